What follows belongs to an exercise in optimizing a design on an open flow for small area, a short achievable clock period and few clock cycles per item; a production flow would make more cautious choices. The RTL was checked by simulation tests, not by an equivalence proof against the original design. Order is by start time. A run may have started before the one above it ended, and the first run may already hold edits. Some runs may be left out. An edit can pass the tests and still lose a function that they never use. Power figures rest on the tool's default switching activity, not on a simulated workload.

File: run.sh
#!/bin/bash
# synth_recipe.tcl (not shown) runs the flow's synth.tcl, then flattens the netlist and writes it again
# the make line also repeats each setting of config.mk as NAME=value (left out here)
make -C /OpenROAD-flow-scripts/flow DESIGN_CONFIG=/design/flow/config.mk WORK_HOME=/design/flow/orfs CLKGATE_MAP_FILE= SYNTH_SCRIPT=/design/flow/synth_recipe.tcl finish
File: config.mk
export PLATFORM = sky130hd
export DESIGN_NAME = burr_prover
export DESIGN_NICKNAME = burr_prover
export VERILOG_FILES = /design/flow/design.v
export SDC_FILE = /design/flow/constraint.sdc
export NUM_CORES = 4
export LEC_CHECK = 0
export CAP_MARGIN = 20
export CORE_MARGIN = 2
export CORE_UTILIZATION = 40
export SLEW_MARGIN = 20
File: constraint.sdc
create_clock -name core_clock -period 12.0 [get_ports {clk}]
set_input_delay 2.4000 -clock core_clock [delete_from_list [all_inputs] [get_ports {clk}]]
set_output_delay 2.4000 -clock core_clock [all_outputs]
set_load 0.01 [all_outputs]
File: design.v
module burr_div #(
    parameter W = 44
) (
    input  wire         clk,
    input  wire         rst,
    input  wire         start,
    input  wire [W-1:0] dividend,
    input  wire [W-1:0] divisor,
    output reg          busy,
    output reg  [W-1:0] quo,
    output reg  [W-1:0] rem
);
    reg [W-1:0]         den;
    reg [$clog2(W+1)-1:0] count;
    wire [W:0]   trial = {rem, quo[W-1]};
    wire [W:0]   diff  = trial - {1'b0, den};
    always @(posedge clk) begin
        if (rst) begin
            busy  <= 1'b0;
            quo   <= {W{1'b0}};
            rem   <= {W{1'b0}};
            den   <= {W{1'b0}};
            count <= 0;
        end else if (start) begin
            busy  <= 1'b1;
            quo   <= dividend;
            rem   <= {W{1'b0}};
            den   <= divisor;
            count <= W[$clog2(W+1)-1:0];
        end else if (busy) begin
            if (!diff[W]) begin
                rem <= diff[W-1:0];
                quo <= {quo[W-2:0], 1'b1};
            end else begin
                rem <= trial[W-1:0];
                quo <= {quo[W-2:0], 1'b0};
            end
            count <= count - 1'b1;
            if (count == 1)
                busy <= 1'b0;
        end
    end
endmodule
module burr_isqrt (
    input  wire        clk,
    input  wire        rst,
    input  wire        start,
    input  wire [35:0] value,
    output reg         busy,
    output reg  [17:0] root,
    output wire        exact
);
    reg [35:0] rad;      
    reg [19:0] rem;
    reg [4:0]  count;
    wire [19:0] cur   = {rem[17:0], rad[35:34]};
    wire [19:0] trial = {root, 2'b01};
    wire        fits  = (cur >= trial);
    assign exact = (rem == 20'd0);
    always @(posedge clk) begin
        if (rst) begin
            busy  <= 1'b0;
            rad   <= 36'd0;
            rem   <= 20'd0;
            root  <= 18'd0;
            count <= 5'd0;
        end else if (start) begin
            busy  <= 1'b1;
            rad   <= value;
            rem   <= 20'd0;
            root  <= 18'd0;
            count <= 5'd18;
        end else if (busy) begin
            rad <= {rad[33:0], 2'b00};
            if (fits) begin
                rem  <= cur - trial;
                root <= {root[16:0], 1'b1};
            end else begin
                rem  <= cur;
                root <= {root[16:0], 1'b0};
            end
            count <= count - 5'd1;
            if (count == 5'd1)
                busy <= 1'b0;
        end
    end
endmodule
module burr_prover (
    input  wire               clk,
    input  wire               rst,
    output wire               ready,
    input  wire               start,
    input  wire        [10:0] n,        
    input  wire        [4:0]  s,        
    input  wire        [15:0] lf,       
    input  wire        [12:0] ln,       
    input  wire        [6:0]  lam,      
    input  wire signed [35:0] e,        
    input  wire signed [44:0] e2,       
    input  wire signed [25:0] pstar,    
    input  wire signed [25:0] qstar,    
    input  wire signed [13:0] cp1,      
    input  wire signed [13:0] cp2,      
    input  wire signed [7:0]  wp1,      
    input  wire signed [7:0]  wp2,      
    input  wire               plate_out,
    input  wire               bank_upset,
    input  wire               proof_clamp,
    input  wire               code_valid,
    input  wire signed [9:0]  code,     
    input  wire signed [7:0]  what,     
    input  wire               code_clip,
    output reg                done,
    output reg         [2:0]  cls,
    output reg         [15:0] beta,
    output reg         [17:0] limit,
    output reg  signed [34:0] d,
    output reg  signed [43:0] d2n,
    output reg         [19:0] m,
    output reg                line_valid,
    output reg         [9:0]  line
);
    localparam [2:0] C_PROVEN = 3'd0, C_COLUMN = 3'd1, C_ROW = 3'd2,
                     C_UNCLASS = 3'd3, C_CLIP = 3'd4, C_UPSET = 3'd5,
                     C_OUT = 3'd6;
    localparam [3:0] S_IDLE   = 4'd0,
                     S_STREAM = 4'd1,
                     S_ROUND  = 4'd2,    
                     S_RESID  = 4'd3,    
                     S_DIV1   = 4'd4,    
                     S_DIV1W  = 4'd5,
                     S_DIV2   = 4'd6,    
                     S_DIV2W  = 4'd7,
                     S_PREP   = 4'd8,    
                     S_BURR   = 4'd9,    
                     S_DIV3   = 4'd10,   
                     S_DIV3W  = 4'd11,
                     S_DONE   = 4'd12;
    reg [3:0] state;
    reg        [10:0] n_r;
    reg        [4:0]  s_r;
    reg        [15:0] lf_r;
    reg        [12:0] ln_r;
    reg        [6:0]  lam_r;
    reg signed [35:0] e_r;
    reg signed [44:0] e2_r;
    reg signed [25:0] pstar_r, qstar_r;
    reg signed [13:0] cp1_r, cp2_r;
    reg signed [7:0]  wp1_r, wp2_r;
    reg               out_r, upset_r, pclamp_r;
    reg               cv_r;
    reg signed [9:0]  code_r;
    reg signed [7:0]  what_r;
    reg               clip_r;
    reg        [10:0] j;           
    reg signed [20:0] sum_c;       
    reg signed [29:0] sum_jc;      
    reg signed [18:0] sum_w;       
    reg signed [27:0] sum_jw;      
    reg        [19:0] sum_m;       
    reg               clipped;
    reg signed [48:0] re_r, re2_r, rp_r, rq_r;
    reg        [30:0] lm16_r;      
    reg        [25:0] ln_sq_r;     
    reg        [35:0] sq_in_r;     
    reg signed [35:0] d_r;
    reg signed [43:0] d2_r;
    reg signed [43:0] d2n_r;
    reg signed [48:0] dp_r, dq_r;
    reg        [17:0] sq_r;        
    reg        [15:0] beta_r;
    reg        [17:0] limit_r;
    reg               column_r, row_r, locate_r;
    wire signed [11:0] jp1    = {1'b0, j + 11'd1};
    wire signed [21:0] prod_c = jp1 * code_r;
    wire signed [19:0] prod_w = jp1 * what_r;
    wire        [9:0]  abs_c  = code_r[9] ? -code_r : code_r;
    wire               last_code = (j + 11'd1 == n_r);
    function [48:0] rnd_shift49;
        input signed [48:0] x;
        input        [4:0]  sh;
        reg          [48:0] mag;
        reg          [48:0] half;
        reg          [48:0] q;
        begin
            mag  = x[48] ? -x : x;
            half = (sh == 5'd0) ? 49'd0 : (49'd1 << (sh - 5'd1));
            q    = (mag + half) >> sh;
            rnd_shift49 = x[48] ? -q : q;
        end
    endfunction
    wire        [4:0]  sp    = s_r - 5'd6;
    wire signed [48:0] e16   = {{9{e_r[35]}}, e_r, 4'b0};
    wire signed [48:0] e216  = {e2_r, 4'b0};
    wire signed [48:0] p16   = {{19{pstar_r[25]}}, pstar_r, 4'b0};
    wire signed [48:0] q16   = {{19{qstar_r[25]}}, qstar_r, 4'b0};
    wire signed [48:0] d_full  = ({{28{sum_c[20]}}, sum_c} <<< 4) - re_r
                                 - {{30{sum_w[18]}}, sum_w};
    wire signed [48:0] d2_full = ({{19{sum_jc[29]}}, sum_jc} <<< 4) - re2_r
                                 - {{21{sum_jw[27]}}, sum_jw};
    wire signed [48:0] dp_full = (({{35{cp1_r[13]}}, cp1_r} <<< 4)
                                  - {{41{wp1_r[7]}}, wp1_r} - rp_r) <<< 4;
    wire signed [48:0] dq_full = (({{35{cp2_r[13]}}, cp2_r} <<< 4)
                                  - {{41{wp2_r[7]}}, wp2_r} - rq_r) <<< 14;
    reg         div_start;
    reg  [43:0] div_a, div_b;
    wire [43:0] div_q, div_r;
    wire        div_busy;
    burr_div #(.W(44)) u_div (
        .clk(clk), .rst(rst),
        .start(div_start), .dividend(div_a), .divisor(div_b),
        .busy(div_busy), .quo(div_q), .rem(div_r)
    );
    reg         sq_start;
    wire [17:0] sq_root;
    wire        sq_exact;
    wire        sq_busy;
    burr_isqrt u_sqrt (
        .clk(clk), .rst(rst),
        .start(sq_start), .value(sq_in_r),
        .busy(sq_busy), .root(sq_root), .exact(sq_exact)
    );
    reg  [29:0] lm_q;     
    reg         lm_h;     
    wire [35:0] abs_d    = d_r[35] ? -d_r : d_r;
    wire [43:0] abs_d2   = d2_r[43] ? -d2_r : d2_r;
    wire [43:0] abs_d2n  = d2n_r[43] ? -d2n_r : d2n_r;
    wire signed [45:0] b1 = $signed({10'd0, abs_d}) - $signed({16'd0, lm_q});
    wire signed [45:0] b2 = $signed({2'd0, abs_d2n}) - $signed({15'd0, lm_q, lm_h});
    wire signed [45:0] bmax = (b1 > b2) ? b1 : b2;
    wire        [15:0] beta_calc = bmax[45] ? 16'd0 :
                                   (bmax > 46'sd65535) ? 16'hFFFF : bmax[15:0];
    wire signed [48:0] d49     = {{13{d_r[35]}}, d_r};
    wire signed [48:0] dpd     = dp_r - d49;
    wire        [48:0] abs_dp  = dp_r[48] ? -dp_r : dp_r;
    wire        [48:0] abs_dq  = dq_r[48] ? -dq_r : dq_r;
    wire        [48:0] abs_dpd = dpd[48]  ? -dpd  : dpd;
    wire        [49:0] abs_d_w  = {14'd0, abs_d};
    wire        [49:0] abs_d2_w = {6'd0, abs_d2};
    wire [44:0] loc_mag = {1'b0, div_q} + (({div_r, 1'b0} >= {8'd0, abs_d}) ? 45'd1 : 45'd0);
    wire        loc_neg = d2_r[43] ^ d_r[35];
    assign ready = (state == S_IDLE);
    always @(posedge clk) begin
        cv_r    <= code_valid && (state == S_STREAM) && !rst;
        code_r  <= code;
        what_r  <= what;
        clip_r  <= code_clip;
        ln_sq_r <= ln_r * ln_r;
        sq_in_r <= ln_sq_r * n_r;
    end
    always @(posedge clk) begin
        if (rst) begin
            state      <= S_IDLE;
            done       <= 1'b0;
            div_start  <= 1'b0;
            sq_start   <= 1'b0;
            cls        <= 3'd0;
            beta       <= 16'd0;
            limit      <= 18'd0;
            d          <= 35'sd0;
            d2n        <= 44'sd0;
            m          <= 20'd0;
            line_valid <= 1'b0;
            line       <= 10'd0;
        end else begin
            done      <= 1'b0;
            div_start <= 1'b0;
            sq_start  <= 1'b0;
            case (state)
            S_IDLE: begin
                if (start) begin
                    n_r      <= n;
                    s_r      <= s;
                    lf_r     <= lf;
                    ln_r     <= ln;
                    lam_r    <= lam;
                    e_r      <= e;
                    e2_r     <= e2;
                    pstar_r  <= pstar;
                    qstar_r  <= qstar;
                    cp1_r    <= cp1;
                    cp2_r    <= cp2;
                    wp1_r    <= wp1;
                    wp2_r    <= wp2;
                    out_r    <= plate_out;
                    upset_r  <= bank_upset;
                    pclamp_r <= proof_clamp;
                    j        <= 11'd0;
                    sum_c    <= 21'sd0;
                    sum_jc   <= 30'sd0;
                    sum_w    <= 19'sd0;
                    sum_jw   <= 28'sd0;
                    sum_m    <= 20'd0;
                    clipped  <= 1'b0;
                    state    <= S_STREAM;
                end
            end
            S_STREAM: begin
                if (cv_r) begin
                    sum_c   <= sum_c + code_r;
                    sum_jc  <= sum_jc + prod_c;
                    sum_w   <= sum_w + what_r;
                    sum_jw  <= sum_jw + prod_w;
                    sum_m   <= sum_m + abs_c;
                    clipped <= clipped | clip_r;
                    j       <= j + 11'd1;
                    if (last_code)
                        state <= S_ROUND;
                end
            end
            S_ROUND: begin
                re_r   <= rnd_shift49(e16, s_r);
                re2_r  <= rnd_shift49(e216, s_r);
                rp_r   <= rnd_shift49(p16, sp);
                rq_r   <= rnd_shift49(q16, sp);
                lm16_r <= lam_r * sum_m * 5'd16;
                state  <= S_RESID;
            end
            S_RESID: begin
                d_r   <= d_full[35:0];
                d2_r  <= d2_full[43:0];
                dp_r  <= dp_full;
                dq_r  <= dq_full;
                state <= S_DIV1;
            end
            S_DIV1: begin
                div_a     <= {abs_d2[42:0], 1'b0};
                div_b     <= {33'd0, n_r} + 44'd1;
                div_start <= 1'b1;
                sq_start  <= 1'b1;
                state     <= S_DIV1W;
            end
            S_DIV1W: begin
                if (!div_start && !sq_start && !div_busy && !sq_busy) begin
                    if ({div_r, 1'b0} >= {32'd0, n_r + 12'd1})
                        d2n_r <= d2_r[43] ? -$signed(div_q + 44'd1) : $signed(div_q + 44'd1);
                    else
                        d2n_r <= d2_r[43] ? -$signed(div_q) : $signed(div_q);
                    sq_r  <= sq_root + (sq_exact ? 18'd0 : 18'd1);
                    state <= S_DIV2;
                end
            end
            S_DIV2: begin
                div_a     <= {13'd0, lm16_r};
                div_b     <= 44'd10000;
                div_start <= 1'b1;
                state     <= S_DIV2W;
            end
            S_DIV2W: begin
                if (!div_start && !div_busy) begin
                    lm_q  <= div_q[29:0];
                    lm_h  <= ({div_r, 1'b0} >= 45'd10000);
                    state <= S_PREP;
                end
            end
            S_PREP: begin
                beta_r   <= beta_calc;
                limit_r  <= lf_r + sq_r;
                column_r <= ({abs_dp, 1'b0}  <  abs_d_w);
                row_r    <= ({abs_dpd, 1'b0} <= abs_d_w);
                locate_r <= ({abs_dq, 1'b0}  <  abs_d2_w) && (d_r != 36'sd0);
                state    <= S_BURR;
            end
            S_BURR: begin
                d          <= d_r[34:0];
                d2n        <= d2n_r;
                m          <= sum_m;
                limit      <= limit_r;
                line_valid <= 1'b0;
                line       <= 10'd0;
                state      <= S_DONE;
                if (out_r) begin
                    cls  <= C_OUT;
                    beta <= 16'hFFFF;
                end else if (upset_r) begin
                    cls  <= C_UPSET;
                    beta <= beta_r;
                end else if (clipped) begin
                    cls  <= C_CLIP;
                    beta <= 16'hFFFF;
                end else begin
                    beta <= beta_r;
                    if ({2'b0, beta_r} <= limit_r)
                        cls <= C_PROVEN;
                    else if (pclamp_r)
                        cls <= C_UNCLASS;
                    else if (column_r) begin
                        cls <= C_COLUMN;
                        if (locate_r)
                            state <= S_DIV3;
                    end else if (row_r)
                        cls <= C_ROW;
                    else
                        cls <= C_UNCLASS;
                end
            end
            S_DIV3: begin
                div_a     <= abs_d2;
                div_b     <= {8'd0, abs_d};
                div_start <= 1'b1;
                state     <= S_DIV3W;
            end
            S_DIV3W: begin
                if (!div_start && !div_busy) begin
                    if (!loc_neg && loc_mag >= 45'd1 && loc_mag <= {34'd0, n_r}) begin
                        line_valid <= 1'b1;
                        line       <= loc_mag[9:0] - 10'd1;
                    end
                    state <= S_DONE;
                end
            end
            S_DONE: begin
                done  <= 1'b1;
                state <= S_IDLE;
            end
            default: state <= S_IDLE;
            endcase
        end
    end
endmodule
==> out/metrics.yaml, run 1 <==
logic_synthesis:
  synth_edf_count: 919
  netlist_area_sq_um: 131000
  synth_seq_cells: 1365
  ys_warn_count: 3
  syn_inst: 14900
  ys_types: 102
  avgSynthCellArea_sq_um: 8.81
  async_flop_share_pct: 0
  yosys_most_used_dff: "edfxtp_1"
  ys_seq_area_share_pct: 27.9
grt:
  grt.met3_usage_pct: 2.64
  grt_max_degree: 138
  antenna_found_initial: 8
  grt_pass1_vias: 105000
  use_met1_pct: 32.3
  grt_pass1_wl_um: 623000
  grt-ovfl-total: 0
  busiest_layer: "met2"
  gr-usage-met2_pct: 38.2
  grtUsageTotal_pct: 23.7
power:
  leakagePower_uw: 0.0596
  ir_drop_mv: 0.966
  pwr_density_cell_nw_per_um2: 308
timing:
  setup_viol: 0
  fin_worst_skew_ns: 0.0517
  rsz0062_at_grt: "false"
  min_period_ns: 10.19
  finalMaxSlewViolations: 0
  setup_tns_ns: 0
  max-slew-margin-rel_pct: 26.2
  tightest_slew_ns: 1.11
  fin_crit_sh_pct: 84.9
  fmax_mhz: 98.2
  hold_viol_final: 0
setup_path:
  r2r_slack_ns: 1.81
  startpoint: "d_r[0]"
  crit_required_ns: 12.62
  reg2reg_from: "d_r[0]"
  cp_slowest_stage_delay_ns: 0.69
  crit_type: "reg2reg"
  crit_arrival_ns: 10.81
  cp_slowest_cell: "o41ai_1"
  cp-start-kind: "flip-flop"
  rr_worst_depth: 28
  endpoint_kind: "flip-flop"
  cp_max_fo: 37
clock_tree:
  cts_root_buf: "clkbuf_16"
  postCtsHoldBufs: 0
  cts_setup_buffers: 0
  htree_num_levels: 4
  cts_tree: "built"
  clk_latency_ns: 0.91
  clock_path_buffers: 4
  clk_pin_slew_ns: 0.06
  cts_resized: 0
  clkSinkCount: 1365
  numCtsBuffers: 173
route:
  dr.pass1.iters: 6
  wirelength_um: 400000
  via_per_inst: 5.59
  vias: 109000
  wl_per_cell_um: 20.6
  antenna_left: 0
  drc: 0
  drt_iter0_markers: 8788
final_layout:
  design_area_sq_um: 146000
  nNetsFinal: 17000
  area_delta_synth_final_pct: 11.1
  drive_gt1_share_pct: 4.91
  multi_input_area_sq_um: 87500
  n_fill_cell: 32100
  top_regs: "dp_r: 45 flops, e2_r: 45 flops, rp_r: 45 flops"
  ff_latch_area_sq_um: 36500
place:
  dpl.hpwl_um: 315000
  place.port_buffers: 403
  placed_cell_area_sq_um: 140000
  finalWeightedCongestion: 0.960
status:
  status: "timing/DRC/antenna clean"
floorplan:
  core_area_sq_um: 327000
  die_height_um: 577
  dieWidth_um: 577
  die_area_sq_um: 332000
  rows: 210
  io_pins: 404
  start_util_pct: 40.1
job:
  drv_cap: 0
hold_path:
  whs_path_depth: 2
  hp-class: "reg2reg"
  worstHoldStart: "m[17]"
## placed cells by master (no fill, tap or decap), drive strengths merged, types with 245 or more instances in the layout
cell type	count
nand2	1480
inv	1327
nor2	1252
ha	1136
a21oi	945
edfxtp	919
xnor2	908
o21ai	690
fa	642
dfxtp	446
clkdlybuf4s50	402
xor2	357
and2	343
nor3	331
nand3	281
mux2i	280
a21o	245
## critical path, delay by kind of cell, from the launching register on
family	cells	cell delay, ns
AO/OA/AOI/OAI	9	3.23
XOR/XNOR	1	0.39
adder cells (fa/ha/maj)	3	0.88
buffers and inverters	2	0.31
flip-flops	1	0.51
multiplexers	1	0.41
AND/OR/NAND/NOR	12	4.15
## cell type report
class | count | share of cell area [%]
antenna | 6 | 0.0103
clock buffer | 232 | 3.39
clock inverter | 87 | 0.660
inverter | 1308 | 3.38
multi-input combinational | 11600 | 60.1
sequential | 1365 | 25.1
tap | 4346 | 3.73
timing repair buffer | 570 | 3.67
## Yosys cell counts (280+ instances only)
cell type,n,area share (%)
o21ai_0,683,2.6
nor3_1,329,1.3
fa_1,642,9.8
xnor2_1,908,6.1
ha_1,1136,11
nand2_1,1480,4.2
clkbuf_1,557,1.6
nor2_1,1252,3.6
inv_1,1305,3.7
edfxtp_1,919,21
nand3_1,280,1.1
xor2_1,357,2.4
mux2i_1,280,2.1
a21oi_1,945,3.6
dfxtp_1,446,6.8
and2_1,338,1.6
## kinds of logic (layout without fill, tap and decap cells)
family	Yosys count	after routing	share of synthesized area, %
flip-flops	1365	1365	27.9
AO/OA/AOI/OAI	3283	3283	16.2
XOR/XNOR	1265	1265	8.45
other	2	14	0.00573
adder cells (fa/ha/maj)	1778	1778	20.6
multiplexers	383	383	3.51
buffers and inverters	1968	2197	5.65
AND/OR/NAND/NOR	4840	4840	17.7
## per-layer routing
layer | vias to the layer above | wire length (um)
li1 | 52700 | -
met3 | 665 | 21500
met4 | 0 | 17400
met2 | 3145 | 181000
met5 | - | 0
met1 | 52300 | 180000
## where the power goes
part	internal, uW	total [uW]	switching [uW]	leakage, uW
Combinational	13900	32200	18300	0.0446
Sequential	6570	7240	667	0.0121
Clock	3200	5460	2260	0.00289
Total	23700	44900	21200	0.0596
## stage by stage
stage / util (%) / hold WS [ns] / instances / total power, uW / setup slack (ns)
global route: 44.6 / 0.465 / 19500 / 50000 / 1.07
detailed placement: 42.8 / 0.446 / 19100 / 39500 / 1.55
floorplan: - / 0.406 / 14900 / 32400 / 1.45
CTS: 44.6 / 0.454 / 19500 / 45300 / 1.48
finish: 44.6 / 0.452 / 19500 / 44900 / 1.81
global placement: 42.8 / 0.441 / 19100 / 39200 / 1.64
## path summary, 6_finish.rpt
kind,end
max,beta_r[2]
min reg2reg,m[17]
min,m[17]
max reg2reg,beta_r[2]
Testbench counts, summed over its fixed seeds: cycles 508,403, passes 1,920.
==> run 2, diff against run 1 <==
==> design.v (replaced) <==
module burr_prover (
    input  wire               clk,
    input  wire               rst,
    output wire               ready,
    input  wire               start,
    input  wire        [10:0] n,
    input  wire        [4:0]  s,
    input  wire        [15:0] lf,
    input  wire        [12:0] ln,
    input  wire        [6:0]  lam,
    input  wire signed [35:0] e,
    input  wire signed [44:0] e2,
    input  wire signed [25:0] pstar,
    input  wire signed [25:0] qstar,
    input  wire signed [13:0] cp1,
    input  wire signed [13:0] cp2,
    input  wire signed [7:0]  wp1,
    input  wire signed [7:0]  wp2,
    input  wire               plate_out,
    input  wire               bank_upset,
    input  wire               proof_clamp,
    input  wire               code_valid,
    input  wire signed [9:0]  code,
    input  wire signed [7:0]  what,
    input  wire               code_clip,
    output reg                done,
    output reg         [2:0]  cls,
    output reg         [15:0] beta,
    output wire        [17:0] limit,
    output wire signed [34:0] d,
    output wire signed [43:0] d2n,
    output wire        [19:0] m,
    output reg                line_valid,
    output reg         [9:0]  line
);
    localparam [2:0] C_PROVEN = 3'd0, C_COLUMN = 3'd1, C_ROW = 3'd2,
                     C_UNCLASS = 3'd3, C_CLIP = 3'd4, C_UPSET = 3'd5,
                     C_OUT = 3'd6;
    localparam [3:0] S_IDLE = 4'd0, S_PREP = 4'd1, S_STRM = 4'd2,
                     S_F1 = 4'd3, S_F2 = 4'd4, S_DIV = 4'd5, S_Z1 = 4'd6,
                     S_Z2 = 4'd7, S_Z3 = 4'd8, S_Z4 = 4'd9, S_CLS = 4'd10,
                     S_LOC = 4'd11, S_DONE = 4'd12, S_Z5 = 4'd13;
    reg [3:0] st;
    reg [13:0] sto;        
    reg       rdy;
    assign ready = rdy;
    reg              cv_r;
    reg signed [9:0] code_r;
    reg signed [7:0] what_r;
    reg              clip_r;
    always @(posedge clk) begin
        cv_r   <= code_valid;
        code_r <= code;
        what_r <= what;
        clip_r <= code_clip;
    end
    reg [10:0] cnt;        
    reg [10:0] nr;         
    reg [10:0] dr;         
    reg [12:0] d3;         
    reg [4:0]  sr;         
    reg        out_r, upset_r, pclamp_r, clipped;
    reg        cD, cB;     
    reg        dval;       
    reg signed [35:0] accD;
    reg        [45:0] accB;
    reg        [19:0] mr;
    reg        [35:0] absD;
    assign d   = accD[34:0];
    assign d2n = accB[43:0];
    assign m   = mr;
    wire [3:0] k1 = sr[3:0] - 4'd4;      
    function rbit36;
        input [35:0] x;
        input [3:0]  k;
        reg   [35:0] lowmask;
        begin
            lowmask = (36'd1 << (k - 4'd1)) - 36'd1;
            rbit36  = x[k - 4'd1] & (~x[35] | (|(x & lowmask)));
        end
    endfunction
    function rbit46;
        input [45:0] x;
        input [3:0]  k;
        reg   [45:0] lowmask;
        begin
            lowmask = (46'd1 << (k - 4'd1)) - 46'd1;
            rbit46  = x[k - 4'd1] & (~x[45] | (|(x & lowmask)));
        end
    endfunction
    wire [35:0] accD_sh = ~($signed(accD) >>> k1);
    wire [45:0] accB_sh = ~($signed(accB) >>> k1);
    wire        rbD     = rbit36(accD, k1);
    wire        rbB     = rbit46(accB, k1);
    wire               c_neg = code_r[9];
    reg  [35:0] ad_a, ad_b, ad_w;
    reg         ad_c;
    wire [35:0] ad_sum = ad_a + ad_b + ad_w + {35'd0, ad_c};
    reg  [45:0] ab_a, ab_b;
    reg         ab_c;
    wire [45:0] ab_sum = ab_a + ab_b + {45'd0, ab_c};
    reg  [19:0] am_b;
    reg         am_c;
    wire [20:0] am_sum = {1'b0, mr} + {1'b0, am_b} + {20'd0, am_c};
    reg [10:0] rem;
    reg [5:0]  dcnt;
    reg        sgnF;
    reg        cfl;         
    wire [12:0] tq  = {rem, accB[45:44]};
    wire [13:0] tq1 = {1'b0, tq} - {3'b0, dr};
    wire [13:0] tq2 = {1'b0, tq} - {2'b0, dr, 1'b0};
    wire [13:0] tq3 = {1'b0, tq} - {1'b0, d3};
    wire        g3 = ~tq3[13];
    wire        g2 = ~tq2[13];
    wire        g1 = ~tq1[13];
    wire [10:0] r2 = g3 ? tq3[10:0] : g2 ? tq2[10:0] : g1 ? tq1[10:0] : tq[10:0];
    wire [1:0]  qd = g3 ? 2'd3 : g2 ? 2'd2 : g1 ? 2'd1 : 2'd0;
    wire        skip8 = (rem == 11'd0) && (accB[45:38] == 8'd0) && (dcnt <= 6'd38);
    wire [10:0] rtrue = sgnF ? (dr + ~rem) : rem;
    wire [11:0] rtrue2 = {rtrue, 1'b0};
    wire        c_gt = rtrue2 > {1'b0, dr};
    wire        c_eq = rtrue2 == {1'b0, dr};
    reg [6:0]  lamr;       
    reg [19:0] mp;         
    reg [9:0]  rem5;
    reg [4:0]  m5cnt;
    reg [1:0]  m5st;       
    wire [17:0] q5sh = {mp[10:0], lamr};
    wire [11:0] u4  = {rem5, q5sh[17:16]};
    wire        h3  = u4 >= 12'd1875;
    wire        h2  = u4 >= 12'd1250;
    wire        h1  = u4 >= 12'd625;
    wire [9:0]  v2  = h3 ? (u4 - 12'd1875) : h2 ? (u4 - 12'd1250) :
                      h1 ? (u4 - 12'd625) : u4[9:0];
    wire [1:0]  hq  = h3 ? 2'd3 : h2 ? 2'd2 : h1 ? 2'd1 : 2'd0;
    wire [16:0] q5 = q5sh[16:0];
    wire        h5 = rem5 >= 10'd313;
    reg [12:0] lnr;
    reg [10:0] nsh;
    reg [23:0] ph;
    reg [23:0] xr;         
    reg [17:0] root;
    reg [17:0] lr;         
    reg [2:0]  lst;
    reg [6:0]  lso;        
    reg [4:0]  lcnt;
    assign limit = lr;
    wire [35:0] rad  = {ph[22:0], lnr};
    wire [19:0] cur  = {xr[17:0], rad[35:34]};
    wire [19:0] trl  = {root, 2'b01};
    reg  [23:0] al_a, al_b;
    reg         al_c;
    wire [24:0] al_sum = {1'b0, al_a} + {1'b0, al_b} + {24'd0, al_c};
    reg [51:0] pr;
    reg [51:0] qr;
    reg [4:0]  pst;
    reg [21:0] pso;        
    reg [3:0]  pcnt;
    reg [3:0]  kcnt;       
    reg        lastP, stkP, lastQ, stkQ;
    reg        colf, rowf, locf, inv0, s2, sP;
    reg [10:0] qloc;
    reg [15:0] b1c;
    reg [19:0] a2;
    reg        big2;
    localparam [4:0] P_IDLE = 5'd0, P_A1 = 5'd1, P_B1 = 5'd2, P_SHW = 5'd3,
                     P_A2 = 5'd4, P_B2 = 5'd5, P_WAIT = 5'd6, P_ABS = 5'd7,
                     P_COL = 5'd8, P_Y = 5'd9, P_ABS2 = 5'd10,
                     P_ROW = 5'd11, P_DONE = 5'd12, P_MUL = 5'd13,
                     P_COR = 5'd14, P_ABS3 = 5'd15, P_QABS = 5'd16,
                     P_TST = 5'd17, P_NUM = 5'd18, P_DV0 = 5'd19,
                     P_DV = 5'd20, P_FIN = 5'd21;
    wire        rbP = lastP & (~pr[29] | stkP);
    wire        rbQ = lastQ & (~qr[29] | stkQ);
    wire [47:0] dext  = {{12{accD[35]}}, accD};
    wire        dsg   = accD[35];
    wire        psg   = pr[47];
    reg  [47:0] ap_a, ap_b;
    reg         ap_c;
    wire [47:0] ap_sum = ap_a + ap_b + {47'd0, ap_c};
    wire        ap_ge  = ~ap_sum[47];
    reg  [11:0] corr2;     
    wire [18:0] t1b = {1'b0, absD[17:0]} - {2'b0, q5};
    wire [15:0] b1n = (|absD[35:18]) ? 16'hFFFF :
                      t1b[18] ? 16'd0 :
                      t1b[17:16] != 2'b00 ? 16'hFFFF : t1b[15:0];
    wire [45:0] negB = ~accB + 46'd1;
    wire [20:0] t2b = {1'b0, a2} - {3'b0, q5, h5};
    wire [15:0] b2n = big2 ? 16'hFFFF :
                      t2b[20] ? 16'd0 :
                      t2b[19:16] != 4'd0 ? 16'hFFFF : t2b[15:0];
    reg  [15:0] b2c;
    wire [15:0] bmax = (b1c > b2c) ? b1c : b2c;
    reg  [15:0] beta_r;
    wire        proven = {2'b0, beta_r} <= lr;
    wire o_f1 = sto[S_F1], o_f2 = sto[S_F2], o_z1 = sto[S_Z1], o_z2 = sto[S_Z2];
    wire o_strm = sto[S_STRM];
    always @(*) begin
        ad_a = accD ^ {36{o_f2 & dsg}};
        ad_b = o_strm ? {{22{code_r[9]}}, code_r, 4'b0} : 36'd0;
        ad_w = o_strm ? ~{{28{what_r[7]}}, what_r} : 36'd0;
        ad_c = (o_strm & 1'b1) | (o_f1 & cD) | (o_f2 & dsg);
        ab_a = accB ^ ({46{o_f2}} | {46{o_z1 & ~sgnF}});
        ab_b = ({46{~(o_f2 | o_z1 | o_z2)}} & ~{{10{accD[35]}}, accD}) |
               ({46{o_f2 & cD}} & {35'd0, dr}) |
               ({46{o_z1}} & {{9{accD[35]}}, accD, 1'b0});
        ab_c = (~(o_f2 | o_z1 | o_z2)) | (o_f2 & ~cB) | (o_z2 & ~cfl);
        am_b = o_strm ? {10'd0, code_r ^ {10{c_neg}}} : mp;
        am_c = o_strm & c_neg;
        al_a = ({24{lso[1] | lso[3]}} & ph) |
               ({24{lso[4]}} & {4'd0, cur}) |
               ({24{lso[5]}} & {6'd0, lr});
        al_b = ({24{lso[1] & nsh[0]}} & {11'd0, lnr}) |
               ({24{lso[3] & lnr[0]}} & xr) |
               ({24{lso[4]}} & {4'hF, ~trl}) |
               ({24{lso[5]}} & {6'd0, root});
        al_c = lso[4] | (lso[5] & (xr[19:0] != 20'd0));
        ap_a = ({48{pso[P_A1]}} & {{30{pr[51]}}, pr[51:38], 4'b0}) |
               ({48{pso[P_B1]}} & {{30{qr[51]}}, qr[51:38], 4'b0}) |
               ({48{pso[P_A2]}} & {{26{pr[51]}}, pr[51:30]}) |
               ({48{pso[P_B2]}} & {{26{qr[51]}}, qr[51:30]}) |
               ({48{pso[P_ABS] | pso[P_ABS2] | pso[P_ABS3]}} & (pr[47:0] ^ {48{psg}})) |
               ({48{pso[P_QABS]}} & (qr[47:0] ^ {48{qr[47]}})) |
               ({48{pso[P_COL]}} & ~{pr[42:0], 5'd0}) |
               ({48{pso[P_Y]}} & {pr[43:0], 4'd0}) |
               ({48{pso[P_ROW]}} & ~{pr[46:0], 1'b0}) |
               ({48{pso[P_MUL]}} & {pr[46:0], 1'b0}) |
               ({48{pso[P_COR] | pso[P_TST] | pso[P_NUM] | pso[P_DV0] | pso[P_DV]}} & pr[47:0]);
        ap_b = ({48{pso[P_A1]}} & ~{{40{pr[37]}}, pr[37:30]}) |
               ({48{pso[P_B1]}} & ~{{40{qr[37]}}, qr[37:30]}) |
               ({48{pso[P_A2]}} & ~{{18{pr[29]}}, pr[29:0]}) |
               ({48{pso[P_B2]}} & ~{{18{qr[29]}}, qr[29:0]}) |
               ({48{pso[P_COL] | pso[P_ROW] | pso[P_NUM]}} & {12'd0, absD}) |
               ({48{pso[P_Y]}} & (dext ^ {48{~sP}})) |
               ({48{pso[P_MUL] & dr[pcnt]}} & {{2{accB[45]}}, accB}) |
               ({48{pso[P_COR]}} & {{36{corr2[11]}}, corr2}) |
               ({48{pso[P_TST]}} & ~{qr[31:0], 16'd0}) |
               ({48{pso[P_DV0] | pso[P_DV]}} & ~qr[47:0]);
        ap_c = pso[P_A1] | pso[P_B1] |
               (pso[P_A2] & ~rbP) | (pso[P_B2] & ~rbQ) |
               ((pso[P_ABS] | pso[P_ABS2] | pso[P_ABS3]) & psg) |
               (pso[P_QABS] & qr[47]) |
               (pso[P_Y] & ~sP) | pso[P_ROW] |
               pso[P_DV0] | pso[P_DV];
    end
    always @(posedge clk) begin
        begin
            done <= 1'b0;
            case (st)
            S_IDLE: begin
                begin
                    cnt      <= n;
                    nr       <= n;
                    sr       <= s;
                    accD     <= e;
                    accB     <= {e2[44], e2};
                    mr       <= 20'd0;
                    out_r    <= plate_out;
                    upset_r  <= bank_upset;
                    pclamp_r <= proof_clamp;
                    clipped  <= 1'b0;
                    dval     <= 1'b0;
                    if (start) begin
                        rdy <= 1'b0;
                        begin st  <= S_PREP; sto <= 14'd1 << S_PREP; end
                    end
                end
            end
            S_PREP: begin
                dr   <= nr + 11'd1;
                accD <= accD_sh;
                accB <= accB_sh;
                cD   <= ~rbD;
                cB   <= ~rbB;
                begin st   <= S_STRM; sto <= 14'd1 << S_STRM; end
            end
            S_STRM: begin
                d3 <= {1'b0, dr, 1'b0} + {2'b0, dr};
                if (cv_r) begin
                    accD    <= ad_sum;
                    accB    <= ab_sum;
                    mr      <= am_sum[19:0];
                    clipped <= clipped | clip_r;
                    cnt     <= cnt - 11'd1;
                    if (cnt == 11'd1)
                        begin st <= S_F1; sto <= 14'd1 << S_F1; end
                end
            end
            S_F1: begin
                accD <= ad_sum;           
                accB <= ab_sum;           
                begin st   <= S_F2; sto <= 14'd1 << S_F2; end
            end
            S_F2: begin
                absD <= ad_sum;
                dval <= 1'b1;
                sgnF <= ab_sum[45];
                accB <= {ab_sum[44:0] ^ {45{ab_sum[45]}}, ab_sum[45]};
                rem  <= 11'd0;
                dcnt <= 6'd0;
                begin st   <= S_DIV; sto <= 14'd1 << S_DIV; end
            end
            S_DIV: begin
                if (skip8) begin
                    accB <= {accB[37:0], 8'd0};
                    dcnt <= dcnt + 6'd8;
                    if (dcnt == 6'd38) begin st <= S_Z1; sto <= 14'd1 << S_Z1; end
                end else begin
                    accB <= {accB[43:0], qd};
                    rem  <= r2;
                    dcnt <= dcnt + 6'd2;
                    if (dcnt == 6'd44) begin st <= S_Z1; sto <= 14'd1 << S_Z1; end
                end
            end
            S_Z1: begin
                accB <= ab_sum;           
                rem  <= rtrue;
                sgnF <= 1'b0;
                begin st   <= S_Z2; sto <= 14'd1 << S_Z2; end
            end
            S_Z2: begin
                accB  <= ab_sum;          
                corr2 <= (cfl ? {1'b0, dr} : 12'd0) - {1'b0, rem};
                begin st   <= S_Z3; sto <= 14'd1 << S_Z3; end
            end
            S_Z3: begin
                if (m5st == 2'd3 && lst == 3'd6 && pst == P_DONE) begin
                    a2   <= accB[45] ? negB[19:0] : accB[19:0];
                    big2 <= accB[45] ? ~((&accB[45:19]) & (|accB[18:0]))
                                     : (|accB[45:19]);
                    begin st   <= S_Z4; sto <= 14'd1 << S_Z4; end
                end
            end
            S_Z4: begin
                b2c <= b2n;
                begin st  <= S_Z5; sto <= 14'd1 << S_Z5; end
            end
            S_Z5: begin
                beta_r <= bmax;
                begin st     <= S_CLS; sto <= 14'd1 << S_CLS; end
            end
            S_CLS: begin
                line_valid <= 1'b0;
                line       <= 10'd0;
                begin st         <= S_DONE; sto <= 14'd1 << S_DONE; end
                if (out_r) begin
                    cls  <= C_OUT;
                    beta <= 16'hFFFF;
                end else if (upset_r) begin
                    cls  <= C_UPSET;
                    beta <= beta_r;
                end else if (clipped) begin
                    cls  <= C_CLIP;
                    beta <= 16'hFFFF;
                end else begin
                    beta <= beta_r;
                    if (proven)
                        cls <= C_PROVEN;
                    else if (pclamp_r)
                        cls <= C_UNCLASS;
                    else if (colf) begin
                        cls <= C_COLUMN;
                        if (accD != 36'd0)
                            begin st <= S_LOC; sto <= 14'd1 << S_LOC; end
                    end else if (rowf)
                        cls <= C_ROW;
                    else
                        cls <= C_UNCLASS;
                end
            end
            S_LOC: begin
                if (pst == P_DONE) begin
                    line_valid <= locf;
                    line       <= locf ? (qloc[9:0] - 10'd1) : 10'd0;
                    begin st         <= S_DONE; sto <= 14'd1 << S_DONE; end
                end
            end
            S_DONE: begin
                done <= 1'b1;
                rdy  <= 1'b1;
                begin st   <= S_IDLE; sto <= 14'd1 << S_IDLE; end
            end
            default: begin st <= S_IDLE; sto <= 14'd1 << S_IDLE; end
            endcase
        end
        if (rst) begin
            begin st   <= S_IDLE; sto <= 14'd1 << S_IDLE; end
            rdy  <= 1'b1;
            done <= 1'b0;
        end
    end
    always @(posedge clk) begin
        if (st == S_Z1)
            cfl <= c_gt | (c_eq & ab_sum[45]);
    end
    always @(posedge clk) begin
        begin
            if (st == S_IDLE) begin
                lamr <= lam;
                mp   <= 20'd0;
                m5st <= 2'd0;
            end
            case (m5st)
            2'd0: begin
                if (st == S_F1) begin
                    m5st  <= 2'd1;
                    m5cnt <= 5'd0;
                end
            end
            2'd1: begin
                if (lamr[0]) begin
                    mp   <= am_sum[20:1];
                    lamr <= {am_sum[0], lamr[6:1]};
                end else begin
                    mp   <= {1'b0, mp[19:1]};
                    lamr <= {mp[0], lamr[6:1]};
                end
                m5cnt <= m5cnt + 5'd1;
                if (m5cnt == 5'd6) begin
                    m5st  <= 2'd2;
                    m5cnt <= 5'd0;
                end
            end
            2'd2: begin
                if (m5cnt == 5'd0) begin
                    rem5  <= {1'b0, mp[19:11]};
                    m5cnt <= 5'd1;
                end else begin
                    rem5 <= v2;
                    {mp[10:0], lamr} <= {q5sh[15:0], hq};
                    m5cnt <= m5cnt + 5'd1;
                    if (m5cnt == 5'd9)
                        m5st <= 2'd3;
                end
            end
            default: ;
            endcase
        end
        if (rst) m5st <= 2'd0;
    end
    always @(posedge clk) begin
        if (m5st == 2'd3 && st == S_Z3)
            b1c <= b1n;
    end
    always @(posedge clk) begin
        begin
            if (st == S_IDLE) begin
                lnr  <= ln;
                nsh  <= n;
                ph   <= 24'd0;
                lr   <= {2'b0, lf};
                lcnt <= 5'd0;
                begin lst  <=  3'd1; lso <= 7'd1 << 1; end
            end else begin
                case (lst)
                3'd1: begin    
                    ph   <= al_sum[24:1];
                    nsh  <= {al_sum[0], nsh[10:1]};
                    lcnt <= lcnt + 5'd1;
                    if (lcnt == 5'd10) begin lst <=  3'd2; lso <= 7'd1 << 2; end
                end
                3'd2: begin
                    xr   <= {ph[12:0], nsh};
                    ph   <= 24'd0;
                    lcnt <= 5'd0;
                    begin lst  <=  3'd3; lso <= 7'd1 << 3; end
                end
                3'd3: begin    
                    ph   <= al_sum[24:1];
                    lnr  <= {al_sum[0], lnr[12:1]};
                    lcnt <= lcnt + 5'd1;
                    if (lcnt == 5'd12) begin
                        begin lst  <=  3'd4; lso <= 7'd1 << 4; end
                        lcnt <= 5'd0;
                        xr   <= 24'd0;
                        root <= 18'd0;
                    end
                end
                3'd4: begin    
                    if (al_sum[24]) begin
                        xr   <= {4'd0, al_sum[19:0]};
                        root <= {root[16:0], 1'b1};
                    end else begin
                        xr   <= {4'd0, cur};
                        root <= {root[16:0], 1'b0};
                    end
                    {ph[22:0], lnr} <= {rad[33:0], 2'b00};
                    lcnt <= lcnt + 5'd1;
                    if (lcnt == 5'd17) begin lst <=  3'd5; lso <= 7'd1 << 5; end
                end
                3'd5: begin
                    lr  <= al_sum[17:0];
                    begin lst <=  3'd6; lso <= 7'd1 << 6; end
                end
                default: ;
                endcase
            end
        end
        if (rst) begin lst <=  3'd0; lso <= 7'd1 << 0; end
    end
    always @(posedge clk) begin
        begin
            if (st == S_IDLE) begin
                pr    <= {cp1, wp1, pstar, 4'b0};
                qr    <= {cp2, wp2, qstar, 4'b0};
                kcnt  <= s[3:0] - 4'd6;       
                lastP <= 1'b0;
                stkP  <= 1'b0;
                lastQ <= 1'b0;
                stkQ  <= 1'b0;
                begin pst   <= P_A1; pso <= 22'd1 << P_A1; end
            end else begin
                if (pst == P_A1 || pst == P_B1 || pst == P_SHW) begin
                    if (kcnt != 4'd0) begin
                        pr[29:0] <= {pr[29], pr[29:1]};
                        qr[29:0] <= {qr[29], qr[29:1]};
                        lastP    <= pr[0];
                        stkP     <= stkP | lastP;
                        lastQ    <= qr[0];
                        stkQ     <= stkQ | lastQ;
                        kcnt     <= kcnt - 4'd1;
                    end
                end
                case (pst)
                P_A1: begin pr[51:30] <= ap_sum[21:0]; begin pst <= P_B1; pso <= 22'd1 << P_B1; end end
                P_B1: begin qr[51:30] <= ap_sum[21:0]; begin pst <= P_SHW; pso <= 22'd1 << P_SHW; end end
                P_SHW: begin
                    if (kcnt == 4'd0) begin pst <= P_A2; pso <= 22'd1 << P_A2; end
                end
                P_A2: begin pr[47:0] <= ap_sum; begin pst <= P_B2; pso <= 22'd1 << P_B2; end end
                P_B2: begin qr[47:0] <= ap_sum; begin pst <= P_WAIT; pso <= 22'd1 << P_WAIT; end end
                P_WAIT: begin
                    if (dval) begin pst <= P_ABS; pso <= 22'd1 << P_ABS; end
                end
                P_ABS: begin
                    sP       <= psg;
                    pr[47:0] <= ap_sum;
                    begin pst      <= P_COL; pso <= 22'd1 << P_COL; end
                end
                P_COL: begin
                    colf <= ap_ge;
                    begin pst  <= P_Y; pso <= 22'd1 << P_Y; end
                end
                P_Y: begin
                    pr[47:0] <= ap_sum;
                    begin pst      <= P_ABS2; pso <= 22'd1 << P_ABS2; end
                end
                P_ABS2: begin
                    pr[47:0] <= ap_sum;
                    begin pst      <= P_ROW; pso <= 22'd1 << P_ROW; end
                end
                P_ROW: begin
                    rowf <= ap_ge;
                    begin pst  <= P_DONE; pso <= 22'd1 << P_DONE; end
                end
                P_DONE: begin
                    if (st == S_CLS && !out_r && !upset_r && !clipped && !proven &&
                        !pclamp_r && colf && accD != 36'd0) begin
                        pr[47:0] <= 48'd0;
                        pcnt     <= 4'd10;
                        begin pst      <= P_MUL; pso <= 22'd1 << P_MUL; end
                    end
                end
                P_MUL: begin
                    pr[47:0] <= ap_sum;
                    pcnt     <= pcnt - 4'd1;
                    if (pcnt == 4'd0) begin pst <= P_COR; pso <= 22'd1 << P_COR; end
                end
                P_COR: begin
                    pr[47:0] <= ap_sum;
                    begin pst      <= P_ABS3; pso <= 22'd1 << P_ABS3; end
                end
                P_ABS3: begin
                    s2       <= psg;
                    pr[47:0] <= ap_sum;
                    begin pst      <= P_QABS; pso <= 22'd1 << P_QABS; end
                end
                P_QABS: begin
                    qr[47:0] <= ap_sum;
                    begin pst      <= P_TST; pso <= 22'd1 << P_TST; end
                end
                P_TST: begin
                    locf <= ap_ge;
                    begin pst <= ap_ge ? P_NUM : P_DONE; pso <= ap_ge ? (22'd1 << P_NUM) : (22'd1 << P_DONE); end
                end
                P_NUM: begin
                    pr[47:0] <= ap_sum;
                    qr[47:0] <= {absD, 12'd0};        
                    begin pst      <= P_DV0; pso <= 22'd1 << P_DV0; end
                end
                P_DV0: begin
                    inv0     <= ap_ge;
                    qr[47:0] <= {1'b0, qr[47:1]};
                    pcnt     <= 4'd10;
                    begin pst      <= P_DV; pso <= 22'd1 << P_DV; end
                end
                P_DV: begin
                    if (ap_ge) pr[47:0] <= ap_sum;
                    qloc     <= {qloc[9:0], ap_ge};
                    qr[47:0] <= {1'b0, qr[47:1]};
                    pcnt     <= pcnt - 4'd1;
                    if (pcnt == 4'd0) begin pst <= P_FIN; pso <= 22'd1 << P_FIN; end
                end
                P_FIN: begin
                    locf <= ~inv0 && (s2 == dsg) && (qloc != 11'd0) && (qloc <= nr);
                    begin pst  <= P_DONE; pso <= 22'd1 << P_DONE; end
                end
                default: begin pst <= P_IDLE; pso <= 22'd1 << P_IDLE; end
                endcase
            end
        end
        if (rst) begin pst <= P_IDLE; pso <= 22'd1 << P_IDLE; end
    end
endmodule
--- a/config.mk
+++ b/config.mk
@@ -9,3 +9,4 @@
 export CORE_MARGIN = 2
 export CORE_UTILIZATION = 40
+export SETUP_SLACK_MARGIN = 5
 export SLEW_MARGIN = 20
==> run 2 against run 1 <==
Still clean on timing, DRC and antenna. Die area fell by 55%. Power shrank 51%. Critical path depth is 12 lower. Flip-flop and latch count shrank 691. Clock skew grew 0.033 ns. Non-clock buffer count down 6. Final cell count fell by 54%. Largest power group unchanged. Highest routed layer is now met5.
==> out/metrics.yaml, run 2 <==
timing:
  finalMaxSlewViolations: 0
  tightest_slew_ns: 1.22
  rsz0062_at_grt: "false"
  hold-worst-slack_ns: 0.471
  fin_worst_skew_ns: 0.0848
  fin_crit_sh_pct: 56.2
  max-slew-margin-rel_pct: 18.1
  hold_viol_final: 0
  setup_viol: 0
  postLayoutSetupSlackWorst_ns: 5.26
  setup_tns_ns: 0
  min_period_ns: 6.74
  fmax_mhz: 148
route:
  drc: 0
  wirelength_um: 257000
  via_per_inst: 6.36
  dr.pass1.iters: 10
  drt_iter0_markers: 8445
  antenna_left: 0
  vias: 57400
  wl_per_cell_um: 28.5
place:
  placed_cell_area_sq_um: 64600
  dpl_worst_slack_ns: 4.40
  dpl.hpwl_um: 193000
  finalWeightedCongestion: 1.03
  place.port_buffers: 402
setup_path:
  rr_worst_depth: 16
  cp_slowest_cell: "a2111oi_1"
  crit_required_ns: 12.36
  cp_max_fo: 34
  cp-start-kind: "flip-flop"
  r2r_slack_ns: 5.26
  endpoint_kind: "flip-flop"
  r2r-end: "pr[40]"
  path_cells: "nand2b_1 -> nand3_1 -> a2111oi_1 -> nand3_1 -> ha_1 -> a21oi_1 -> o21ai_0 -> a221oi_1 -> nor2_1 -> a211oi_1 -> a31oi_2 -> a2111o_1 -> o211ai_4 -> buf_4 -> o21ai_0 -> nand2_2"
  crit_arrival_ns: 7.10
  reg2reg_from: "pr[37]"
  crit_type: "reg2reg"
  cp_slowest_stage_delay_ns: 0.88
logic_synthesis:
  synth_edf_count: 526
  avgSynthCellArea_sq_um: 8.52
  synth_seq_cells: 674
  synthMuxAreaShare_pct: 6.29
  yosys_most_used_dff: "edfxtp_1"
  yosys.area.top_type_share_pct: 26.7
  ys_warn_count: 1
  synth_fa_ha_area_share_pct: 9.39
  synth_area_leaders: "edfxtp_1, ha_1, nand2_1"
  async_flop_share_pct: 0
  yosysTopAreaCell: "edfxtp_1"
  synth_xor_area_share_pct: 7.57
  synth_simple_gate_area_share_pct: 15.8
  ys_top_cells_by_count: "nand2_1, nor2_1, edfxtp_1, o21ai_0, a21oi_1"
  synth_comb_area_leader: "compound AO/OA/AOI/OAI gates"
  synth_compound_area_share_pct: 23.0
  ys_types: 90
  syn_inst: 6939
  ys_seq_area_share_pct: 31.7
  netlist_area_sq_um: 59100
  yosysMostFrequentCell: "nand2_1"
hold_path:
  whs_path_depth: 2
  min_to: "stkP"
  hp-class: "reg2reg"
  worstHoldStart: "stkP"
clock_tree:
  cts_root_buf: "clkbuf_16"
  clkSinkCount: 674
  htree_num_levels: 3
  postCtsHoldBufs: 0
  cts_tree: "built"
  numCtsBuffers: 85
  clk_pin_slew_ns: 0.06
  clk_latency_ns: 0.77
  clock_path_buffers: 3
final_layout:
  nNetsFinal: 7698
  layout_common_cells: "nand2_1, nor2_1, edfxtp_1"
  design_area_sq_um: 67700
  postLayoutCoreUtil_pct: 45.9
  top_regs: "pr: 52 flops, qr: 52 flops, accB: 46 flops"
  drive_gt1_share_pct: 7.10
  area_delta_synth_final_pct: 14.5
  layout_commonest_cell: "nand2_1"
power:
  leakagePower_uw: 0.0269
  ir_drop_mv: 0.440
  pwr_density_cell_nw_per_um2: 325
grt:
  grtUsageTotal_pct: 32.8
  antenna_found_initial: 12
  grt_pass1_wl_um: 369000
  grt-ovfl-total: 0
  grt_max_degree: 89
  grt_pass1_vias: 54100
floorplan:
  start_util_pct: 40.1
  die_height_um: 388
  io_pins: 404
  die_area_sq_um: 151000
  core_area_sq_um: 147000
  dieWidth_um: 388
  rows: 141
job:
  drv_cap: 0
status:
  status: "timing/DRC/antenna clean"
run 2: cell types whose count changed after synthesis, sizes merged, moves of 295 or more:
cell | before | now
nand2 | 1480 | 816
xnor2 | 908 | 315
fa | 642 | 49
nor2 | 1252 | 617
a21oi | 945 | 450
ha | 1136 | 365
dfxtp | 446 | 148
and2 | 343 | 48
edfxtp | 919 | 526
inv | 1307 | 349
run 2: report_power, final:
group	internal [uW]	switching [uW]
registers	3690	1430
logic	5200	8890
clock network	1570	1180
total	10500	11500
run 2: cell families (layout without fill, tap and decap cells):
logic type                 Yosys count  after routing
and+or+nand+nor                   2091           2091
DFF                                674            674
AOI/OAI and AO/OA                 2036           2036
muxes                              300            300
other                                0              1
adders and majority gates          414            414
xor gates and xnor gates           511            511
buffers and inverters              913           1075
run 2: worst max-delay path: cells and delay by family, from the launching register on:
| family | cells | cell delay (ns) |
|---|---|---|
| adder cells (fa/ha/maj) | 1 | 0.43 |
| buffers and inverters | 1 | 0.48 |
| AO/OA/AOI/OAI | 9 | 3.29 |
| AND/OR/NAND/NOR | 5 | 1.55 |
| flip-flops | 1 | 0.57 |
run 2: what timing repair did:
item                       4_1_cts  5_1_grt
setup endpoints to repair       32       42
setup buffers                    0        6
gates resized for setup          3       10
run 2: layer usage:
metal / part of all wire (%) / GRT usage [%]
met1: 40 / 43.4
met2: 43 / 50.0
met3: 11 / 8.01
met5: 0.023 / 0
met4: 5.7 / 15.7
run 2: worst max-delay path by stage:
stage	startpoint	end	slack, ns
2_1_floorplan	pcnt[1]	pr[30]	6.63
3_3_place_gp	dr[0]	pr[30]	4.40
3_5_place_dp	dr[0]	pr[31]	4.40
4_1_cts	dr[0]	qr[40]	5.01
5_1_grt	dr[4]	pr[40]	5.03
6_report	pr[37]	pr[40]	5.26
run 2: stage by stage:
step,instances,total power (uW)
after floorplan,6939,13900
after global placement,8865,18500
after detailed placement,8865,18700
after CTS,9024,21500
after global routing,9032,23100
final,9032,22000
run 2: final cells by class:
type	instances	area, sq um
Fill cell	14300	79700
Multi-Input combinational cell	5352	37000
Sequential cell	674	18800
Timing Repair Buffer	564	5240
Tap cell	1930	2410
Clock buffer	110	2250
Inverter	352	1330
Clock inverter	49	701
Antenna cell	1	2.50
Testbench counts for the RTL of run 2, summed over its fixed seeds: cycles 371,973, passes 1,920.
==> run 3, diff against run 2 <==
--- a/design.v
+++ b/design.v
@@ -49,4 +49,5 @@
     reg signed [7:0] what_r;
     reg              clip_r;
+    reg              cpos_r;    
     always @(posedge clk) begin
         cv_r   <= code_valid;
@@ -54,7 +55,7 @@
         what_r <= what;
         clip_r <= code_clip;
+        cpos_r <= ~code[9];
     end
     reg [10:0] cnt;        
-    reg [10:0] nr;         
     reg [10:0] dr;         
     reg [12:0] d3;         
@@ -93,5 +94,5 @@
     wire        rbD     = rbit36(accD, k1);
     wire        rbB     = rbit46(accB, k1);
-    wire               c_neg = code_r[9];
+    wire               c_neg = ~cpos_r;
     reg  [35:0] ad_a, ad_b, ad_w;
     reg         ad_c;
@@ -107,5 +108,6 @@
     reg        sgnF;
     reg        cfl;         
-    wire [12:0] tq  = {rem, accB[45:44]};
+    wire [7:0]  dtop = accB[45:38] ^ {8{sgnF}};
+    wire [12:0] tq  = {rem, dtop[7:6]};
     wire [13:0] tq1 = {1'b0, tq} - {3'b0, dr};
     wire [13:0] tq2 = {1'b0, tq} - {2'b0, dr, 1'b0};
@@ -116,5 +118,5 @@
     wire [10:0] r2 = g3 ? tq3[10:0] : g2 ? tq2[10:0] : g1 ? tq1[10:0] : tq[10:0];
     wire [1:0]  qd = g3 ? 2'd3 : g2 ? 2'd2 : g1 ? 2'd1 : 2'd0;
-    wire        skip8 = (rem == 11'd0) && (accB[45:38] == 8'd0) && (dcnt <= 6'd38);
+    wire        skip8 = (rem == 11'd0) && (dtop == 8'd0) && (dcnt <= 6'd38);
     wire [10:0] rtrue = sgnF ? (dr + ~rem) : rem;
     wire [11:0] rtrue2 = {rtrue, 1'b0};
@@ -136,7 +138,8 @@
     wire [16:0] q5 = q5sh[16:0];
     wire        h5 = rem5 >= 10'd313;
-    reg [12:0] lnr;
-    reg [10:0] nsh;
-    reg [23:0] ph;
+    reg [13:0] lnr;        
+    reg [11:0] nsh;        
+    reg [25:0] ph;         
+    reg        lqp;        
     reg [23:0] xr;         
     reg [17:0] root;
@@ -146,21 +149,48 @@
     reg [4:0]  lcnt;
     assign limit = lr;
-    wire [35:0] rad  = {ph[22:0], lnr};
+    wire [35:0] rad  = {ph[21:0], lnr};
     wire [19:0] cur  = {xr[17:0], rad[35:34]};
     wire [19:0] trl  = {root, 2'b01};
-    reg  [23:0] al_a, al_b;
+    reg  [25:0] al_a, al_b;
     reg         al_c;
-    wire [24:0] al_sum = {1'b0, al_a} + {1'b0, al_b} + {24'd0, al_c};
+    wire [25:0] al_sum = al_a + al_b + {25'd0, al_c};
+    wire [1:0]  bq   = lso[1] ? nsh[1:0] : lnr[1:0];
+    wire        b_one = bq[0] ^ lqp;
+    wire        b_two = (bq[1] & ~bq[0] & ~lqp) | (~bq[1] & bq[0] & lqp);
+    wire        b_neg = bq[1] & ~(bq[0] & lqp);
+    wire [25:0] b_m   = lso[1] ? {13'd0, lnr[12:0]} : {2'd0, xr};
+    wire [25:0] b_mag = ({26{b_one}} & b_m) | ({26{b_two}} & {b_m[24:0], 1'b0});
     reg [51:0] pr;
     reg [51:0] qr;
     reg [4:0]  pst;
     reg [21:0] pso;        
+    function [21:0] psel;
+        input [4:0] p;
+        begin
+            psel = 22'd0;
+            case (p)
+            5'd1:  begin psel[0] = 1'b1; psel[11] = 1'b1; psel[21] = 1'b1; end   
+            5'd2:  begin psel[1] = 1'b1; psel[12] = 1'b1; psel[21] = 1'b1; end   
+            5'd4:  begin psel[2] = 1'b1; psel[13] = 1'b1; end                    
+            5'd5:  begin psel[3] = 1'b1; psel[14] = 1'b1; end                    
+            5'd7, 5'd10, 5'd15: psel[4] = 1'b1;                                  
+            5'd16: psel[5] = 1'b1;                                               
+            5'd8:  begin psel[6] = 1'b1; psel[15] = 1'b1; end                    
+            5'd9:  begin psel[7] = 1'b1; psel[16] = 1'b1; end                    
+            5'd11: begin psel[8] = 1'b1; psel[15] = 1'b1; end                    
+            5'd13: begin psel[9] = 1'b1; psel[17] = 1'b1; end                    
+            5'd14: begin psel[10] = 1'b1; psel[18] = 1'b1; end                   
+            5'd17: begin psel[10] = 1'b1; psel[19] = 1'b1; end                   
+            5'd18: begin psel[10] = 1'b1; psel[15] = 1'b1; end                   
+            5'd20: begin psel[10] = 1'b1; psel[20] = 1'b1; end                   
+            default: ;
+            endcase
+        end
+    endfunction
     reg [3:0]  pcnt;
     reg [3:0]  kcnt;       
     reg        lastP, stkP, lastQ, stkQ;
     reg        colf, rowf, locf, inv0, s2, sP;
-    reg [10:0] qloc;
-    reg [15:0] b1c;
-    reg [19:0] a2;
+    reg [11:0] qloc;
     reg        big2;
     localparam [4:0] P_IDLE = 5'd0, P_A1 = 5'd1, P_B1 = 5'd2, P_SHW = 5'd3,
@@ -180,5 +210,9 @@
     wire [47:0] ap_sum = ap_a + ap_b + {47'd0, ap_c};
     wire        ap_ge  = ~ap_sum[47];
-    reg  [11:0] corr2;     
+    wire [19:0] a2    = ph[19:0];
+    wire [15:0] b1c   = root[15:0];
+    wire [11:0] corr2 = nsh[11:0];
+    wire [15:0] b2c   = xr[15:0];
+    wire        z3go  = (m5st == 2'd3) && (lst == 3'd6) && (pst == P_DONE);
     wire [18:0] t1b = {1'b0, absD[17:0]} - {2'b0, q5};
     wire [15:0] b1n = (|absD[35:18]) ? 16'hFFFF :
@@ -190,8 +224,6 @@
                       t2b[20] ? 16'd0 :
                       t2b[19:16] != 4'd0 ? 16'hFFFF : t2b[15:0];
-    reg  [15:0] b2c;
     wire [15:0] bmax = (b1c > b2c) ? b1c : b2c;
-    reg  [15:0] beta_r;
-    wire        proven = {2'b0, beta_r} <= lr;
+    wire        proven = {2'b0, beta} <= lr;
     wire o_f1 = sto[S_F1], o_f2 = sto[S_F2], o_z1 = sto[S_Z1], o_z2 = sto[S_Z2];
     wire o_strm = sto[S_STRM];
@@ -208,39 +240,37 @@
         am_b = o_strm ? {10'd0, code_r ^ {10{c_neg}}} : mp;
         am_c = o_strm & c_neg;
-        al_a = ({24{lso[1] | lso[3]}} & ph) |
-               ({24{lso[4]}} & {4'd0, cur}) |
-               ({24{lso[5]}} & {6'd0, lr});
-        al_b = ({24{lso[1] & nsh[0]}} & {11'd0, lnr}) |
-               ({24{lso[3] & lnr[0]}} & xr) |
-               ({24{lso[4]}} & {4'hF, ~trl}) |
-               ({24{lso[5]}} & {6'd0, root});
-        al_c = lso[4] | (lso[5] & (xr[19:0] != 20'd0));
-        ap_a = ({48{pso[P_A1]}} & {{30{pr[51]}}, pr[51:38], 4'b0}) |
-               ({48{pso[P_B1]}} & {{30{qr[51]}}, qr[51:38], 4'b0}) |
-               ({48{pso[P_A2]}} & {{26{pr[51]}}, pr[51:30]}) |
-               ({48{pso[P_B2]}} & {{26{qr[51]}}, qr[51:30]}) |
-               ({48{pso[P_ABS] | pso[P_ABS2] | pso[P_ABS3]}} & (pr[47:0] ^ {48{psg}})) |
-               ({48{pso[P_QABS]}} & (qr[47:0] ^ {48{qr[47]}})) |
-               ({48{pso[P_COL]}} & ~{pr[42:0], 5'd0}) |
-               ({48{pso[P_Y]}} & {pr[43:0], 4'd0}) |
-               ({48{pso[P_ROW]}} & ~{pr[46:0], 1'b0}) |
-               ({48{pso[P_MUL]}} & {pr[46:0], 1'b0}) |
-               ({48{pso[P_COR] | pso[P_TST] | pso[P_NUM] | pso[P_DV0] | pso[P_DV]}} & pr[47:0]);
-        ap_b = ({48{pso[P_A1]}} & ~{{40{pr[37]}}, pr[37:30]}) |
-               ({48{pso[P_B1]}} & ~{{40{qr[37]}}, qr[37:30]}) |
-               ({48{pso[P_A2]}} & ~{{18{pr[29]}}, pr[29:0]}) |
-               ({48{pso[P_B2]}} & ~{{18{qr[29]}}, qr[29:0]}) |
-               ({48{pso[P_COL] | pso[P_ROW] | pso[P_NUM]}} & {12'd0, absD}) |
-               ({48{pso[P_Y]}} & (dext ^ {48{~sP}})) |
-               ({48{pso[P_MUL] & dr[pcnt]}} & {{2{accB[45]}}, accB}) |
-               ({48{pso[P_COR]}} & {{36{corr2[11]}}, corr2}) |
-               ({48{pso[P_TST]}} & ~{qr[31:0], 16'd0}) |
-               ({48{pso[P_DV0] | pso[P_DV]}} & ~qr[47:0]);
-        ap_c = pso[P_A1] | pso[P_B1] |
-               (pso[P_A2] & ~rbP) | (pso[P_B2] & ~rbQ) |
-               ((pso[P_ABS] | pso[P_ABS2] | pso[P_ABS3]) & psg) |
-               (pso[P_QABS] & qr[47]) |
-               (pso[P_Y] & ~sP) | pso[P_ROW] |
-               pso[P_DV0] | pso[P_DV];
+        al_a = ({26{lso[1] | lso[3]}} & ph) |
+               ({26{lso[4]}} & {6'd0, cur}) |
+               ({26{lso[5]}} & {8'd0, lr});
+        al_b = ({26{lso[1] | lso[3]}} & (b_mag ^ {26{b_neg}})) |
+               ({26{lso[4]}} & {6'h3F, ~trl}) |
+               ({26{lso[5]}} & {8'd0, root});
+        al_c = ((lso[1] | lso[3]) & b_neg) | lso[4] | (lso[5] & (xr[19:0] != 20'd0));
+        ap_a = ({48{pso[0]}} & {{30{pr[51]}}, pr[51:38], 4'b0}) |
+               ({48{pso[1]}} & {{30{qr[51]}}, qr[51:38], 4'b0}) |
+               ({48{pso[2]}} & {{26{pr[51]}}, pr[51:30]}) |
+               ({48{pso[3]}} & {{26{qr[51]}}, qr[51:30]}) |
+               ({48{pso[4]}} & (pr[47:0] ^ {48{psg}})) |
+               ({48{pso[5]}} & (qr[47:0] ^ {48{qr[47]}})) |
+               ({48{pso[6]}} & ~{pr[42:0], 5'd0}) |
+               ({48{pso[7]}} & {pr[43:0], 4'd0}) |
+               ({48{pso[8]}} & ~{pr[46:0], 1'b0}) |
+               ({48{pso[9]}} & {pr[46:0], 1'b0}) |
+               ({48{pso[10]}} & pr[47:0]);
+        ap_b = ({48{pso[11]}} & ~{{40{pr[37]}}, pr[37:30]}) |
+               ({48{pso[12]}} & ~{{40{qr[37]}}, qr[37:30]}) |
+               ({48{pso[13]}} & ~{{18{pr[29]}}, pr[29:0]}) |
+               ({48{pso[14]}} & ~{{18{qr[29]}}, qr[29:0]}) |
+               ({48{pso[15]}} & {12'd0, absD}) |
+               ({48{pso[16]}} & (dext ^ {48{~sP}})) |
+               ({48{pso[17] & dr[pcnt]}} & {{2{accB[45]}}, accB}) |
+               ({48{pso[18]}} & {{36{corr2[11]}}, corr2}) |
+               ({48{pso[19]}} & ~{qr[31:0], 16'd0}) |
+               ({48{pso[20]}} & (qr[47:0] ^ {48{~pr[47]}}));
+        ap_c = pso[21] |
+               (pso[2] & ~rbP) | (pso[3] & ~rbQ) |
+               (pso[4] & psg) | (pso[5] & qr[47]) |
+               (pso[7] & ~sP) | pso[8] |
+               (pso[20] & ~pr[47]);
     end
     always @(posedge clk) begin
@@ -251,5 +281,4 @@
                 begin
                     cnt      <= n;
-                    nr       <= n;
                     sr       <= s;
                     accD     <= e;
@@ -268,5 +297,5 @@
             end
             S_PREP: begin
-                dr   <= nr + 11'd1;
+                dr   <= cnt + 11'd1;
                 accD <= accD_sh;
                 accB <= accB_sh;
@@ -296,5 +325,5 @@
                 dval <= 1'b1;
                 sgnF <= ab_sum[45];
-                accB <= {ab_sum[44:0] ^ {45{ab_sum[45]}}, ab_sum[45]};
+                accB <= {ab_sum[44:0], 1'b0};
                 rem  <= 11'd0;
                 dcnt <= 6'd0;
@@ -321,10 +350,8 @@
             S_Z2: begin
                 accB  <= ab_sum;          
-                corr2 <= (cfl ? {1'b0, dr} : 12'd0) - {1'b0, rem};
                 begin st   <= S_Z3; sto <= 14'd1 << S_Z3; end
             end
             S_Z3: begin
-                if (m5st == 2'd3 && lst == 3'd6 && pst == P_DONE) begin
-                    a2   <= accB[45] ? negB[19:0] : accB[19:0];
+                if (z3go) begin
                     big2 <= accB[45] ? ~((&accB[45:19]) & (|accB[18:0]))
                                      : (|accB[45:19]);
@@ -333,9 +360,8 @@
             end
             S_Z4: begin
-                b2c <= b2n;
                 begin st  <= S_Z5; sto <= 14'd1 << S_Z5; end
             end
             S_Z5: begin
-                beta_r <= bmax;
+                beta   <= bmax;
                 begin st     <= S_CLS; sto <= 14'd1 << S_CLS; end
             end
@@ -343,5 +369,7 @@
                 line_valid <= 1'b0;
                 line       <= 10'd0;
-                begin st         <= S_DONE; sto <= 14'd1 << S_DONE; end
+                done       <= 1'b1;
+                rdy        <= 1'b1;
+                begin st         <= S_IDLE; sto <= 14'd1 << S_IDLE; end
                 if (out_r) begin
                     cls  <= C_OUT;
@@ -349,10 +377,8 @@
                 end else if (upset_r) begin
                     cls  <= C_UPSET;
-                    beta <= beta_r;
                 end else if (clipped) begin
                     cls  <= C_CLIP;
                     beta <= 16'hFFFF;
                 end else begin
-                    beta <= beta_r;
                     if (proven)
                         cls <= C_PROVEN;
@@ -361,6 +387,9 @@
                     else if (colf) begin
                         cls <= C_COLUMN;
-                        if (accD != 36'd0)
+                        if (accD != 36'd0) begin
+                            done <= 1'b0;
+                            rdy  <= 1'b0;
                             begin st <= S_LOC; sto <= 14'd1 << S_LOC; end
+                        end
                     end else if (rowf)
                         cls <= C_ROW;
@@ -373,5 +402,7 @@
                     line_valid <= locf;
                     line       <= locf ? (qloc[9:0] - 10'd1) : 10'd0;
-                    begin st         <= S_DONE; sto <= 14'd1 << S_DONE; end
+                    done       <= 1'b1;
+                    rdy        <= 1'b1;
+                    begin st         <= S_IDLE; sto <= 14'd1 << S_IDLE; end
                 end
             end
@@ -440,13 +471,10 @@
     end
     always @(posedge clk) begin
-        if (m5st == 2'd3 && st == S_Z3)
-            b1c <= b1n;
-    end
-    always @(posedge clk) begin
         begin
             if (st == S_IDLE) begin
-                lnr  <= ln;
-                nsh  <= n;
-                ph   <= 24'd0;
+                lnr  <= {1'b0, ln};
+                nsh  <= {1'b0, n};
+                ph   <= 26'd0;
+                lqp  <= 1'b0;
                 lr   <= {2'b0, lf};
                 lcnt <= 5'd0;
@@ -455,20 +483,23 @@
                 case (lst)
                 3'd1: begin    
-                    ph   <= al_sum[24:1];
-                    nsh  <= {al_sum[0], nsh[10:1]};
+                    ph   <= {{2{al_sum[25]}}, al_sum[25:2]};
+                    nsh  <= {al_sum[1:0], nsh[11:2]};
+                    lqp  <= nsh[1];
                     lcnt <= lcnt + 5'd1;
-                    if (lcnt == 5'd10) begin lst <=  3'd2; lso <= 7'd1 << 2; end
+                    if (lcnt == 5'd5) begin lst <=  3'd2; lso <= 7'd1 << 2; end
                 end
                 3'd2: begin
-                    xr   <= {ph[12:0], nsh};
-                    ph   <= 24'd0;
+                    xr   <= {ph[11:0], nsh};
+                    ph   <= 26'd0;
+                    lqp  <= 1'b0;
                     lcnt <= 5'd0;
                     begin lst  <=  3'd3; lso <= 7'd1 << 3; end
                 end
                 3'd3: begin    
-                    ph   <= al_sum[24:1];
-                    lnr  <= {al_sum[0], lnr[12:1]};
+                    ph   <= {{2{al_sum[25]}}, al_sum[25:2]};
+                    lnr  <= {al_sum[1:0], lnr[13:2]};
+                    lqp  <= lnr[1];
                     lcnt <= lcnt + 5'd1;
-                    if (lcnt == 5'd12) begin
+                    if (lcnt == 5'd6) begin
                         begin lst  <=  3'd4; lso <= 7'd1 << 4; end
                         lcnt <= 5'd0;
@@ -478,5 +509,11 @@
                 end
                 3'd4: begin    
-                    if (al_sum[24]) begin
+                    if (xr[19:0] == 20'd0 && rad[35:32] == 4'd0 && lcnt <= 5'd16) begin
+                        root <= {root[15:0], 2'b00};
+                        {ph[21:0], lnr} <= {rad[31:0], 4'b0000};
+                        lcnt <= lcnt + 5'd2;
+                        if (lcnt == 5'd16) begin lst <=  3'd5; lso <= 7'd1 << 5; end
+                    end else begin
+                    if (~al_sum[25]) begin
                         xr   <= {4'd0, al_sum[19:0]};
                         root <= {root[16:0], 1'b1};
@@ -485,7 +522,8 @@
                         root <= {root[16:0], 1'b0};
                     end
-                    {ph[22:0], lnr} <= {rad[33:0], 2'b00};
+                    {ph[21:0], lnr} <= {rad[33:0], 2'b00};
                     lcnt <= lcnt + 5'd1;
                     if (lcnt == 5'd17) begin lst <=  3'd5; lso <= 7'd1 << 5; end
+                    end
                 end
                 3'd5: begin
@@ -497,4 +535,12 @@
             end
         end
+        if (st == S_Z3 && z3go) begin
+            ph[19:0]   <= accB[45] ? negB[19:0] : accB[19:0];
+            root[15:0] <= b1n;
+        end
+        if (st == S_Z4)
+            xr[15:0] <= b2n;
+        if (st == S_CLS)
+            nsh[11:0] <= (cfl ? {1'b0, dr} : 12'd0) - {1'b0, rem};
         if (rst) begin lst <=  3'd0; lso <= 7'd1 << 0; end
     end
@@ -509,5 +555,5 @@
                 lastQ <= 1'b0;
                 stkQ  <= 1'b0;
-                begin pst   <= P_A1; pso <= 22'd1 << P_A1; end
+                begin pst   <= P_A1; pso <= psel(P_A1); end
             end else begin
                 if (pst == P_A1 || pst == P_B1 || pst == P_SHW) begin
@@ -523,34 +569,34 @@
                 end
                 case (pst)
-                P_A1: begin pr[51:30] <= ap_sum[21:0]; begin pst <= P_B1; pso <= 22'd1 << P_B1; end end
-                P_B1: begin qr[51:30] <= ap_sum[21:0]; begin pst <= P_SHW; pso <= 22'd1 << P_SHW; end end
+                P_A1: begin pr[51:30] <= ap_sum[21:0]; begin pst <= P_B1; pso <= psel(P_B1); end end
+                P_B1: begin qr[51:30] <= ap_sum[21:0]; begin pst <= P_SHW; pso <= psel(P_SHW); end end
                 P_SHW: begin
-                    if (kcnt == 4'd0) begin pst <= P_A2; pso <= 22'd1 << P_A2; end
+                    if (kcnt == 4'd0) begin pst <= P_A2; pso <= psel(P_A2); end
                 end
-                P_A2: begin pr[47:0] <= ap_sum; begin pst <= P_B2; pso <= 22'd1 << P_B2; end end
-                P_B2: begin qr[47:0] <= ap_sum; begin pst <= P_WAIT; pso <= 22'd1 << P_WAIT; end end
+                P_A2: begin pr[47:0] <= ap_sum; begin pst <= P_B2; pso <= psel(P_B2); end end
+                P_B2: begin qr[47:0] <= ap_sum; begin pst <= P_WAIT; pso <= psel(P_WAIT); end end
                 P_WAIT: begin
-                    if (dval) begin pst <= P_ABS; pso <= 22'd1 << P_ABS; end
+                    if (dval) begin pst <= P_ABS; pso <= psel(P_ABS); end
                 end
                 P_ABS: begin
                     sP       <= psg;
                     pr[47:0] <= ap_sum;
-                    begin pst      <= P_COL; pso <= 22'd1 << P_COL; end
+                    begin pst      <= P_COL; pso <= psel(P_COL); end
                 end
                 P_COL: begin
                     colf <= ap_ge;
-                    begin pst  <= P_Y; pso <= 22'd1 << P_Y; end
+                    begin pst  <= P_Y; pso <= psel(P_Y); end
                 end
                 P_Y: begin
                     pr[47:0] <= ap_sum;
-                    begin pst      <= P_ABS2; pso <= 22'd1 << P_ABS2; end
+                    begin pst      <= P_ABS2; pso <= psel(P_ABS2); end
                 end
                 P_ABS2: begin
                     pr[47:0] <= ap_sum;
-                    begin pst      <= P_ROW; pso <= 22'd1 << P_ROW; end
+                    begin pst      <= P_ROW; pso <= psel(P_ROW); end
                 end
                 P_ROW: begin
                     rowf <= ap_ge;
-                    begin pst  <= P_DONE; pso <= 22'd1 << P_DONE; end
+                    begin pst  <= P_DONE; pso <= psel(P_DONE); end
                 end
                 P_DONE: begin
@@ -559,5 +605,5 @@
                         pr[47:0] <= 48'd0;
                         pcnt     <= 4'd10;
-                        begin pst      <= P_MUL; pso <= 22'd1 << P_MUL; end
+                        begin pst      <= P_MUL; pso <= psel(P_MUL); end
                     end
                 end
@@ -565,50 +611,46 @@
                     pr[47:0] <= ap_sum;
                     pcnt     <= pcnt - 4'd1;
-                    if (pcnt == 4'd0) begin pst <= P_COR; pso <= 22'd1 << P_COR; end
+                    if (pcnt == 4'd0) begin pst <= P_COR; pso <= psel(P_COR); end
                 end
                 P_COR: begin
                     pr[47:0] <= ap_sum;
-                    begin pst      <= P_ABS3; pso <= 22'd1 << P_ABS3; end
+                    begin pst      <= P_ABS3; pso <= psel(P_ABS3); end
                 end
                 P_ABS3: begin
                     s2       <= psg;
                     pr[47:0] <= ap_sum;
-                    begin pst      <= P_QABS; pso <= 22'd1 << P_QABS; end
+                    begin pst      <= P_QABS; pso <= psel(P_QABS); end
                 end
                 P_QABS: begin
                     qr[47:0] <= ap_sum;
-                    begin pst      <= P_TST; pso <= 22'd1 << P_TST; end
+                    begin pst      <= P_TST; pso <= psel(P_TST); end
                 end
                 P_TST: begin
                     locf <= ap_ge;
-                    begin pst <= ap_ge ? P_NUM : P_DONE; pso <= ap_ge ? (22'd1 << P_NUM) : (22'd1 << P_DONE); end
+                    begin pst <= ap_ge ? P_NUM : P_DONE; pso <= ap_ge ? psel(P_NUM) : psel(P_DONE); end
                 end
                 P_NUM: begin
                     pr[47:0] <= ap_sum;
                     qr[47:0] <= {absD, 12'd0};        
-                    begin pst      <= P_DV0; pso <= 22'd1 << P_DV0; end
-                end
-                P_DV0: begin
-                    inv0     <= ap_ge;
-                    qr[47:0] <= {1'b0, qr[47:1]};
-                    pcnt     <= 4'd10;
-                    begin pst      <= P_DV; pso <= 22'd1 << P_DV; end
+                    pcnt     <= 4'd11;
+                    begin pst      <= P_DV; pso <= psel(P_DV); end
                 end
                 P_DV: begin
-                    if (ap_ge) pr[47:0] <= ap_sum;
-                    qloc     <= {qloc[9:0], ap_ge};
+                    pr[47:0] <= ap_sum;
+                    qloc     <= {qloc[10:0], ~ap_sum[47]};
                     qr[47:0] <= {1'b0, qr[47:1]};
                     pcnt     <= pcnt - 4'd1;
-                    if (pcnt == 4'd0) begin pst <= P_FIN; pso <= 22'd1 << P_FIN; end
+                    if (pcnt == 4'd0) begin pst <= P_FIN; pso <= psel(P_FIN); end
                 end
                 P_FIN: begin
-                    locf <= ~inv0 && (s2 == dsg) && (qloc != 11'd0) && (qloc <= nr);
-                    begin pst  <= P_DONE; pso <= 22'd1 << P_DONE; end
+                    locf <= ~qloc[11] && (s2 == dsg) && (qloc[10:0] != 11'd0) &&
+                            (qloc[10:0] < dr);
+                    begin pst  <= P_DONE; pso <= psel(P_DONE); end
                 end
-                default: begin pst <= P_IDLE; pso <= 22'd1 << P_IDLE; end
+                default: begin pst <= P_IDLE; pso <= psel(P_IDLE); end
                 endcase
             end
         end
-        if (rst) begin pst <= P_IDLE; pso <= 22'd1 << P_IDLE; end
+        if (rst) begin pst <= P_IDLE; pso <= psel(P_IDLE); end
     end
 endmodule
==> flow/run.sh (new file) <==
#!/bin/bash
set -euo pipefail
bash standard.sh synth > synth.log 2>&1
sed 's/SETUP_SLACK_MARGIN=[0-9.]*/SETUP_SLACK_MARGIN=7.5/' standard.sh > standard_margin.sh
grep -q 'SETUP_SLACK_MARGIN=7.5' standard_margin.sh
bash standard_margin.sh finish > layout.log 2>&1
test -s out/final.def
==> standard.sh (new file) <==
#!/bin/bash
# synth_recipe.tcl (not shown) runs the flow's synth.tcl, then flattens the netlist and writes it again
# the make line also repeats each setting of config.mk as NAME=value (left out here)
make -C /OpenROAD-flow-scripts/flow DESIGN_CONFIG=/design/flow/config.mk WORK_HOME=/design/flow/orfs CLKGATE_MAP_FILE= SYNTH_SCRIPT=/design/flow/synth_recipe.tcl "${@:-finish}"
--- a/config.mk
+++ b/config.mk
@@ -6,7 +6,9 @@
 export NUM_CORES = 4
 export LEC_CHECK = 0
+export ABC_AREA = 1
 export CAP_MARGIN = 20
 export CORE_MARGIN = 2
-export CORE_UTILIZATION = 40
+export CORE_UTILIZATION = 50
+export PLACE_DENSITY = 0.6
 export SETUP_SLACK_MARGIN = 5
 export SLEW_MARGIN = 20
removed: run.sh
==> run 3 against run 2 <==
Clock skew is 0.056 ns lower. Clock-buffer cell count decreased by 19. Setup slack better by 2.1 ns. Critical path type unchanged. Flip-flop and latch count shrank 88. Core utilization grew 13 points. Design area increased by 7.7%. Fmax is 46% higher.
==> out/metrics.yaml, run 3 <==
timing:
  rsz0062_at_grt: "true"
  postLayoutSetupSlackWorst_ns: 7.38
  max-slew-margin-rel_pct: 23.5
  hold_viol_final: 0
  tightest_slew_ns: 1.14
  fmax_mhz: 217
  setup_tns_ns: 0
  finalMaxSlewViolations: 0
  setup_viol: 0
  fin_crit_sh_pct: 38.5
  fin_worst_skew_ns: 0.0284
  min_period_ns: 4.62
power:
  pwr-share-clk_pct: 9.4
  p_sw_uw: 16200
  ir_drop_mv: 0.201
  pwr_density_cell_nw_per_um2: 371
  seqPwrFrac_pct: 17.5
  swShare_pct: 60.1
  pwr-share-comb_pct: 73.1
  leakagePower_uw: 0.0315
  p_int_uw: 10800
grt:
  grtUsageTotal_pct: 49.6
  grt_pass1_wl_um: 463000
  grt_pass1_vias: 68100
  grt_max_degree: 104
  grt-ovfl-total: 0
  antenna_found_initial: 16
logic_synthesis:
  yosys_most_used_dff: "edfxtp_1"
  synth_edf_count: 456
  yosysMostFrequentCell: "nand2_1"
  syn_inst: 9266
  ys_seq_area_share_pct: 26.2
  synth_seq_cells: 586
  yosysTopAreaCell: "edfxtp_1"
  netlist_area_sq_um: 62100
  yosys.area.top_type_share_pct: 22.1
  ys_top_cells_by_count: "nand2_1, inv_1, o21ai_0, a21oi_1, nor2_1"
  ys_types: 82
  synth_area_leaders: "edfxtp_1, nand2_1, ha_1"
  avgSynthCellArea_sq_um: 6.70
  async_flop_share_pct: 0
  ys_warn_count: 1
setup_path:
  crit_required_ns: 12.45
  crit_arrival_ns: 5.06
  crit_type: "reg2reg"
  reg2reg_from: "pso[16]"
  r2r_slack_ns: 7.38
  endpoint_kind: "flip-flop"
  cp_max_fo: 54
  cp-start-kind: "flip-flop"
  rr_worst_depth: 22
  r2r-end: "pr[47]"
place:
  place.port_buffers: 402
  dpl.hpwl_um: 252000
  dpl_worst_slack_ns: 5.81
  finalWeightedCongestion: 1.11
route:
  dr.pass1.iters: 13
  wirelength_um: 331000
  wl_per_cell_um: 29.5
  drt_iter0_markers: 14000
  via_per_inst: 6.67
  vias: 75100
  drc: 0
  antenna_left: 0
final_layout:
  layout_commonest_cell: "nand2_1"
  area_delta_synth_final_pct: 17.3
  n_fill_cell: 11800
  multi_input_area_sq_um: 41100
  nNetsFinal: 10200
  layout_common_cells: "nand2_1, inv_1, o21ai_0"
  drive_gt1_share_pct: 8.53
  ff_latch_area_sq_um: 16300
  top_regs: "pr: 52 flops, qr: 52 flops, accB: 46 flops"
hold_path:
  min_to: "stkP"
  hp-class: "reg2reg"
  whs_path_depth: 2
  worstHoldStart: "stkP"
clock_tree:
  numCtsBuffers: 77
  clock_path_buffers: 3
  cts_root_buf: "clkbuf_16"
  cts_tree: "built"
  htree_num_levels: 3
  clk_latency_ns: 0.74
  clk_pin_slew_ns: 0.06
  clkSinkCount: 586
floorplan:
  core_area_sq_um: 123000
  die_area_sq_um: 127000
  die_height_um: 356
  rows: 129
  dieWidth_um: 356
  start_util_pct: 50.3
  io_pins: 404
status:
  status: "timing/DRC/antenna clean"
job:
  drv_cap: 0
run 3: changes by cell type in the layout (fill, tap and decap cells not counted), moves of 127 or more:
cell and delta:
nand2_1 +1347, inv_1 +666, nand3_1 +393, o21ai_0 +321, a21oi_1 +295, xnor2_1 -255, mux2i_1 -127
run 3: cell type report:
class                           count  share of cell area (%)
Tap cell                         1637                    2.81
Inverter                         1088                    5.75
Timing Repair Buffer              665                    8.88
Multi-Input combinational cell   7117                    56.5
Antenna cell                       13                  0.0447
Clock buffer                       91                    2.85
Clock inverter                     52                   0.769
Sequential cell                   586                    22.4
Timing Repair inverter              3                  0.0275
run 3: per-layer routing:
metal / part of all wire (%) / track usage, % / vias up
li1: - / - / 32400
met1: 36 / 63.4 / 34700
met2: 39 / 69.5 / 6464
met3: 16 / 18.3 / 1530
met4: 8.5 / 33.4 / 24
met5: 0.084 / 0.370 / -
run 3: worst max-delay path by stage:
stage	slack, ns	endpoint	cells past startpoint	startpoint
floorplan	7.99	accB[26]	18	sgnF
global placement	5.88	qr[13]	21	dr[1]
detailed placement	5.81	qr[13]	21	dr[1]
CTS	7.46	qr[13]	20	pr[47]
global route	7.35	qr[21]	19	nsh[11]
finish	7.38	pr[47]	22	pso[16]
run 3: critical path: stages (launching register included):
cell	delay (ns)
dfxtp_1	0.30
buf_4	0.30
inv_2	0.14
buf_12	0.27
a21oi_1	0.07
o21ai_0	0.19
o2111ai_1	0.18
a21oi_1	0.17
nand4_1	0.28
ha_1	0.58
nand2_1	0.20
nor2_2	0.22
nand2_1	0.12
inv_1	0.09
nand2_1	0.07
nand2_2	0.16
nand2_1	0.12
nand3_4	0.19
inv_1	0.09
nand3_1	0.15
nand2_4	0.14
inv_4	0.18
o211ai_1	0.13
run 3: kinds of logic after synthesis:
logic type / count (synthesis) / synth area share [%]
AND/OR/NAND/NOR: 3877 / 26.2
AO/OA/AOI/OAI: 2452 / 23.3
buffers and inverters: 1566 / 9.92
flip-flops: 586 / 26.2
adder cells (fa/ha/maj): 416 / 8.97
XOR/XNOR: 308 / 4.36
multiplexers: 61 / 0.983
run 3: power groups by stage:
stage	registers, uW	logic (uW)	clock network [uW]
after floorplan	3920	11300	0
after global placement	4790	17000	0
after detailed placement	4800	17200	0
after CTS	4550	18100	2520
after global routing	4640	20700	2590
final	4720	19800	2540
run 3: metrics by stage:
| step | total power (uW) | utilization (%) | hold WS (ns) | area (sq um) | std cells |
|---|---|---|---|---|---|
| after CTS | 25100 | 57.7 | 0.457 | 71300 | 11200 |
| final | 27000 | 59.0 | 0.458 | 72800 | 11300 |
| after global routing | 28000 | 59.0 | 0.492 | 72800 | 11200 |
| after detailed placement | 22000 | 54.3 | 0.448 | 67100 | 10900 |
| after floorplan | 15200 | - | 0.435 | 62100 | 9266 |
| after global placement | 21800 | 54.3 | 0.443 | 67000 | 10900 |
run 3: what timing repair did:
action | 4_1_cts | 5_1_grt
pin swaps | 17 | 37
setup endpoints to repair | 268 | 222
hold endpoints to repair | 0 | 0
setup buffers | 92 | 47
cloned | 4 | 8
gates resized for setup | 189 | 244
hold buffers | 0 | 0
Testbench counts for the RTL of run 3, summed over its fixed seeds: cycles 361,462, passes 1,920.
==> run 4, diff against run 3 <==
--- a/design.v
+++ b/design.v
@@ -63,4 +63,5 @@
     reg        out_r, upset_r, pclamp_r, clipped;
     reg        cD, cB;     
+    reg        fst;        
     reg        dval;       
     reg signed [35:0] accD;
@@ -128,6 +129,6 @@
     reg [4:0]  m5cnt;
     reg [1:0]  m5st;       
-    wire [17:0] q5sh = {mp[10:0], lamr};
-    wire [11:0] u4  = {rem5, q5sh[17:16]};
+    wire [19:0] q5sh = {mp[12:0], lamr};
+    wire [11:0] u4  = {rem5, q5sh[19:18]};
     wire        h3  = u4 >= 12'd1875;
     wire        h2  = u4 >= 12'd1250;
@@ -136,4 +137,11 @@
                       h1 ? (u4 - 12'd625) : u4[9:0];
     wire [1:0]  hq  = h3 ? 2'd3 : h2 ? 2'd2 : h1 ? 2'd1 : 2'd0;
+    wire [11:0] u4b = {v2, q5sh[17:16]};
+    wire        k3  = u4b >= 12'd1875;
+    wire        k2  = u4b >= 12'd1250;
+    wire        k1b = u4b >= 12'd625;
+    wire [9:0]  w2  = k3 ? (u4b - 12'd1875) : k2 ? (u4b - 12'd1250) :
+                      k1b ? (u4b - 12'd625) : u4b[9:0];
+    wire [1:0]  kq  = k3 ? 2'd3 : k2 ? 2'd2 : k1b ? 2'd1 : 2'd0;
     wire [16:0] q5 = q5sh[16:0];
     wire        h5 = rem5 >= 10'd313;
@@ -226,16 +234,15 @@
     wire [15:0] bmax = (b1c > b2c) ? b1c : b2c;
     wire        proven = {2'b0, beta} <= lr;
-    wire o_f1 = sto[S_F1], o_f2 = sto[S_F2], o_z1 = sto[S_Z1], o_z2 = sto[S_Z2];
+    wire o_f2 = sto[S_F2], o_z1 = sto[S_Z1], o_z2 = sto[S_Z2];
     wire o_strm = sto[S_STRM];
     always @(*) begin
         ad_a = accD ^ {36{o_f2 & dsg}};
-        ad_b = o_strm ? {{22{code_r[9]}}, code_r, 4'b0} : 36'd0;
+        ad_b = o_strm ? {{22{code_r[9]}}, code_r, 3'b000, cD & fst} : 36'd0;
         ad_w = o_strm ? ~{{28{what_r[7]}}, what_r} : 36'd0;
-        ad_c = (o_strm & 1'b1) | (o_f1 & cD) | (o_f2 & dsg);
+        ad_c = o_strm | (o_f2 & dsg);
         ab_a = accB ^ ({46{o_f2}} | {46{o_z1 & ~sgnF}});
-        ab_b = ({46{~(o_f2 | o_z1 | o_z2)}} & ~{{10{accD[35]}}, accD}) |
-               ({46{o_f2 & cD}} & {35'd0, dr}) |
+        ab_b = ({46{o_strm | o_f2}} & ({{10{accD[35]}}, accD} ^ {46{o_strm}})) |
                ({46{o_z1}} & {{9{accD[35]}}, accD, 1'b0});
-        ab_c = (~(o_f2 | o_z1 | o_z2)) | (o_f2 & ~cB) | (o_z2 & ~cfl);
+        ab_c = (o_strm & ~(cD & fst)) | (o_f2 & ~cB) | (o_z2 & ~cfl);
         am_b = o_strm ? {10'd0, code_r ^ {10{c_neg}}} : mp;
         am_c = o_strm & c_neg;
@@ -302,4 +309,5 @@
                 cD   <= ~rbD;
                 cB   <= ~rbB;
+                fst  <= 1'b1;
                 begin st   <= S_STRM; sto <= 14'd1 << S_STRM; end
             end
@@ -312,13 +320,9 @@
                     clipped <= clipped | clip_r;
                     cnt     <= cnt - 11'd1;
+                    fst     <= 1'b0;
                     if (cnt == 11'd1)
-                        begin st <= S_F1; sto <= 14'd1 << S_F1; end
+                        begin st <= S_F2; sto <= 14'd1 << S_F2; end
                 end
             end
-            S_F1: begin
-                accD <= ad_sum;           
-                accB <= ab_sum;           
-                begin st   <= S_F2; sto <= 14'd1 << S_F2; end
-            end
             S_F2: begin
                 absD <= ad_sum;
@@ -434,5 +438,5 @@
             case (m5st)
             2'd0: begin
-                if (st == S_F1) begin
+                if (st == S_F2) begin
                     m5st  <= 2'd1;
                     m5cnt <= 5'd0;
@@ -455,11 +459,11 @@
             2'd2: begin
                 if (m5cnt == 5'd0) begin
-                    rem5  <= {1'b0, mp[19:11]};
+                    rem5  <= {3'b0, mp[19:13]};
                     m5cnt <= 5'd1;
                 end else begin
-                    rem5 <= v2;
-                    {mp[10:0], lamr} <= {q5sh[15:0], hq};
+                    rem5 <= w2;
+                    {mp[12:0], lamr} <= {q5sh[15:0], hq, kq};
                     m5cnt <= m5cnt + 5'd1;
-                    if (m5cnt == 5'd9)
+                    if (m5cnt == 5'd5)
                         m5st <= 2'd3;
                 end
==> flow/run.sh (replaced) <==
#!/bin/bash
set -euo pipefail
bash standard.sh synth > synth.log 2>&1
sed 's/SETUP_SLACK_MARGIN=[0-9.]*/SETUP_SLACK_MARGIN=7.7/' standard.sh > standard_margin.sh
grep -q 'SETUP_SLACK_MARGIN=7.7' standard_margin.sh
BUFFER_PORTS_ARGS="-buffer_cell sky130_fd_sc_hd__buf_2" bash standard_margin.sh finish > layout.log 2>&1
test -s out/final.def
--- a/config.mk
+++ b/config.mk
@@ -9,6 +9,6 @@
 export CAP_MARGIN = 20
 export CORE_MARGIN = 2
-export CORE_UTILIZATION = 50
-export PLACE_DENSITY = 0.6
+export CORE_UTILIZATION = 40
+export PLACE_DENSITY = 0.55
 export SETUP_SLACK_MARGIN = 5
 export SLEW_MARGIN = 20
==> run 4 against run 3 <==
Critical path depth increased by 3. Hold slack improved by 0.0064 ns. Global-route usage decreased by 6.0 points. Design area increased by 4.3%. Core utilization decreased by 9.1 points. Combinational power decreased by 5%. Largest cell class unchanged. Die area increased by 23%. Synthesized area decreased by 1.1%. Clock skew increased by 0.038 ns. Flip-flop and latch count unchanged. Final cell count increased by 2.3%. Sequential power increased by 2%.
==> out/metrics.yaml, run 4 <==
route:
  dr.pass1.iters: 10
  via_per_inst: 6.32
  drc: 0
  wirelength_um: 360000
  drt_iter0_markers: 9925
  antenna_left: 0
  wl_per_cell_um: 31.3
  vias: 72800
floorplan:
  io_pins: 404
  start_util_pct: 40.3
  dieWidth_um: 396
  rows: 143
  core_area_sq_um: 152000
  die_area_sq_um: 157000
  die_height_um: 396
timing:
  max-slew-margin-rel_pct: 18.8
  hold_viol_final: 0
  fin_worst_skew_ns: 0.0664
  rsz0062_at_grt: "true"
  finalMaxSlewViolations: 0
  hold-worst-slack_ns: 0.464
  fmax_mhz: 218
  setup_viol: 0
  setup_tns_ns: 0
  tightest_slew_ns: 1.22
  min_period_ns: 4.59
  fin_crit_sh_pct: 38.2
final_layout:
  n_fill_cell: 15500
  drive_gt1_share_pct: 19.1
  top_regs: "pr: 52 flops, qr: 52 flops, accB: 46 flops"
  layout_common_cells: "nand2_1, inv_1, o21ai_0"
  layout_commonest_cell: "nand2_1"
  area_delta_synth_final_pct: 23.7
  nNetsFinal: 10100
hold_path:
  whs_path_depth: 2
  worstHoldStart: "ph[22]"
  hp-class: "reg2reg"
  min_to: "ph[22]"
logic_synthesis:
  ys_types: 80
  netlist_area_sq_um: 61400
  yosysMostFrequentCell: "nand2_1"
  synth_seq_cells: 586
  yosysTopAreaCell: "edfxtp_1"
  yosys.area.top_type_share_pct: 22.3
  ys_top_cells_by_count: "nand2_1, inv_1, o21ai_0, a21oi_1, nor2_1"
  synth_area_leaders: "edfxtp_1, nand2_1, ha_1"
  yosys_most_used_dff: "edfxtp_1"
  avgSynthCellArea_sq_um: 6.89
  ys_seq_area_share_pct: 26.5
  async_flop_share_pct: 0
  synth_edf_count: 455
  ys_warn_count: 1
  syn_inst: 8917
clock_tree:
  clk_latency_ns: 0.76
  cts_root_buf: "clkbuf_16"
  htree_num_levels: 3
  numCtsBuffers: 81
  postCtsHoldBufs: 0
  cts_tree: "built"
  clock_path_buffers: 3
  clk_pin_slew_ns: 0.06
  clkSinkCount: 586
setup_path:
  r2r_slack_ns: 7.41
  crit_type: "reg2reg"
  crit_family: "simple AND/OR/NAND/NOR gates"
  reg2reg_from: "pr[30]"
  cp_max_fo: 7
  crit_arrival_ns: 5.05
  crit_required_ns: 12.46
  r2r-end: "qr[34]"
  endpoint_kind: "flip-flop"
  rr_worst_depth: 25
  cp-start-kind: "flip-flop"
  cpMostUsedCell: "nand2_4"
  cp_slowest_cell: "edfxtp_1"
  cp_num_buf_inv: 3
  cp_slowest_stage_delay_ns: 0.61
  startpoint: "pr[30]"
power:
  ir_drop_mv: 0.200
  leakagePower_uw: 0.0333
  pwr_density_cell_nw_per_um2: 348
grt:
  grt_pass1_vias: 66400
  grt_max_degree: 87
  grtUsageTotal_pct: 43.6
  antenna_found_initial: 11
  grt-ovfl-total: 0
  grt_pass1_wl_um: 492000
status:
  status: "timing/DRC/antenna clean"
place:
  dpl.hpwl_um: 272000
  finalWeightedCongestion: 1.08
  place.port_buffers: 402
job:
  drv_cap: 0
==> run 4: worst max-delay path by stage <==
stage | end | slack (ns) | cells past startpoint
detailed placement | qr[34] | 4.96 | 27
global placement | qr[34] | 4.89 | 27
global route | xr[1] | 7.42 | 28
finish | qr[34] | 7.41 | 25
CTS | xr[3] | 7.53 | 29
floorplan | qr[36] | 7.79 | 24
==> run 4: kinds of logic after synthesis <==
family	share of synthesized area (%)
and+or+nand+nor	23.5
xor gates and xnor gates	5.06
DFF	26.5
muxes	1.08
buffers and inverters	9.68
adders and majority gates	9.24
AOI/OAI and AO/OA	25.0
==> run 4: per-layer routing <==
metal	wire length, um	GRT usage [%]	vias to the layer above
met5	49	0	-
met4	29400	28.1	8
met3	43500	11.8	1161
met2	151000	65.7	4925
met1	136000	54.9	34600
li1	-	-	32000
==> run 4: worst min-delay path, stage by stage, from the launching register on <==
cell and delay (ns):
dfxtp_1 0.31, nand2_1 0.06, a21oi_1 0.05
==> run 4: cell type report <==
type | count | area [sq um] | share of cell area, %
Sequential cell | 586 | 16300 | 21.5
Antenna cell | 7 | 17.5 | 0.0231
Clock buffer | 103 | 2250 | 2.97
Inverter | 1041 | 4130 | 5.43
Tap cell | 2030 | 2540 | 3.34
Multi-Input combinational cell | 6818 | 43100 | 56.8
Clock inverter | 47 | 689 | 0.907
Timing Repair Buffer | 876 | 6820 | 8.98
Timing Repair inverter | 7 | 75.1 | 0.0988
==> run 4: what timing repair did <==
| item | in CTS | in global routing |
|---|---|---|
| endpoints found under the hold margin | 0 | 0 |
| gates resized for setup | 679 | 468 |
| setup buffers | 195 | 121 |
| endpoints found under the setup margin | 285 | 232 |
| pin swaps | 150 | 207 |
| cloned | 23 | 8 |
==> run 4: per-stage QoR <==
step	setup WS [ns]	total power, uW	std cells	area (sq um)	util, %
floorplan	7.79	13700	8917	61400	-
global placement	4.89	20000	11000	65100	42.7
detailed placement	4.96	20000	11000	65100	42.8
CTS	7.53	24500	11400	72800	47.8
global route	7.42	27300	11500	76000	49.9
finish	7.41	26400	11500	76000	49.9
==> run 4: power breakdown <==
part	leakage (uW)	switching (uW)	internal, uW	total (uW)
logic	0.0263	12800	6050	18900
clock network	0.00141	1150	1610	2760
registers	0.00562	1470	3330	4800
total	0.0333	15400	11000	26400
Testbench counts for the RTL of run 4, summed over its fixed seeds: cycles 357,755, passes 1,920.
==> run 5, diff against run 4 <==
==> flow/run.sh (replaced) <==
#!/bin/bash
set -euo pipefail
bash standard.sh synth > synth.log 2>&1
sed 's/SETUP_SLACK_MARGIN=[0-9.]*/SETUP_SLACK_MARGIN=7.9/' standard.sh > standard_margin.sh
grep -q 'SETUP_SLACK_MARGIN=7.9' standard_margin.sh
BUFFER_PORTS_ARGS="-buffer_cell sky130_fd_sc_hd__buf_2" bash standard_margin.sh finish > layout.log 2>&1
test -s out/final.def
--- a/config.mk
+++ b/config.mk
@@ -9,6 +9,6 @@
 export CAP_MARGIN = 20
 export CORE_MARGIN = 2
-export CORE_UTILIZATION = 40
-export PLACE_DENSITY = 0.55
+export CORE_UTILIZATION = 50
+export PLACE_DENSITY = 0.6
 export SETUP_SLACK_MARGIN = 5
 export SLEW_MARGIN = 20
==> run 5 against run 4 <==
Flip-flop and latch count is the same. Design area grew 1.4%. Non-clock buffer count grew 76. Setup slack gained 0.079 ns. Fmax grew 1.8%. Critical path type unchanged. Largest cell class unchanged. Highest routed layer unchanged.
==> out/metrics.yaml, run 5 <==
route:
  wl_per_cell_um: 31.3
  via_per_inst: 6.83
  drc: 0
  wirelength_um: 350000
  drt_iter0_markers: 13500
  vias: 76400
  antenna_left: 0
  dr.pass1.iters: 13
timing:
  fmax_mhz: 222
  fin_crit_sh_pct: 37.5
  tightest_slew_ns: 1.18
  max-slew-margin-rel_pct: 21.0
  rsz0062_at_grt: "true"
  hold_viol_final: 0
  fin_worst_skew_ns: 0.0429
  setup_tns_ns: 0
  finalMaxSlewViolations: 0
  setup_viol: 0
  min_period_ns: 4.51
logic_synthesis:
  yosysTopAreaCell: "edfxtp_1"
  yosys_most_used_dff: "edfxtp_1"
  ys_types: 80
  synth_area_leaders: "edfxtp_1, nand2_1, ha_1"
  avgSynthCellArea_sq_um: 6.89
  async_flop_share_pct: 0
  ys_warn_count: 1
  synth_seq_cells: 586
  syn_inst: 8917
  netlist_area_sq_um: 61400
  yosysMostFrequentCell: "nand2_1"
  ys_top_cells_by_count: "nand2_1, inv_1, o21ai_0, a21oi_1, nor2_1"
  synth_edf_count: 455
  ys_seq_area_share_pct: 26.5
  yosys.area.top_type_share_pct: 22.3
power:
  ir_drop_mv: 0.225
  total_power_uw: 27000
  leakagePower_uw: 0.0338
  pwr_density_cell_nw_per_um2: 350
final_layout:
  drive_gt1_share_pct: 21.7
  top_regs: "pr: 52 flops, qr: 52 flops, accB: 46 flops"
  layout_common_cells: "nand2_1, inv_1, o21ai_0"
  design_area_sq_um: 77000
  layout_commonest_cell: "nand2_1"
  nNetsFinal: 10200
  area_delta_synth_final_pct: 25.5
grt:
  grt_pass1_wl_um: 480000
  grt_max_degree: 87
  antenna_found_initial: 20
  grt-ovfl-total: 0
  grt_pass1_vias: 69400
  grtUsageTotal_pct: 52.3
setup_path:
  path_cells: "buf_4 -> clkinvlp_4 -> buf_12 -> o21ai_1 -> a2111oi_2 -> o2111ai_1 -> ha_1 -> nand2_1 -> o21ai_1 -> a21oi_2 -> nand2_2 -> nand2_4 -> nand3_4 -> nand2_4 -> nand2_4 -> or2_4 -> nand3_2 -> o211ai_1 -> a21oi_2 -> o21ai_1"
  crit_family: "compound AO/OA/AOI/OAI gates"
  crit_type: "reg2reg"
  crit_required_ns: 12.45
  cp_num_buf_inv: 3
  crit_arrival_ns: 4.96
  cp_slowest_cell: "o21ai_1"
  cp-start-kind: "flip-flop"
  cp_slowest_stage_delay_ns: 0.47
  endpoint_kind: "flip-flop"
  cp_max_fo: 17
floorplan:
  die_area_sq_um: 126000
  dieWidth_um: 354
  start_util_pct: 50.4
  rows: 128
  die_height_um: 354
  core_area_sq_um: 122000
  io_pins: 404
place:
  dpl.hpwl_um: 254000
  place.port_buffers: 402
  finalWeightedCongestion: 1.13
  placed_cell_area_sq_um: 64500
clock_tree:
  htree_num_levels: 3
  cts_root_buf: "clkbuf_16"
  cts_tree: "built"
  clock_path_buffers: 3
  clk_pin_slew_ns: 0.06
  clkSinkCount: 586
  numCtsBuffers: 74
  clk_latency_ns: 0.74
hold_path:
  hp-class: "reg2reg"
job:
  drv_cap: 0
status:
  status: "timing/DRC/antenna clean"
-- run 5: timing repair --
action | in CTS | in global routing
hold endpoints to repair | 0 | 0
hold buffers | 0 | 0
endpoints found under the setup margin | 298 | 267
setup buffers | 247 | 147
gates resized for setup | 824 | 639
pin swaps | 180 | 227
cloned | 22 | 12
-- run 5: metal layers --
layer	track usage [%]	wire length, um	part of all wire [%]
met5	1.09	260	0.074
met4	44.0	38700	11
met3	20.6	53400	15
met2	75.4	140000	40
met1	60.7	117000	33
-- run 5: worst paths after layout --
path	start	to	slack (ns)	cells after the start
hold reg to reg	ph[24]	ph[24]	0.47	2
setup reg to reg	pso[19]	qr[39]	7.49	20
hold / removal	ph[24]	ph[24]	0.47	2
setup / recovery	pso[19]	qr[39]	7.49	20
-- run 5: kinds of logic (layout without fill, tap and decap cells) --
family	after synthesis	count (layout)	synth area share, %
AO/OA/AOI/OAI	2555	2555	25.0
adder cells (fa/ha/maj)	424	424	9.24
multiplexers	66	66	1.08
other	0	21	0
AND/OR/NAND/NOR	3417	3418	23.5
buffers and inverters	1515	2137	9.68
XOR/XNOR	354	354	5.06
flip-flops	586	586	26.5
-- run 5: where the power goes --
part / switching [uW] / total, uW / internal (uW)
Clock: 1070 / 2480 / 1410
Sequential: 1400 / 4730 / 3340
Combinational: 13200 / 19800 / 6540
Total: 15700 / 27000 / 11300
-- run 5: area by class of cell --
type,count,area [sq um]
Antenna cell,21,52.6
Inverter,1041,4140
Timing Repair Buffer,952,7520
Clock inverter,40,522
Timing Repair inverter,7,76.3
Sequential cell,586,16300
Tap cell,1625,2030
Multi-Input combinational cell,6817,44300
Fill cell,10800,44800
Clock buffer,97,2040
-- run 5: metrics by stage --
step | util, % | hold slack (ns) | worst slack [ns] | instances
6_report | 63.2 | 0.469 | 7.49 | 11200
3_3_place_gp | 52.9 | 0.445 | 5.78 | 10600
3_5_place_dp | 52.9 | 0.452 | 5.65 | 10600
2_1_floorplan | - | 0.435 | 7.91 | 8917
4_1_cts | 59.8 | 0.462 | 7.80 | 11000
5_1_grt | 63.2 | 0.488 | 7.48 | 11200
-- run 5: tightest hold or removal path: stages (launching register included) --
cell and delay (ns):
dfxtp_1 0.31, nand2_1 0.07, a21oi_2 0.05

-- what the ideal ports hide --
Ports are ideal in the flow. The routed layouts listed here were re-timed in OpenROAD.
Step 1 sets driving cells, clkbuf_16 on the clock port and buf_2 on the other inputs (assumed; they add their load-dependent delay and slew).
Step 2 also shifts input and output timing later by t, the mid clock arrival at the registers, as if the neighbouring blocks saw the same clock.
Three values: ideal, step 1, step 2; two values: the first two.
run	t, ns	setup slack, ns	worst setup path after step 2	clock arrival spread, ns	cell pins on the clock port's net
run 1	0.991	1.812 / 1.812 / 1.812	register to register	0.058 / 0.058	1
run 2	0.812	5.261 / 5.261 / 5.261	register to register	0.085 / 0.085	1
run 3	0.802	7.384 / 7.362 / 7.162	input to register	0.031 / 0.031	1
run 4	0.815	7.415 / 7.415 / 7.393	input to register	0.066 / 0.067	1
run 5	0.812	7.494 / 7.494 / 7.494	register to register	0.042 / 0.043	1
After both steps setup and hold are still met in every run listed. The setup slack of run 3, which loses most, moves by -0.022 ns with the drivers and by -0.222 ns with both steps.
